This design comes from an exercise in tuning for small area and a short achievable clock period on the open sky130 flow, not from production work. Only simulation tests tie the RTL to the original design; equivalence was not proved. Runs are listed by start time; runs that overlapped did not see each other's results, and the first one shown may already differ from the original design. Not every run is shown, and edits may drop behaviour that the tests do not exercise.

**run.sh**
```bash
#!/bin/bash
# synth_recipe.tcl (not shown) runs the flow's synth.tcl, then flattens the netlist and writes it again
# the make line also repeats each setting of config.mk as NAME=value (left out here)
make -C /OpenROAD-flow-scripts/flow DESIGN_CONFIG=/design/flow/config.mk WORK_HOME=/design/flow/orfs CLKGATE_MAP_FILE= SYNTH_SCRIPT=/design/flow/synth_recipe.tcl finish
```
**constraint.sdc**
```tcl
create_clock -name core_clock -period 300.0 [get_ports {clk}]
set_input_delay 60.0000 -clock core_clock [delete_from_list [all_inputs] [get_ports {clk}]]
set_output_delay 60.0000 -clock core_clock [all_outputs]
set_load 0.01 [all_outputs]
```
**config.mk**
```make
export PLATFORM = sky130hd
export DESIGN_NAME = wfq_admit
export DESIGN_NICKNAME = wfq_admit
export VERILOG_FILES = /design/flow/design.v
export SDC_FILE = /design/flow/constraint.sdc
export NUM_CORES = 8
export LEC_CHECK = 0
export CAP_MARGIN = 20
export CORE_MARGIN = 2
export CORE_UTILIZATION = 30
export SLEW_MARGIN = 20
```
**design.v**
```verilog
module wfq_admit (
    input  wire        clk,
    input  wire        rst,           
    input  wire        join_valid,
    input  wire [2:0]  join_flow,
    input  wire [6:0]  join_cells,
    input  wire [7:0]  join_weight,
    input  wire [2:0]  adm_limit,
    output reg  [2:0]  adm_count,
    output reg  [11:0] adm_flow,
    output reg  [47:0] vtime,
    output wire [7:0]  full
);
    localparam NF    = 8;
    localparam DEPTH = 4;
    localparam NADM  = 4;
    reg [47:0] finish [0:NF-1];
    reg [1:0]  rd_ptr [0:NF-1];
    reg [2:0]  cnt    [0:NF-1];
    reg [47:0] tagq   [0:NF*DEPTH-1];
    genvar g;
    generate
        for (g = 0; g < NF; g = g + 1) begin : g_full
            assign full[g] = (cnt[g] == DEPTH);
        end
    endgenerate
    function later;
        input [47:0] x;
        input [47:0] y;
        reg   [47:0] d;
        begin
            d = x - y;
            later = (d != 48'd0) && !d[47];
        end
    endfunction
    wire        join_acc = join_valid && !full[join_flow];
    wire [7:0]  weight   = (join_flow == 3'd7)    ? 8'd16 :
                           (join_weight == 8'd0)  ? 8'd1  : join_weight;
    wire [22:0] incr     = {join_cells, 16'd0} / weight;
    wire [47:0] fin_old  = finish[join_flow];
    wire [47:0] start    = later(fin_old, vtime) ? fin_old : vtime;
    wire [47:0] new_tag  = start + {25'd0, incr};
    wire [1:0]  wr_slot  = rd_ptr[join_flow] + cnt[join_flow][1:0];
    reg [2:0]  used [0:NF-1];
    reg [47:0] v_next;
    reg [2:0]  n_adm;
    reg [11:0] flows_next;
    reg        stop;
    reg        found;
    reg [2:0]  best;
    reg [47:0] best_tag;
    reg [47:0] head;
    reg [1:0]  slot;
    integer    k, f;
    always @* begin
        for (f = 0; f < NF; f = f + 1)
            used[f] = 3'd0;
        v_next     = vtime;
        n_adm      = 3'd0;
        flows_next = 12'd0;
        stop       = 1'b0;
        for (k = 0; k < NADM; k = k + 1) begin
            found    = 1'b0;
            best     = 3'd0;
            best_tag = 48'd0;
            for (f = 0; f < NF; f = f + 1) begin
                slot = rd_ptr[f] + used[f][1:0];
                head = tagq[f*DEPTH + slot];
                if (used[f] < cnt[f] && (!found || later(best_tag, head))) begin
                    found    = 1'b1;
                    best     = f[2:0];
                    best_tag = head;
                end
            end
            if (!stop && found && k < adm_limit) begin
                used[best]          = used[best] + 3'd1;
                v_next              = best_tag;
                flows_next[k*3 +: 3] = best;
                n_adm               = n_adm + 3'd1;
            end else begin
                stop = 1'b1;
            end
        end
    end
    integer i;
    always @(posedge clk) begin
        if (rst) begin
            vtime     <= 48'd0;
            adm_count <= 3'd0;
            adm_flow  <= 12'd0;
            for (i = 0; i < NF; i = i + 1) begin
                finish[i] <= 48'd0;
                rd_ptr[i] <= 2'd0;
                cnt[i]    <= 3'd0;
            end
        end else begin
            vtime     <= v_next;
            adm_count <= n_adm;
            adm_flow  <= flows_next;
            for (i = 0; i < NF; i = i + 1) begin
                rd_ptr[i] <= rd_ptr[i] + used[i][1:0];
                cnt[i]    <= cnt[i] - used[i]
                             + {2'd0, join_acc && (join_flow == i[2:0])};
            end
            if (join_acc)
                finish[join_flow] <= new_tag;
        end
    end
    always @(posedge clk) begin
        if (!rst && join_acc)
            tagq[{join_flow, wr_slot}] <= new_tag;
    end
endmodule
```
==> results of run 1 <==
==> cells by family after synthesis <==
kind of cell / Yosys count / share of synthesized area (%)
flops: 2023 / 24.7
simple gates: 8736 / 17.3
xor+xnor: 1191 / 4.38
fa+ha+maj: 1566 / 8.08
compound gates: 7669 / 21.1
mux: 2674 / 18.1
buf+inv: 3262 / 6.34
==> cell usage in the layout (no fill, tap or decap), types with 613 or more instances in the layout <==
cell      count
edfxtp_1   1920
ha_1       1348
nand2_1    2632
mux4_2     1228
inv_1      1886
mux2_2      639
nand3_1     613
nor2_1     2372
a21oi_1    1669
xnor2_1     806
mux2i_1     680
o21ai_0    1662
buf_4       649
==> routing by layer <==
layer / global-route usage (%) / vias up / wire [µm]
met3: 13.7 / 2623 / 205000
li1: - / 102000 / -
met5: 1.19 / - / 1720
met1: 43.3 / 121000 / 557000
met4: 17.9 / 104 / 95600
met2: 46.1 / 16400 / 559000
==> cells in the mapped netlist (all sizes together) (677+ instances only) <==
cell	number
o21ai	2173
nand2	2655
xnor2	838
ha	1373
buf	677
nor2	2427
inv	1922
a21oi	1726
edfxtp	1920
mux2	692
mux2i	710
mux4	1272
==> metrics by stage <==
step                      util [%]  cells  hold WS [ps]
after floorplan                  -  27100           522
after global placement        31.7  37100           533
after detailed placement      31.7  37100           538
after CTS                     32.7  37600           556
after global routing          32.7  37600           570
final                         32.7  37700           557
==> registers in the layout, summed over array words and instances (netlist names) <==
signal / flops
adm_flow: 12
adm_count: 3
cnt: 24
rd_ptr: 16
vtime: 48
finish: 384
tagq: 1536
==> area by class of cell <==
type | count | share of cell area (%)
clock inverters | 147 | 0.695
inverters | 1933 | 2.77
diodes | 188 | 0.179
well taps | 10600 | 5.05
flip-flops and latches | 2023 | 22.8
repair buffers | 756 | 2.28
clock buffers | 272 | 2.25
multi-input cells | 21800 | 64.0
==> impl_metrics.toml, run 1 <==
[yosys]
syn_area_per_cell_um2 = 8.90
syn_inst = 27100
synth-seq-cells = 2023
synth-edff-count = 1920
synth_area_leaders = "edfxtp_1, mux4_2, ha_1"
yosys_most_used_dff = "edfxtp_1"
synth.largest_area_cell = "edfxtp_1"
yosys.area.top_type_share_pct = 23.9
yosys_warnings = 4
synthArstFlopShare_pct = 0
syn_area_um2 = 241000
ys_types = 189
yosysSeqAreaShare_pct = 24.7

[clock_network]
cts.path.max_buffers = 4
hold_buffers = 0
clk_pin_slew_worst_paths_ps = 70
post_cts_buffers = 0
cts-root-buf = "clkbuf_16"
tritoncts = "built"
cts_resized = 0
cts_buffers = 226
cts_sinks = 2023
cts_htree_levels = 4
insertion_delay_ps = 1070

[drt]
vias_per_cell = 6.40
drtIter0Drc = 39400
wl_per_cell_um = 37.6
drc_errors = 0
vias = 242000
antenna_left = 0
wirelength_um = 1420000
drt_pass1_iterations = 10

[timing]
tightest_slew_ps = 1440
hold_viol = 0
relSlewSlack_pct = 3.21
fin_tns_setup_ps = 0
setup_slack_ps = 40330
setup_viol = 0
fin_crit_ps = 259670
timing.fmax_ghz = 0.00385
finalMaxSlewViolations = 0
fin_skew_ps = 169
period_share_pct = 86.6
rsz0062_at_grt = "no"

[setup_path]
crit_buf_inv = 45
crit_path_top_delay_cell = "o21ai_4"
timing.rr.end = "cnt[7][2]"
worstPathArrival_ps = 260530
cp.required_ps = 300870
cpPeakStageDelay_ps = 1010
reg2reg_from = "rd_ptr[0][1]"
start_kind = "flip-flop"
cp_common_cell = "o21ai_0"
rrSetupSlack_ps = 40330
crit_end = "cnt[7][2]"
startpoint = "rd_ptr[0][1]"
cpLargestDelayFamily = "compound AO/OA/AOI/OAI gates"
cp-end-kind = "flip-flop"
crit_fanout = 77
r2r_cells = 1094
cp.depth = 841
path_class = "reg2reg"

[die]
fp.dieH_um = 901
core_um2 = 802000
die-area_um2 = 812000
rows = 329
die_width_um = 901
io_pins = 95
start_util_pct = 30.1

[cells_and_area]
fillers = 82900
regArea_um2 = 59800
multi_input_comb_area_um2 = 168000
fin_area_um2 = 263000
syn_to_final_growth_pct = 8.77
drive_above_1_share_pct = 13.9
nets = 28200

[global_routing]
first_global_vias = 218000
antenna_found_initial = 193
grtUsageTotal_pct = 33.2
gr-total-overflow = 0
grt_max_degree = 94
grt_pass1_wl_um = 1880000

[placement]
gp_congestion = 1.09
port_buffers = 94
preCtsSetupSlack_ps = 48520
hpwl_um = 1160000
placed_area_um2 = 254000

[worst_hold_path]
hold-path-endpoint = "vtime[10]"
worstHoldStart = "vtime[10]"
hold_class = "reg2reg"
min_path_cells = 2

[status]
status = "no timing/DRC/antenna violations"

[job]
cap_violations = 0
Power of run 1 is not shown: the default activity estimate is doubtful for this run.
==> inputs of run 2 (changes only) <==
==> design.v (replaced) <==
module wfq_admit (
    input  wire        clk,
    input  wire        rst,           
    input  wire        join_valid,
    input  wire [2:0]  join_flow,
    input  wire [6:0]  join_cells,
    input  wire [7:0]  join_weight,
    input  wire [2:0]  adm_limit,
    output reg  [2:0]  adm_count,
    output reg  [11:0] adm_flow,
    output reg  [47:0] vtime,
    output wire [7:0]  full
);
    localparam NF    = 8;
    localparam DEPTH = 4;
    localparam NADM  = 4;
    localparam TW    = 48;            
    localparam NP    = 28;            
    function integer pidx;
        input integer f;
        input integer g;
        integer a;
        begin
            pidx = 0;
            for (a = 0; a < f; a = a + 1)
                pidx = pidx + (NF - 1 - a);
            pidx = pidx + (g - f - 1);
        end
    endfunction
    function [1:0] cmp2;
        input [TW-1:0] x;
        input [TW-1:0] y;
        reg gt, eq, s;
        begin
            gt   = x[TW-2:0] > y[TW-2:0];
            eq   = x[TW-2:0] == y[TW-2:0];
            s    = x[TW-1] ^ y[TW-1];
            cmp2 = {s ? (!gt && !eq) : gt, s ? gt : (!gt && !eq)};
        end
    endfunction
    reg [TW-1:0]     tq  [0:NF*DEPTH-1];  
    reg [2:0]        cnt [0:NF-1];        
    reg [NF-1:0]     fz;                  
    reg [NP*16-1:0]  rel;                 
    reg              pv;                  
    reg [2:0]        pf;
    reg [6:0]        pc;
    reg [7:0]        pw;
    reg [TW-1:0]     vprev;               
    genvar f, g, i, j, k;
    generate
        for (f = 0; f < NF; f = f + 1) begin : g_full
            assign full[f] = (cnt[f] == DEPTH);
        end
    endgenerate
    wire [7:0] weight = (pf == 3'd7) ? 8'd16 :
                        (pw == 8'd0) ? 8'd1  : pw;
    reg [22:0] incr;
    reg [8:0]  rem;
    reg [9:0]  dif;
    reg        nb;
    integer    b;
    always @* begin
        rem = 9'd0;
        for (b = 22; b >= 0; b = b - 1) begin
            nb  = (b >= 16) ? pc[b-16] : 1'b0;
            dif = {rem, nb} - {2'b00, weight};
            incr[b] = !dif[9];
            rem = dif[9] ? {rem[7:0], nb} : dif[8:0];
        end
    end
    wire [TW-1:0] fin_old = fz[pf] ? {TW{1'b0}} : tq[{pf, 2'd0}];
    wire [1:0]    fv      = cmp2(fin_old, vprev);
    wire [TW-1:0] start   = fv[1] ? fin_old : vprev;
    wire [TW-1:0] ptag    = start + incr;
    wire [31:0] cp;    
    wire [31:0] ct;    
    generate
        for (i = 0; i < 32; i = i + 1) begin : g_cmp
            assign {cp[i], ct[i]} = cmp2(ptag, tq[i]);
        end
    endgenerate
    wire [NF-1:0]    ins;
    wire [TW-1:0]    tv [0:NF*DEPTH-1];
    wire [NP*16-1:0] rv;
    generate
        for (f = 0; f < NF; f = f + 1) begin : g_ins
            assign ins[f] = pv && (pf == f);
            for (i = 0; i < DEPTH; i = i + 1) begin : g_slot
                if (i == 0) begin : g_s0
                    assign tv[f*4+i] = ins[f] ? ptag : tq[f*4+i];
                end else begin : g_sn
                    assign tv[f*4+i] = ins[f] ? tq[f*4+i-1] : tq[f*4+i];
                end
            end
            for (g = f + 1; g < NF; g = g + 1) begin : g_pair
                for (i = 0; i < DEPTH; i = i + 1) begin : g_i
                    for (j = 0; j < DEPTH; j = j + 1) begin : g_j
                        localparam integer B = pidx(f, g) * 16 + i * 4 + j;
                        wire from_f = (i == 0) ? cp[g*4+j] : rel[B-4];
                        wire from_g = (j == 0) ? ct[f*4+i] : rel[B-1];
                        assign rv[B] = ins[f] ? from_f : ins[g] ? from_g : rel[B];
                    end
                end
            end
        end
    endgenerate
    wire [2:0]  used  [0:NADM][0:NF-1];    
    wire [3:0]  hp    [0:NADM-1][0:NF-1];  
    wire [NF-1:0] avail [0:NADM-1];
    wire [NF-1:0] win   [0:NADM-1];        
    wire [NADM-1:0] found;
    wire [31:0] wsel  [0:NADM-1];          
    generate
        for (f = 0; f < NF; f = f + 1) begin : g_u0
            assign used[0][f] = 3'd0;
        end
        for (k = 0; k < NADM; k = k + 1) begin : g_round
            for (f = 0; f < NF; f = f + 1) begin : g_head
                wire [1:0] p = cnt[f][1:0] - 2'd1 - used[k][f][1:0];
                assign avail[k][f] = used[k][f] < cnt[f];
                assign hp[k][f]    = 4'b0001 << p;
                assign used[k+1][f] = used[k][f] + {2'd0, win[k][f]};
                for (i = 0; i < DEPTH; i = i + 1) begin : g_ws
                    assign wsel[k][f*4+i] = win[k][f] && hp[k][f][i];
                end
            end
            wire [NF*NF-1:0] rl;
            for (f = 0; f < NF; f = f + 1) begin : g_ra
                for (g = f + 1; g < NF; g = g + 1) begin : g_rj
                    localparam integer B = pidx(f, g) * 16;
                    wire [15:0] m;
                    for (i = 0; i < DEPTH; i = i + 1) begin : g_mi
                        for (j = 0; j < DEPTH; j = j + 1) begin : g_mj
                            assign m[i*4+j] = hp[k][f][i] && hp[k][g][j] && rv[B+i*4+j];
                        end
                    end
                    assign rl[f*8+g] = |m;
                end
            end
            wire [NF-1:0] kept [0:NF];
            wire [NF:0]   any;
            assign kept[0] = {NF{1'b0}};
            assign any[0]  = 1'b0;
            for (g = 0; g < NF; g = g + 1) begin : g_scan
                wire [NF-1:0] col;
                for (f = 0; f < NF; f = f + 1) begin : g_col
                    if (f < g) begin : g_lo
                        assign col[f] = kept[g][f] && rl[f*8+g];
                    end else begin : g_hi
                        assign col[f] = 1'b0;
                    end
                end
                wire sw = avail[k][g] && (!any[g] || (|col));
                assign kept[g+1] = sw ? ({{(NF-1){1'b0}}, 1'b1} << g) : kept[g];
                assign any[g+1]  = any[g] || avail[k][g];
            end
            assign win[k]   = kept[NF];
            assign found[k] = any[NF];
        end
    endgenerate
    wire [NADM-1:0] take;
    assign take[0] = found[0] && (adm_limit != 3'd0);
    assign take[1] = found[1] && (adm_limit >= 3'd2);
    assign take[2] = found[2] && (adm_limit >= 3'd3);
    assign take[3] = found[3] && (adm_limit >= 3'd4);
    wire [2:0] n_adm = {2'b00, take[0]} + {2'b00, take[1]}
                     + {2'b00, take[2]} + {2'b00, take[3]};
    function [2:0] enc8;
        input [7:0] oh;
        begin
            enc8 = {|oh[7:4], |{oh[7:6], oh[3:2]}, |{oh[7], oh[5], oh[3], oh[1]}};
        end
    endfunction
    wire [11:0] flows_next;
    generate
        for (k = 0; k < NADM; k = k + 1) begin : g_fl
            assign flows_next[k*3 +: 3] = take[k] ? enc8(win[k]) : 3'd0;
        end
    endgenerate
    wire [NADM-1:0] last = take & ~(take >> 1);
    wire [31:0] fsel = ({32{last[0]}} & wsel[0]) | ({32{last[1]}} & wsel[1])
                     | ({32{last[2]}} & wsel[2]) | ({32{last[3]}} & wsel[3]);
    reg [TW-1:0] vsel;
    integer e;
    always @* begin
        vsel = {TW{1'b0}};
        for (e = 0; e < 32; e = e + 1)
            vsel = vsel | ({TW{fsel[e]}} & tv[e]);
    end
    wire [TW-1:0] v_next = take[0] ? vsel : vtime;
    wire join_acc = join_valid && !full[join_flow];
    integer n;
    always @(posedge clk) begin
        vprev <= vtime;
        if (rst) begin
            vtime     <= {TW{1'b0}};
            adm_count <= 3'd0;
            adm_flow  <= 12'd0;
            pv        <= 1'b0;
            fz        <= {NF{1'b1}};
            for (n = 0; n < NF; n = n + 1)
                cnt[n] <= 3'd0;
        end else begin
            vtime     <= v_next;
            adm_count <= n_adm;
            adm_flow  <= flows_next;
            pv        <= join_acc;
            fz        <= fz & ~ins;
            for (n = 0; n < NF; n = n + 1)
                cnt[n] <= cnt[n]
                          - ({2'd0, take[0] && win[0][n]} + {2'd0, take[1] && win[1][n]}
                           + {2'd0, take[2] && win[2][n]} + {2'd0, take[3] && win[3][n]})
                          + {2'd0, join_acc && (join_flow == n[2:0])};
        end
        pf <= join_flow;
        pc <= join_cells;
        pw <= join_weight;
    end
    always @(posedge clk) begin
        for (n = 0; n < 32; n = n + 1)
            tq[n] <= tv[n];
        rel <= rv;
    end
endmodule
--- a/config.mk
+++ b/config.mk
@@ -5,6 +5,7 @@
 export SDC_FILE = /design/flow/constraint.sdc
 export NUM_CORES = 8
 export LEC_CHECK = 0
+export ABC_AREA = 1
 export CAP_MARGIN = 20
 export CORE_MARGIN = 2
 export CORE_UTILIZATION = 30
==> impl_metrics.toml, run 2 <==
[timing]
finalMaxSlewViolations = 0
timing.fmax_ghz = 0.0115
tightest_slew_ps = 1280
setup_viol = 0
period_share_pct = 29.1
hold_viol = 0
fin_tns_setup_ps = 0
fin_crit_ps = 87240
setup_slack_ps = 212760
relSlewSlack_pct = 14.4
rsz0062_at_grt = "no"
fin_skew_ps = 123

[clock_network]
clk_pin_slew_worst_paths_ps = 60
cts-root-buf = "clkbuf_16"
tritoncts = "built"
post_cts_buffers = 0
cts_resized = 0
cts_htree_levels = 5
cts_buffers = 285
cts_sinks = 2146
cts.path.max_buffers = 4
insertion_delay_ps = 1040
hold_buffers = 0

[setup_path]
crit_buf_inv = 83
cpPeakStageDelay_ps = 760
r2r_cells = 453
cpLargestDelayFamily = "simple AND/OR/NAND/NOR gates"
path_class = "reg2reg"
startpoint = "pw[1]"
crit_path_top_delay_cell = "nand4_1"
reg2reg_from = "pw[1]"
cp-end-kind = "flip-flop"
cp.required_ps = 300840
start_kind = "flip-flop"
cp_common_cell = "nand2_1"
crit_fanout = 25
worstPathArrival_ps = 88080
cp.depth = 453

[yosys]
synth-seq-cells = 2146
syn_area_per_cell_um2 = 6.94
syn_inst = 21900
ys_types = 91
yosys_warnings = 3
yosys.area.top_type_share_pct = 28.2
yosys_most_used_dff = "dfxtp_1"
synthTopCellsByCount = "nand2_1, inv_1, o21ai_0, dfxtp_1, ha_1"
synthArstFlopShare_pct = 0
synth.largest_area_cell = "dfxtp_1"
yosysSeqAreaShare_pct = 28.2
synth_area_leaders = "dfxtp_1, ha_1, nand2_1"
post-synth-top-count-cell = "nand2_1"
synth-edff-count = 0
syn_area_um2 = 152000

[drt]
vias = 170000
wirelength_um = 956000
antenna_left = 0
drtIter0Drc = 26500
drt_pass1_iterations = 7
vias_per_cell = 5.85
wl_per_cell_um = 33.0
drc_errors = 0

[die]
core_um2 = 505000
start_util_pct = 30.1
io_pins = 95
die-area_um2 = 513000
fp.dieH_um = 716
rows = 261
die_width_um = 716

[global_routing]
antenna_found_initial = 178
grtUsageTotal_pct = 35.6
first_global_vias = 152000
gr-total-overflow = 0
grt_max_degree = 188
grt_pass1_wl_um = 1270000

[cells_and_area]
regMostFlops = "tq"
final_cell_mix = "nand2_1, inv_1, o21ai_0, dfxtp_1, ha_1"
fin_cells = 29000
fin_area_um2 = 174000
drive_above_1_share_pct = 7.07
largest_register_ffs = 1536
nets = 23900
syn_to_final_growth_pct = 14.6
largestRegisters = "tq (1536), rel (448)"
final_common_cell = "nand2_1"

[worst_hold_path]
min_path_cells = 0
hold_class = "reg2reg"
worstHoldStart = "vtime[33]"

[placement]
gp_congestion = 1.08
port_buffers = 94
preCtsSetupSlack_ps = 213920
hpwl_um = 752000
placed_area_um2 = 164000
dp.cells = 28400

[status]
status = "no timing/DRC/antenna violations"

[job]
cap_violations = 0
==> run 2: path summary, 6_finish.rpt <==
check                   end  slack, ps
hold / removal    vprev[33]        380
setup / recovery  vtime[42]     212760
setup reg to reg  vtime[42]     212760
hold reg to reg   vprev[33]        380
==> run 2: cell type report <==
type / count / area [µm²]
well taps: 6706 / 8390
inverters: 3126 / 11800
diodes: 75 / 188
clock inverters: 117 / 1780
clock buffers: 397 / 8230
repair buffers: 729 / 5970
multi-input cells: 15700 / 95100
fillers: 54200 / 331000
flip-flops and latches: 2146 / 43000
==> run 2: per-layer routing <==
layer	global-route usage, %	share of wire, %	vias up
met5	0	0.075	-
met4	20.0	6.7	100
met3	12.2	13	2260
met2	50.0	39	10700
met1	47.2	41	81100
li1	-	-	75400
==> run 2: kinds of logic (layout without fill, tap and decap cells) <==
group / Yosys count / after routing / synth area share [%]
AOI/OAI and AO/OA: 6077 / 6077 / 23.8
xor gates and xnor gates: 225 / 225 / 1.31
adders and majority gates: 1910 / 1910 / 15.9
buffers and inverters: 4104 / 4369 / 10.3
DFF: 2146 / 2146 / 28.2
muxes: 6 / 6 / 0.0395
other: 1 / 78 / 0.00246
and+or+nand+nor: 7471 / 7471 / 20.5
==> run 2: through the flow <==
step,utilization [%],hold WS (ps)
after global routing,34.5,392
after detailed placement,32.5,372
after CTS,34.4,382
after global placement,32.4,378
final,34.5,384
after floorplan,-,390
Power of run 2 is left out: the tool's default activity adds up to more than one toggle a clock period on the data nets, which glitch-free logic cannot reach.
==> inputs of run 3 (changes only) <==
--- a/design.v
+++ b/design.v
@@ -30,12 +30,17 @@
     function [1:0] cmp2;
         input [TW-1:0] x;
         input [TW-1:0] y;
-        reg gt, eq, s;
+        reg ge, gt, s;
+        integer b;
         begin
-            gt   = x[TW-2:0] > y[TW-2:0];
-            eq   = x[TW-2:0] == y[TW-2:0];
+            ge = 1'b1;
+            gt = 1'b0;
+            for (b = 0; b < TW - 1; b = b + 1) begin
+                ge = (!x[b] && y[b]) || (!x[b] && ge) || (y[b] && ge);
+                gt = (!x[b] && y[b]) || (!x[b] && gt) || (y[b] && gt);
+            end
             s    = x[TW-1] ^ y[TW-1];
-            cmp2 = {s ? (!gt && !eq) : gt, s ? gt : (!gt && !eq)};
+            cmp2 = {s ? gt : !ge, s ? !ge : gt};
         end
     endfunction
     reg [TW-1:0]     tq  [0:NF*DEPTH-1];  
@@ -55,19 +60,160 @@
     endgenerate
     wire [7:0] weight = (pf == 3'd7) ? 8'd16 :
                         (pw == 8'd0) ? 8'd1  : pw;
+    function [24:0] recip;
+        input [6:0] idx;
+        begin
+            case (idx)
+            7'd0: recip = 25'h1000000;
+            7'd1: recip = 25'h0fe03f9;
+            7'd2: recip = 25'h0fc0fc1;
+            7'd3: recip = 25'h0fa232d;
+            7'd4: recip = 25'h0f83e10;
+            7'd5: recip = 25'h0f6603e;
+            7'd6: recip = 25'h0f4898e;
+            7'd7: recip = 25'h0f2b9d7;
+            7'd8: recip = 25'h0f0f0f1;
+            7'd9: recip = 25'h0ef2eb8;
+            7'd10: recip = 25'h0ed7304;
+            7'd11: recip = 25'h0ebbdb3;
+            7'd12: recip = 25'h0ea0ea1;
+            7'd13: recip = 25'h0e865ad;
+            7'd14: recip = 25'h0e6c2b5;
+            7'd15: recip = 25'h0e52599;
+            7'd16: recip = 25'h0e38e39;
+            7'd17: recip = 25'h0e1fc79;
+            7'd18: recip = 25'h0e07039;
+            7'd19: recip = 25'h0dee95d;
+            7'd20: recip = 25'h0dd67c9;
+            7'd21: recip = 25'h0dbeb62;
+            7'd22: recip = 25'h0da740e;
+            7'd23: recip = 25'h0d901b3;
+            7'd24: recip = 25'h0d79436;
+            7'd25: recip = 25'h0d62b81;
+            7'd26: recip = 25'h0d4c77c;
+            7'd27: recip = 25'h0d3680e;
+            7'd28: recip = 25'h0d20d21;
+            7'd29: recip = 25'h0d0b6a0;
+            7'd30: recip = 25'h0cf6475;
+            7'd31: recip = 25'h0ce168b;
+            7'd32: recip = 25'h0cccccd;
+            7'd33: recip = 25'h0cb8728;
+            7'd34: recip = 25'h0ca4588;
+            7'd35: recip = 25'h0c907db;
+            7'd36: recip = 25'h0c7ce0d;
+            7'd37: recip = 25'h0c6980d;
+            7'd38: recip = 25'h0c565c9;
+            7'd39: recip = 25'h0c43730;
+            7'd40: recip = 25'h0c30c31;
+            7'd41: recip = 25'h0c1e4bc;
+            7'd42: recip = 25'h0c0c0c1;
+            7'd43: recip = 25'h0bfa030;
+            7'd44: recip = 25'h0be82fb;
+            7'd45: recip = 25'h0bd6911;
+            7'd46: recip = 25'h0bc5265;
+            7'd47: recip = 25'h0bb3ee8;
+            7'd48: recip = 25'h0ba2e8c;
+            7'd49: recip = 25'h0b92144;
+            7'd50: recip = 25'h0b81703;
+            7'd51: recip = 25'h0b70fbc;
+            7'd52: recip = 25'h0b60b61;
+            7'd53: recip = 25'h0b509e7;
+            7'd54: recip = 25'h0b40b41;
+            7'd55: recip = 25'h0b30f64;
+            7'd56: recip = 25'h0b21643;
+            7'd57: recip = 25'h0b11fd4;
+            7'd58: recip = 25'h0b02c0c;
+            7'd59: recip = 25'h0af3ade;
+            7'd60: recip = 25'h0ae4c42;
+            7'd61: recip = 25'h0ad602c;
+            7'd62: recip = 25'h0ac7692;
+            7'd63: recip = 25'h0ab8f6a;
+            7'd64: recip = 25'h0aaaaab;
+            7'd65: recip = 25'h0a9c84b;
+            7'd66: recip = 25'h0a8e840;
+            7'd67: recip = 25'h0a80a81;
+            7'd68: recip = 25'h0a72f06;
+            7'd69: recip = 25'h0a655c5;
+            7'd70: recip = 25'h0a57eb6;
+            7'd71: recip = 25'h0a4a9d0;
+            7'd72: recip = 25'h0a3d70b;
+            7'd73: recip = 25'h0a3065f;
+            7'd74: recip = 25'h0a237c4;
+            7'd75: recip = 25'h0a16b32;
+            7'd76: recip = 25'h0a0a0a1;
+            7'd77: recip = 25'h09fd80a;
+            7'd78: recip = 25'h09f1166;
+            7'd79: recip = 25'h09e4cae;
+            7'd80: recip = 25'h09d89d9;
+            7'd81: recip = 25'h09cc8e2;
+            7'd82: recip = 25'h09c09c1;
+            7'd83: recip = 25'h09b4c70;
+            7'd84: recip = 25'h09a90e8;
+            7'd85: recip = 25'h099d723;
+            7'd86: recip = 25'h0991f1b;
+            7'd87: recip = 25'h09868c9;
+            7'd88: recip = 25'h097b426;
+            7'd89: recip = 25'h097012f;
+            7'd90: recip = 25'h0964fdb;
+            7'd91: recip = 25'h095a026;
+            7'd92: recip = 25'h094f20a;
+            7'd93: recip = 25'h0944581;
+            7'd94: recip = 25'h0939a86;
+            7'd95: recip = 25'h092f114;
+            7'd96: recip = 25'h0924925;
+            7'd97: recip = 25'h091a2b4;
+            7'd98: recip = 25'h090fdbd;
+            7'd99: recip = 25'h0905a39;
+            7'd100: recip = 25'h08fb824;
+            7'd101: recip = 25'h08f177a;
+            7'd102: recip = 25'h08e7836;
+            7'd103: recip = 25'h08dda53;
+            7'd104: recip = 25'h08d3dcc;
+            7'd105: recip = 25'h08ca29d;
+            7'd106: recip = 25'h08c08c1;
+            7'd107: recip = 25'h08b7035;
+            7'd108: recip = 25'h08ad8f3;
+            7'd109: recip = 25'h08a42f9;
+            7'd110: recip = 25'h089ae41;
+            7'd111: recip = 25'h0891ac8;
+            7'd112: recip = 25'h0888889;
+            7'd113: recip = 25'h087f781;
+            7'd114: recip = 25'h08767ac;
+            7'd115: recip = 25'h086d906;
+            7'd116: recip = 25'h0864b8b;
+            7'd117: recip = 25'h085bf38;
+            7'd118: recip = 25'h0853409;
+            7'd119: recip = 25'h084a9fa;
+            7'd120: recip = 25'h0842109;
+            7'd121: recip = 25'h0839931;
+            7'd122: recip = 25'h083126f;
+            7'd123: recip = 25'h0828cc0;
+            7'd124: recip = 25'h0820821;
+            7'd125: recip = 25'h081848e;
+            7'd126: recip = 25'h0810205;
+            7'd127: recip = 25'h0808081;
+            default: recip = 25'h0;
+            endcase
+        end
+    endfunction
+    reg [2:0]  wl;
+    reg [7:0]  wn;
+    reg [31:0] prod;
     reg [22:0] incr;
-    reg [8:0]  rem;
-    reg [9:0]  dif;
-    reg        nb;
-    integer    b;
     always @* begin
-        rem = 9'd0;
-        for (b = 22; b >= 0; b = b - 1) begin
-            nb  = (b >= 16) ? pc[b-16] : 1'b0;
-            dif = {rem, nb} - {2'b00, weight};
-            incr[b] = !dif[9];
-            rem = dif[9] ? {rem[7:0], nb} : dif[8:0];
-        end
+        casez (weight)
+            8'b1???????: wl = 3'd7;
+            8'b01??????: wl = 3'd6;
+            8'b001?????: wl = 3'd5;
+            8'b0001????: wl = 3'd4;
+            8'b00001???: wl = 3'd3;
+            8'b000001??: wl = 3'd2;
+            8'b0000001?: wl = 3'd1;
+            default:     wl = 3'd0;
+        endcase
+        wn   = weight << (3'd7 - wl);
+        prod = pc * recip(wn[6:0]);
+        incr = prod >> (4'd8 + wl);
     end
     wire [TW-1:0] fin_old = fz[pf] ? {TW{1'b0}} : tq[{pf, 2'd0}];
     wire [1:0]    fv      = cmp2(fin_old, vprev);
@@ -129,13 +275,13 @@
             for (f = 0; f < NF; f = f + 1) begin : g_ra
                 for (g = f + 1; g < NF; g = g + 1) begin : g_rj
                     localparam integer B = pidx(f, g) * 16;
-                    wire [15:0] m;
-                    for (i = 0; i < DEPTH; i = i + 1) begin : g_mi
-                        for (j = 0; j < DEPTH; j = j + 1) begin : g_mj
-                            assign m[i*4+j] = hp[k][f][i] && hp[k][g][j] && rv[B+i*4+j];
-                        end
+                    wire [3:0] row;
+                    for (j = 0; j < DEPTH; j = j + 1) begin : g_row
+                        assign row[j] = (hp[k][f][0] && rv[B+0*4+j]) || (hp[k][f][1] && rv[B+1*4+j])
+                                     || (hp[k][f][2] && rv[B+2*4+j]) || (hp[k][f][3] && rv[B+3*4+j]);
                     end
-                    assign rl[f*8+g] = |m;
+                    assign rl[f*8+g] = (hp[k][g][0] && row[0]) || (hp[k][g][1] && row[1])
+                                    || (hp[k][g][2] && row[2]) || (hp[k][g][3] && row[3]);
                 end
             end
             wire [NF-1:0] kept [0:NF];
--- a/config.mk
+++ b/config.mk
@@ -8,5 +8,5 @@
 export ABC_AREA = 1
 export CAP_MARGIN = 20
 export CORE_MARGIN = 2
-export CORE_UTILIZATION = 30
+export CORE_UTILIZATION = 55
 export SLEW_MARGIN = 20
==> impl_metrics.toml, run 3 <==
[cells_and_area]
fillers = 27600
final_cell_mix = "nand2_1, inv_1, o21ai_0, dfxtp_1, nor2_1"
nets = 26300
largestRegisters = "tq (1536), rel (448)"
final_common_cell = "nand2_1"
largest_register_ffs = 1536
syn_to_final_growth_pct = 7.93
regMostFlops = "tq"
drive_above_1_share_pct = 4.89

[worst_hold_path]
worstHoldStart = "fz[7]"
hold_class = "reg2reg"

[setup_path]
worstPathArrival_ps = 65550
crit_fanout = 27
crit_path_top_delay_cell = "inv_2"
startpoint = "adm_limit[2]"
path_cells = "clkdlybuf4s50_1 > inv_1 > nand3_1 > nand2_4 > clkinv_2 > ha_1 > buf_4 > nand4_1 > nand3_4 > buf_12 > inv_2 > nor2_1 > nor2_1 > nand2_1 > nor2_1 > a21oi_1"
path_class = "in2reg"
start_kind = "primary input"
cp-end-kind = "flip-flop"
cpPeakStageDelay_ps = 880
cp.required_ps = 300810
cp_common_cell = "nor2_1"
reg2reg_from = "pf[0]"

[yosys]
yosys_most_used_dff = "dfxtp_1"
synth-edff-count = 0
syn_inst = 26600
synth_area_leaders = "dfxtp_1, nand2_1, o21ai_0"
synth.largest_area_cell = "dfxtp_1"
post-synth-top-count-cell = "nand2_1"
ys_types = 86
yosys_warnings = 3
syn_area_per_cell_um2 = 5.83
synthArstFlopShare_pct = 0
synthTopCellsByCount = "nand2_1, inv_1, o21ai_0, dfxtp_1, nor2_1"
synth-seq-cells = 2146
yosys.area.top_type_share_pct = 27.7
yosysSeqAreaShare_pct = 27.7
syn_area_um2 = 155000

[drt]
vias = 194000
wirelength_um = 862000
drc_errors = 0
drtIter0Drc = 38600
routed-wl-met2_um = 320000
drt_pass1_iterations = 15
wl_per_cell_um = 28.8
antenna_left = 0
met1_length_um = 293000
vias_per_cell = 6.48
highest_layer = "met5"
met3WireLength_um = 159000

[clock_network]
cts.path.max_buffers = 4
hold_buffers = 0
tritoncts = "built"
clk_pin_slew_worst_paths_ps = 60
insertion_delay_ps = 970
cts_sinks = 2146
cts_htree_levels = 5
post_cts_buffers = 0
cts-root-buf = "clkbuf_16"
cts_buffers = 262
cts_resized = 0

[global_routing]
gr-total-overflow = 0
grtUsageTotal_pct = 57.3
grt_pass1_wl_um = 1200000
grt_max_degree = 188
antenna_found_initial = 120
first_global_vias = 171000

[timing]
relSlewSlack_pct = 4.17
rsz0062_at_grt = "no"
fin_crit_ps = 64740
hold_viol = 0
timing.fmax_ghz = 0.0154
fin_tns_setup_ps = 0
tightest_slew_ps = 1430
fin_skew_ps = 63.4
setup_viol = 0
period_share_pct = 21.6
finalMaxSlewViolations = 0

[die]
rows = 194
die_width_um = 535
start_util_pct = 55.4
core_um2 = 280000
fp.dieH_um = 535
io_pins = 95
die-area_um2 = 286000

[placement]
gp_congestion = 1.14
port_buffers = 94
hpwl_um = 619000

[status]
status = "no timing/DRC/antenna violations"

[job]
cap_violations = 0
run 3: cell count changes in the layout (fill, tap and decap cells not counted), moves of 243 or more:
| cell | delta |
|---|---|
| ha_1 | -1638 |
| a21oi_1 | -243 |
| nor2_1 | +1260 |
| o21ai_0 | +309 |
| inv_1 | +250 |
| a221oi_1 | -378 |
| nand2_1 | +4510 |
run 3: cell type report:
| class | instances | area (µm²) | area share [%] |
|---|---|---|---|
| inverters | 3452 | 13000 | 7.79 |
| clock inverters | 98 | 1200 | 0.719 |
| clock buffers | 365 | 7450 | 4.46 |
| multi-input cells | 19600 | 93600 | 56.0 |
| flip-flops and latches | 2146 | 43000 | 25.7 |
| well taps | 3724 | 4660 | 2.79 |
| diodes | 88 | 220 | 0.132 |
| repair buffers | 483 | 4020 | 2.41 |
run 3: per-stage QoR:
stage	utilization (%)	worst slack (ps)	instance area, µm²	cells	hold slack [ps]
finish	59.8	235260	167000	30000	448
global route	59.7	235500	167000	29900	442
CTS	59.7	235880	167000	29900	440
detailed placement	56.6	234930	158000	29400	428
global placement	56.6	234500	158000	29400	428
floorplan	-	237200	155000	26600	390
run 3: path summary, 6_finish.rpt:
| kind | cells past startpoint | to | slack, ps |
|---|---|---|---|
| setup / recovery | 16 | vtime[44] | 235260 |
| hold / removal | 2 | fz[7] | 450 |
| setup reg to reg | 252 | vtime[20] | 242240 |
| hold reg to reg | 2 | fz[7] | 450 |
run 3: logic make-up after synthesis:
family,after synthesis,synth area share [%]
AOI/OAI and AO/OA,5804,21.3
buffers and inverters,4817,12.3
adders and majority gates,427,4.09
and+or+nand+nor,13300,34.0
DFF,2146,27.7
xor gates and xnor gates,98,0.559
muxes,8,0.0517
run 3: layer usage:
| metal | global-route usage (%) | vias to the layer above |
|---|---|---|
| li1 | - | 84300 |
| met1 | 68.4 | 87100 |
| met2 | 76.2 | 17800 |
| met3 | 28.9 | 4837 |
| met4 | 46.4 | 118 |
| met5 | 1.80 | - |
run 3: critical path, delay by kind of cell:
kind	cells	cell delay, ps
fa+ha+maj	1	660
buf+inv	6	3060
simple gates	8	1670
compound gates	1	60
Power of run 3 is left out for the same reason.
==> inputs of run 4 (changes only) <==
--- a/config.mk
+++ b/config.mk
@@ -8,5 +8,5 @@
 export ABC_AREA = 1
 export CAP_MARGIN = 20
 export CORE_MARGIN = 2
-export CORE_UTILIZATION = 55
+export CORE_UTILIZATION = 30
 export SLEW_MARGIN = 20
==> impl_metrics.toml, run 4 <==
[clock_network]
hold_buffers = 0
tritoncts = "built"
clk_pin_slew_worst_paths_ps = 60
insertion_delay_ps = 1040
cts_buffers = 282
cts-root-buf = "clkbuf_16"
cts_sinks = 2146
cts.path.max_buffers = 4
cts_resized = 0
cts_htree_levels = 5
post_cts_buffers = 0

[yosys]
synth.largest_area_cell = "dfxtp_1"
syn_area_um2 = 155000
synthArstFlopShare_pct = 0
post-synth-top-count-cell = "nand2_1"
syn_area_per_cell_um2 = 5.83
synth-edff-count = 0
yosys.area.top_type_share_pct = 27.7
synthTopCellsByCount = "nand2_1, inv_1, o21ai_0, dfxtp_1, nor2_1"
synth_area_leaders = "dfxtp_1, nand2_1, o21ai_0"
syn_inst = 26600
ys_types = 86
synth-seq-cells = 2146
yosys_most_used_dff = "dfxtp_1"
yosysSeqAreaShare_pct = 27.7
yosys_warnings = 3

[cells_and_area]
regMostFlops = "tq"
largestRegisters = "tq (1536), rel (448)"
syn_to_final_growth_pct = 11.2
multi_input_comb_area_um2 = 93700
largest_register_ffs = 1536
final_cell_mix = "nand2_1, inv_1, o21ai_0, dfxtp_1, nor2_1"
fillers = 57300
nets = 26400
drive_above_1_share_pct = 5.21
regArea_um2 = 43000
final_common_cell = "nand2_1"

[timing]
fin_crit_ps = 64650
setup_slack_ps = 235350
hold_viol = 0
period_share_pct = 21.6
timing.fmax_ghz = 0.0155
setup_viol = 0
fin_tns_setup_ps = 0
finalMaxSlewViolations = 0
tightest_slew_ps = 1340
relSlewSlack_pct = 10.9
rsz0062_at_grt = "no"
fin_skew_ps = 89.7

[global_routing]
grt_pass1_wl_um = 1270000
grt_max_degree = 225
gr-total-overflow = 0
first_global_vias = 167000
grtUsageTotal_pct = 33.8
antenna_found_initial = 137

[status]
status = "no timing/DRC/antenna violations"

[drt]
routed-wl-met2_um = 382000
wl_per_cell_um = 28.0
wirelength_um = 931000
antenna_left = 0
met1_length_um = 364000
vias = 187000
vias_per_cell = 5.64
met3WireLength_um = 111000
drtIter0Drc = 29100
drt_pass1_iterations = 12
drc_errors = 0
highest_layer = "met5"

[die]
die-area_um2 = 522000
start_util_pct = 30.1
fp.dieH_um = 722
core_um2 = 514000
die_width_um = 722
io_pins = 95
rows = 263

[setup_path]
cp.required_ps = 300880
crit_fanout = 34
rrSetupSlack_ps = 244430
cp-end-kind = "flip-flop"
start_kind = "primary input"
path_class = "in2reg"
worstPathArrival_ps = 65530

[job]
cap_violations = 0

[worst_hold_path]
hold_class = "reg2reg"

[placement]
preCtsSetupSlack_ps = 234780
gp_congestion = 1.06
port_buffers = 94
hpwl_um = 687000
[run 4: cell counts after synthesis]
No cell type changed its count.
[run 4: area by class of cell]
type | count | area share [%]
multi-input combinational | 19600 | 54.4
antenna | 70 | 0.102
sequential | 2146 | 25.0
clock inverter | 76 | 0.554
inverter | 3452 | 7.57
timing repair buffer | 537 | 2.55
tap | 6890 | 5.01
clock buffer | 424 | 4.86
[run 4: final timing paths]
kind                                   start        end  cells after the start
worst max-delay path            adm_limit[2]  vtime[44]                     16
worst min-delay path                   fz[5]      fz[5]                      2
worst max register to register         pf[2]  vtime[44]                    264
worst min register to register         fz[5]      fz[5]                      2
[run 4: worst max-delay path, cell delays in order]
cell and delay [ps]:
clkdlybuf4s50_1 690, o21ai_1 120, buf_4 230, inv_2 570, nor2_2 310, buf_4 320, nand2_1 90, nor2_1 40
nor2_1 220, nand3_4 860, inv_2 1390, nor2_1 130, nor2_1 150, nand2_1 60, nor2_1 110, a21oi_1 70
[run 4: metal layers]
metal	vias up	global-route usage [%]
li1	84500	-
met1	87100	43.5
met2	12800	49.9
met3	2822	8.32
met4	78	22.4
met5	-	0.259
[run 4: logic make-up (layout without fill, tap and decap cells)]
logic type / Yosys count / after routing / share of synthesized area [%]
flops: 2146 / 2146 / 27.7
xor+xnor: 98 / 98 / 0.559
compound gates: 5804 / 5804 / 21.3
other cells: 0 / 70 / 0
fa+ha+maj: 427 / 427 / 4.09
buf+inv: 4817 / 4489 / 12.3
simple gates: 13300 / 13300 / 34.0
mux: 8 / 8 / 0.0517
[run 4: through the flow]
stage	hold slack, ps	std cells	util [%]	instance area (µm²)
5_1_grt	465	33100	33.5	172000
2_1_floorplan	390	26600	-	155000
3_3_place_gp	429	32600	31.7	163000
6_report	446	33200	33.5	172000
4_1_cts	448	33100	33.5	172000
3_5_place_dp	434	32600	31.7	163000
Power of run 4 is left out for the same reason.
==> inputs of run 5 (changes only) <==
--- a/design.v
+++ b/design.v
@@ -306,12 +306,12 @@
         end
     endgenerate
     wire [NADM-1:0] take;
-    assign take[0] = found[0] && (adm_limit != 3'd0);
-    assign take[1] = found[1] && (adm_limit >= 3'd2);
-    assign take[2] = found[2] && (adm_limit >= 3'd3);
-    assign take[3] = found[3] && (adm_limit >= 3'd4);
-    wire [2:0] n_adm = {2'b00, take[0]} + {2'b00, take[1]}
-                     + {2'b00, take[2]} + {2'b00, take[3]};
+    assign take[0] = found[0] && (adm_limit[2] || adm_limit[1] || adm_limit[0]);
+    assign take[1] = found[1] && (adm_limit[2] || adm_limit[1]);
+    assign take[2] = found[2] && (adm_limit[2] || (adm_limit[1] && adm_limit[0]));
+    assign take[3] = found[3] && adm_limit[2];
+    wire [2:0] n_adm = {take[3], take[1] && !take[3],
+                        (take[0] && !take[1]) || (take[2] && !take[3])};
     function [2:0] enc8;
         input [7:0] oh;
         begin
==> flow/run.sh (new file) <==
#!/bin/bash
# Own flow: the standard layout (standard.sh, ORFS from synthesis to the
# final layout), with one change: ABC maps the logic with an area-oriented
# script (flow/abc_area.script: dc2, dch -f, map -a) instead of ORFS's
# abc_area.script, which maps for delay and then buffers and upsizes.
# Registers are mapped before ABC runs, so they are the standard synthesis's.
set -euo pipefail
W=$(pwd)
rm -rf "$W/scripts"
cp -a "$FLOW_HOME/scripts" "$W/scripts"
cp "$W/flow/abc_area.script" "$W/scripts/abc_area.script"
export SCRIPTS_DIR="$W/scripts"
bash "$W/standard.sh" > "$W/standard_make.log" 2>&1
==> flow/abc_area.script (new file) <==
strash
dc2
dch -f
map -a
topo
stime -c
==> standard.sh (new file) <==
#!/bin/bash
# synth_recipe.tcl (not shown) runs the flow's synth.tcl, then flattens the netlist and writes it again
# the make line also repeats each setting of config.mk as NAME=value (left out here)
make -C /OpenROAD-flow-scripts/flow DESIGN_CONFIG=/design/flow/config.mk WORK_HOME=/design/flow/orfs CLKGATE_MAP_FILE= SYNTH_SCRIPT=/design/flow/synth_recipe.tcl "${@:-finish}"
removed: run.sh
==> impl_metrics.toml, run 5 <==
[clock_network]
insertion_delay_ps = 1000
hold_buffers = 0
clk_pin_slew_worst_paths_ps = 60
cts_resized = 0
cts.path.max_buffers = 4
post_cts_buffers = 0
cts_buffers = 278
tritoncts = "built"
cts-root-buf = "clkbuf_16"
cts_htree_levels = 5
cts_sinks = 2146

[yosys]
synth-adder-area-share_pct = 4.33
synthTopCellsByCount = "nand2_1, o21ai_0, clkinv_1, nor2_1, dfxtp_1"
post-synth-top-count-cell = "nand2_1"
yosys.area.top_type_share_pct = 31.7
synth_area_leaders = "dfxtp_1, nand2_1, o21ai_0"
yosys.area_share.simple_pct = 23.3
yosysSeqAreaShare_pct = 31.7
ys_types = 61
synth-edff-count = 0
syn_area_per_cell_um2 = 6.66
synth_xor_area_share_pct = 0.614
syn_area_um2 = 136000
yosys_most_used_dff = "dfxtp_1"
synthArstFlopShare_pct = 0
synth_compound_area_share_pct = 33.1
syn_inst = 20400
synth_comb_area_leader = "compound AO/OA/AOI/OAI gates"
yosys_warnings = 3
synth-seq-cells = 2146
synth.largest_area_cell = "dfxtp_1"
synth_mux_area_share_pct = 0.0905

[cells_and_area]
fillers = 48900
final_cell_mix = "nand2_1, o21ai_0, clkinv_1, nor2_1, dfxtp_1"
syn_to_final_growth_pct = 16.8
largest_register_ffs = 1536
largestRegisters = "tq (1536), rel (448)"
regMostFlops = "tq"
fin_cells = 27500
final_common_cell = "nand2_1"
drive_above_1_share_pct = 6.42
nets = 21700

[die]
start_util_pct = 30.2
die-area_um2 = 457000
fp.dieH_um = 676
die_width_um = 676
rows = 246
core_um2 = 449000
io_pins = 95

[setup_path]
reg2reg_from = "pf[1]"
cp.required_ps = 300820
path_class = "in2reg"
worstPathArrival_ps = 67040
start_kind = "primary input"
crit_fanout = 30
cp-end-kind = "flip-flop"
startpoint = "adm_limit[2]"

[status]
status = "no timing/DRC/antenna violations"

[timing]
holdWs_ps = 390
fin_skew_ps = 109
setup_slack_ps = 233780
period_share_pct = 22.1
fin_crit_ps = 66220
finalMaxSlewViolations = 0
relSlewSlack_pct = 6.47
rsz0062_at_grt = "no"
tightest_slew_ps = 1400
hold_viol = 0
setup_viol = 0
fin_tns_setup_ps = 0
timing.fmax_ghz = 0.0151

[global_routing]
gr-total-overflow = 0
grt_pass1_wl_um = 1210000
antenna_found_initial = 81
first_global_vias = 154000
grt_max_degree = 181
grtUsageTotal_pct = 36.7

[drt]
drt_pass1_iterations = 13
met1_length_um = 340000
highest_layer = "met5"
antenna_left = 0
met3WireLength_um = 97800
drtIter0Drc = 26200
wl_per_cell_um = 31.9
vias_per_cell = 6.21
drc_errors = 0
routed-wl-met2_um = 360000
vias = 171000
wirelength_um = 878000

[job]
cap_violations = 0

[placement]
gp_congestion = 1.13
preCtsSetupSlack_ps = 233370
hpwl_um = 653000
dp.cells = 26900
port_buffers = 94

[worst_hold_path]
hold_class = "reg2reg"
worstHoldStart = "vtime[34]"
[run 5: changes by cell type in the layout (fill, tap and decap cells not counted), moves of 192 or more]
| cell | previous run | this run |
|---|---|---|
| a31oi_1 | 134 | 348 |
| nand3_1 | 974 | 507 |
| o21ai_0 | 2894 | 2508 |
| nand2_1 | 9555 | 4482 |
| clkinv_1 | 47 | 2438 |
| inv_1 | 3291 | 0 |
| a22oi_1 | 70 | 988 |
| a21oi_1 | 1004 | 1380 |
| nor2_1 | 2081 | 2307 |
| nor3_1 | 61 | 253 |
[run 5: path summary, 6_finish.rpt]
check / to / slack, ps / cells after the start
worst max-delay path: vtime[42] / 233780 / 17
worst min-delay path: vprev[34] / 390 / 0
worst max register to register: vtime[42] / 237030 / 295
worst min register to register: vprev[34] / 390 / 0
[run 5: cell families after synthesis]
family	count (synthesis)
flops	2146
mux	12
xor+xnor	95
buf+inv	2483
compound gates	7289
fa+ha+maj	382
simple gates	7943
[run 5: critical path, cell delays in order]
cell and delay [ps]:
clkdlybuf4s50_1 530, nor2_1 280, clkinv_1 180, o22ai_4 160, buf_4 870, nor2_1 120
clkinv_1 500, nor2_1 360, a22oi_1 270, nand2_1 80, nor2_1 640, clkinv_2 1080
buf_4 700, a22oi_1 260, nand2_1 80, nor4_1 720, a31oi_1 150
[run 5: layer usage]
metal,GRT usage (%),vias up
met5,0,-
met1,46.2,80600
met4,27.5,32
met2,53.9,12400
met3,9.32,3065
li1,-,74600
[run 5: per-stage QoR]
step	area, µm²	util, %
6_report	158000	35.2
5_1_grt	158000	35.2
4_1_cts	158000	35.2
3_5_place_dp	149000	33.1
3_3_place_gp	149000	33.1
2_1_floorplan	136000	-
[run 5: layout make-up]
class	instances	area (µm²)	share of cell area, %
repair buffers	626	5090	3.22
clock buffers	395	8050	5.09
well taps	5952	7450	4.71
flip-flops and latches	2146	43000	27.1
inverters	2483	9400	5.94
diodes	68	170	0.108
multi-input cells	15700	83900	53.0
clock inverters	92	1260	0.799
Power of run 5 is left out for the same reason.
==> inputs of run 6 (changes only) <==
--- a/design.v
+++ b/design.v
@@ -251,22 +251,19 @@
             end
         end
     endgenerate
-    wire [2:0]  used  [0:NADM][0:NF-1];    
-    wire [3:0]  hp    [0:NADM-1][0:NF-1];  
+    wire [3:0]  hp    [0:NADM][0:NF-1];    
     wire [NF-1:0] avail [0:NADM-1];
     wire [NF-1:0] win   [0:NADM-1];        
     wire [NADM-1:0] found;
     wire [31:0] wsel  [0:NADM-1];          
     generate
-        for (f = 0; f < NF; f = f + 1) begin : g_u0
-            assign used[0][f] = 3'd0;
+        for (f = 0; f < NF; f = f + 1) begin : g_h0
+            assign hp[0][f] = {cnt[f] == 3'd4, cnt[f] == 3'd3, cnt[f] == 3'd2, cnt[f] == 3'd1};
         end
         for (k = 0; k < NADM; k = k + 1) begin : g_round
             for (f = 0; f < NF; f = f + 1) begin : g_head
-                wire [1:0] p = cnt[f][1:0] - 2'd1 - used[k][f][1:0];
-                assign avail[k][f] = used[k][f] < cnt[f];
-                assign hp[k][f]    = 4'b0001 << p;
-                assign used[k+1][f] = used[k][f] + {2'd0, win[k][f]};
+                assign avail[k][f] = |hp[k][f];
+                assign hp[k+1][f]  = win[k][f] ? {1'b0, hp[k][f][3:1]} : hp[k][f];
                 for (i = 0; i < DEPTH; i = i + 1) begin : g_ws
                     assign wsel[k][f*4+i] = win[k][f] && hp[k][f][i];
                 end
==> flow/run.sh (replaced) <==
#!/bin/bash
# Own flow: the standard layout (standard.sh, ORFS from synthesis to the
# final layout) with two changes:
# - ABC maps the logic with an area-oriented script (flow/abc_area.script:
#   dc2, dch -f, map -a) instead of ORFS's abc_area.script, which maps for
#   delay and then buffers and upsizes. Registers are mapped before ABC runs,
#   so they are the standard synthesis's.
# - ORFS's repair_timing steps (floorplan, after CTS, after global routing)
#   run with a setup margin of 237 ns, so they work on the paths longer than
#   63 ns of the 300 ns clock. The constraints are the design's.
set -euo pipefail
W=$(pwd)
rm -rf "$W/scripts"
cp -a "$FLOW_HOME/scripts" "$W/scripts"
cp "$W/flow/abc_area.script" "$W/scripts/abc_area.script"
export SCRIPTS_DIR="$W/scripts"
bash "$W/standard.sh" SETUP_SLACK_MARGIN=237 finish > "$W/standard_make.log" 2>&1
--- a/config.mk
+++ b/config.mk
@@ -6,7 +6,10 @@
 export NUM_CORES = 8
 export LEC_CHECK = 0
 export ABC_AREA = 1
-export CAP_MARGIN = 20
+export CAP_MARGIN = 10
 export CORE_MARGIN = 2
 export CORE_UTILIZATION = 30
-export SLEW_MARGIN = 20
+export CTS_BUF_LIST = sky130_fd_sc_hd__clkbuf_16
+export CTS_CLUSTER_DIAMETER = 120
+export CTS_CLUSTER_SIZE = 20
+export SLEW_MARGIN = 10
==> impl_metrics.toml, run 6 <==
[drt]
drt_pass1_iterations = 9
met1_length_um = 365000
vias_per_cell = 6.38
wl_per_cell_um = 35.5
highest_layer = "met5"
drc_errors = 0
drtIter0Drc = 29200
antenna_left = 0
vias = 174000
met3WireLength_um = 112000
routed-wl-met2_um = 398000
wirelength_um = 968000

[placement]
hpwl_um = 718000
preCtsSetupSlack_ps = 232880
port_buffers = 94
placed_area_um2 = 148000
gp_congestion = 1.14

[status]
status = "failed layout checks"
violatedChecks = "capacitance limit, slew limit"

[setup_path]
cp_common_cell = "clkinv_1"
start_kind = "primary input"
worstPathArrival_ps = 63860
cp.required_ps = 300870
cpPeakStageDelay_ps = 550
cp-end-kind = "flip-flop"
crit_fanout = 14
path_class = "in2reg"
path_cells = "dlygate4sd2_1 > a21oi_4 > clkinv_1 > o21ai_2 > buf_8 > clkinv_1 > nor2_4 > clkinv_4 > nor2_1 > clkinv_1 > o22ai_1 > a31oi_1 > nand2_4 > buf_4 > a22oi_1 > nand4_1 > nor4_1 > a41oi_1"
crit_path_top_delay_cell = "buf_4"

[cells_and_area]
nets = 21400
final_cell_mix = "nand2_1, o21ai_0, nor2_1, clkinv_1, dfxtp_1"
syn_to_final_growth_pct = 14.9
final_common_cell = "nand2_1"
fin_area_um2 = 154000
drive_above_1_share_pct = 6.92
largest_register_ffs = 1536
largestRegisters = "tq (1536), rel (448)"
regMostFlops = "tq"

[die]
die_width_um = 672
fp.dieH_um = 672
rows = 245
start_util_pct = 30.1
io_pins = 95
die-area_um2 = 451000
core_um2 = 444000

[clock_network]
clk_pin_slew_worst_paths_ps = 100
cts-root-buf = "clkbuf_16"
insertion_delay_ps = 990
cts_sinks = 2146
hold_buffers = 0
tritoncts = "built"
cts_htree_levels = 4
cts_buffers = 137
cts.path.max_buffers = 4

[yosys]
yosys_warnings = 3
synthTopCellsByCount = "nand2_1, o21ai_0, nor2_1, clkinv_1, dfxtp_1"
synth.largest_area_cell = "dfxtp_1"
yosys_most_used_dff = "dfxtp_1"
ys_types = 58
syn_inst = 20200
synth-seq-cells = 2146
yosys.area.top_type_share_pct = 32.1
synth-edff-count = 0
syn_area_per_cell_um2 = 6.61
synth_area_leaders = "dfxtp_1, nand2_1, o21ai_0"
syn_area_um2 = 134000
post-synth-top-count-cell = "nand2_1"
yosysSeqAreaShare_pct = 32.1
synthArstFlopShare_pct = 0

[timing]
hold_viol = 0
timing.fmax_ghz = 0.0159
fin_tns_setup_ps = 0
finalMaxSlewViolations = 3
tightest_slew_ps = 1510
period_share_pct = 21.0
fin_crit_ps = 63000
holdWs_ps = 421
setup_viol = 0
setup_slack_ps = 237010
relSlewSlack_pct = -1.84
rsz0062_at_grt = "no"
fin_skew_ps = 101

[global_routing]
grtUsageTotal_pct = 40.8
grt_max_degree = 176
gr-total-overflow = 0
first_global_vias = 155000
grt_pass1_wl_um = 1310000
antenna_found_initial = 129

[job]
cap_violations = 1

[worst_hold_path]
hold_class = "reg2reg"
[run 6: cell count changes after synthesis, sizes merged, moves of 52 or more]
| cell | previous run | this run |
|---|---|---|
| clkinv | 2483 | 2276 |
| a21oi | 1383 | 1565 |
| nand2 | 4495 | 4676 |
| o211ai | 342 | 201 |
| ha | 235 | 99 |
| o21ai | 2524 | 2437 |
| a22o | 75 | 143 |
| o31ai | 95 | 43 |
[run 6: kinds of logic after synthesis]
family                   synth area share, %
AND/OR/NAND/NOR                         24.2
AO/OA/AOI/OAI                           33.8
buffers and inverters                   6.39
flip-flops                              32.1
adder cells (fa/ha/maj)                 2.99
XOR/XNOR                               0.419
multiplexers                          0.0898
[run 6: timing repair]
item                       in CTS  in global routing
setup endpoints to repair      57                 48
gates cloned                   11                  2
resized for setup             188                 30
setup buffers                  42                  7
pin swaps                      21                  4
[run 6: cell type report]
class,instances,area (µm²)
fill,49100,291000
tap,5928,7420
clock inverter,33,342
clock buffer,141,3530
sequential,2146,43000
timing repair buffer,782,6590
inverter,2276,8660
antenna,104,260
multi-input combinational,15800,83900
[run 6: worst paths after layout]
check | start | to | slack, ps | cells past startpoint
worst max-delay path | adm_limit[0] | vtime[16] | 237010 | 18
worst min-delay path | vtime[45] | vprev[45] | 420 | 0
worst max register to register | pf[2] | vtime[1] | 240610 | 265
worst min register to register | vtime[45] | vprev[45] | 420 | 0
[run 6: metal layers]
layer  GRT usage (%)  vias to the layer above
met1            50.3                    82800
li1                -                    74200
met3            10.8                     3375
met2            60.0                    13300
met4            32.8                       72
met5               0                        -
[run 6: worst max-delay path, delay by kind of cell]
kind,cells,cell delay [ps]
buf+inv,7,1720
simple gates,5,980
compound gates,6,1070
[run 6: metrics by stage]
stage                     util, %  std cells
after floorplan                 -      20200
after global placement       33.3      26900
after detailed placement     33.3      26900
after CTS                    34.5      27100
after global routing         34.5      27200
final                        34.6      27200
Power of run 6 is left out for the same reason.
==> inputs of run 7 (changes only) <==
--- a/flow/run.sh
+++ b/flow/run.sh
@@ -2,7 +2,7 @@
 # Own flow: the standard layout (standard.sh, ORFS from synthesis to the
 # final layout) with two changes:
 # - ABC maps the logic with an area-oriented script (flow/abc_area.script:
-#   dc2, dch -f, map -a) instead of ORFS's abc_area.script, which maps for
+#   deepsyn for 120 s, then dch -f and amap) instead of ORFS's abc_area.script, which maps for
 #   delay and then buffers and upsizes. Registers are mapped before ABC runs,
 #   so they are the standard synthesis's.
 # - ORFS's repair_timing steps (floorplan, after CTS, after global routing)
==> flow/abc_area.script (replaced) <==
strash
&get -n
&deepsyn -T 120
&put
dch -f
amap -F 8 -A 16 -C 1000
topo
stime -c
--- a/config.mk
+++ b/config.mk
@@ -6,10 +6,10 @@
 export NUM_CORES = 8
 export LEC_CHECK = 0
 export ABC_AREA = 1
-export CAP_MARGIN = 10
+export CAP_MARGIN = 20
 export CORE_MARGIN = 2
 export CORE_UTILIZATION = 30
 export CTS_BUF_LIST = sky130_fd_sc_hd__clkbuf_16
 export CTS_CLUSTER_DIAMETER = 120
 export CTS_CLUSTER_SIZE = 20
-export SLEW_MARGIN = 10
+export SLEW_MARGIN = 20
==> impl_metrics.toml, run 7 <==
[die]
rows = 230
io_pins = 95
die_width_um = 632
die-area_um2 = 399000
fp.dieH_um = 632
core_um2 = 393000
start_util_pct = 30.1

[cells_and_area]
final_common_cell = "o22ai_1"
fillers = 41600
syn_to_final_growth_pct = 16.5
regArea_um2 = 43000
largest_register_ffs = 1536
multi_input_comb_area_um2 = 67300
regMostFlops = "tq"
drive_above_1_share_pct = 7.69
final_cell_mix = "o22ai_1, clkinv_1, dfxtp_1, nor2_1, a222oi_1"
largestRegisters = "tq (1536), rel (448)"
nets = 15800

[setup_path]
crit_fanout = 22
crit_buf_inv = 5
cpPeakStageDelay_ps = 790
cpLargestDelayFamily = "compound AO/OA/AOI/OAI gates"
start_kind = "primary input"
path_cells = "clkdlybuf4s15_2 > nor2_4 > clkinv_4 > o32ai_4 > nor2_4 > clkinv_4 > o32ai_4 > a222oi_1 > o21ai_4 > buf_12 > buf_12 > a222oi_1 > nand4_1 > a2111oi_2 > nor2_1"
path_class = "in2reg"
cp.required_ps = 300830
crit_path_top_delay_cell = "a222oi_1"
startpoint = "adm_limit[2]"
cp-end-kind = "flip-flop"
reg2reg_from = "pf[2]"
worstPathArrival_ps = 64070

[clock_network]
insertion_delay_ps = 990
cts_htree_levels = 4
cts_buffers = 135
hold_buffers = 0
cts.path.max_buffers = 4
cts_sinks = 2146
clk_pin_slew_worst_paths_ps = 90
tritoncts = "built"
cts-root-buf = "clkbuf_16"

[placement]
gp_congestion = 1.15
port_buffers = 94
hpwl_um = 643000

[yosys]
synthArstFlopShare_pct = 0
synthTopCellsByCount = "o22ai_1, clkinv_1, dfxtp_1, nor2_1, o21ai_0"
synth-edff-count = 0
synth.largest_area_cell = "dfxtp_1"
yosys_warnings = 3
synth_mux_area_share_pct = 0
post-synth-top-count-cell = "o22ai_1"
yosys.area.top_type_share_pct = 36.3
synth_area_leaders = "dfxtp_1, o22ai_1, clkinv_1"
synth-adder-area-share_pct = 3.38
syn_area_per_cell_um2 = 8.07
syn_area_um2 = 118000
synth_comb_area_leader = "compound AO/OA/AOI/OAI gates"
synth-seq-cells = 2146
yosysSeqAreaShare_pct = 36.3
synth_compound_area_share_pct = 42.5
yosys.area_share.simple_pct = 9.17
synth_xor_area_share_pct = 0
syn_inst = 14700
yosys_most_used_dff = "dfxtp_1"
ys_types = 61

[drt]
met1_length_um = 315000
wirelength_um = 890000
wl_per_cell_um = 42.6
antenna_left = 0
drt_pass1_iterations = 13
vias_per_cell = 7.36
routed-wl-met2_um = 340000
vias = 154000
drc_errors = 0
highest_layer = "met5"
drtIter0Drc = 35200
met3WireLength_um = 142000

[timing]
finalMaxSlewViolations = 0
fin_tns_setup_ps = 0
holdWs_ps = 437
setup_viol = 0
hold_viol = 0
fin_crit_ps = 63240
relSlewSlack_pct = 2.28
period_share_pct = 21.1
fin_skew_ps = 112
tightest_slew_ps = 1470
timing.fmax_ghz = 0.0158
rsz0062_at_grt = "yes"

[global_routing]
grtUsageTotal_pct = 42.1
gr-total-overflow = 0
first_global_vias = 138000
grt_pass1_wl_um = 1180000
grt_max_degree = 148
antenna_found_initial = 116

[worst_hold_path]
hold_class = "reg2reg"
worstHoldStart = "vtime[13]"

[status]
status = "no timing/DRC/antenna violations"

[job]
cap_violations = 0
## run 7: cell types whose count changed after synthesis, sizes merged, moves of 741 or more
cell | before | now
nor2 | 2395 | 1127
a21oi | 1565 | 507
nand2 | 4676 | 590
o22ai | 692 | 2725
o21ai | 2437 | 788
a222oi | 0 | 741
## run 7: final cells by class
type                    count  area share (%)
diodes                     90           0.163
clock buffers             136            2.47
clock inverters            30           0.227
inverters                2704            7.64
multi-input cells        9807            48.8
flip-flops and latches   2146            31.2
well taps                5220            4.74
repair buffers            757            4.75
repair inverters            1         0.00636
## run 7: per-layer routing
metal	vias up	GRT usage (%)
li1	60400	-
met1	73800	50.6
met2	15500	57.1
met3	4140	18.7
met4	64	34.6
met5	-	0.386
## run 7: worst reg2reg max path, delay by kind of cell, from the launching register on
kind	cells	cell delay [ps]
AOI/OAI and AO/OA	81	25920
adders and majority gates	2	710
buffers and inverters	43	12670
DFF	1	320
and+or+nand+nor	97	22750
## run 7: cells by family (layout without fill, tap and decap cells)
kind of cell	count (synthesis)	after routing
AO/OA/AOI/OAI	7117	7119
buffers and inverters	2704	3628
AND/OR/NAND/NOR	2449	2451
flip-flops	2146	2146
adder cells (fa/ha/maj)	237	237
other	0	90
## run 7: path summary, 6_finish.rpt
| path | end | slack, ps | depth (start not counted) |
|---|---|---|---|
| hold reg to reg | vprev[13] | 440 | 0 |
| setup / recovery | vtime[24] | 236760 | 15 |
| hold / removal | vprev[13] | 440 | 0 |
| setup reg to reg | vtime[11] | 237500 | 223 |
## run 7: through the flow
stage / instance area (µm²) / instances / setup slack, ps / util [%]
floorplan: 119000 / 14700 / 236680 / -
global placement: 132000 / 20500 / 232880 / 33.5
detailed placement: 132000 / 20500 / 233060 / 33.6
CTS: 137000 / 20800 / 237070 / 34.8
global route: 138000 / 20800 / 236840 / 35.1
finish: 138000 / 20900 / 236760 / 35.1
## run 7: what timing repair did
| action | 4_1_cts | 5_1_grt |
|---|---|---|
| pin swaps | 30 | 12 |
| gates resized for setup | 162 | 102 |
| endpoints found under the setup margin | 67 | 75 |
| setup buffers | 47 | 22 |
| gates cloned | 8 | 1 |
| endpoints found under the hold margin | 0 | 0 |
Power of run 7 is left out for the same reason.
==> inputs of run 8 (changes only) <==
==> flow/run.sh (replaced) <==
#!/bin/bash
# Own flow: the standard layout (standard.sh, ORFS from synthesis to the
# final layout) with three changes:
# - ABC maps the logic with an area-oriented script (flow/abc_area.script:
#   &deepsyn for 120 s, then dch -f and amap) instead of ORFS's
#   abc_area.script, which maps for delay and then buffers and upsizes.
#   Registers are mapped before ABC runs, so they are the standard
#   synthesis's.
# - ORFS's repair_timing steps (floorplan, after CTS, after global routing)
#   run with a setup margin of 237 ns, so they work on the paths longer than
#   63 ns of the 300 ns clock. The constraints are the design's.
# - The port buffers are buf_2 cells instead of the delay cells buffer_ports
#   picks by default.
set -euo pipefail
W=$(pwd)
rm -rf "$W/scripts"
cp -a "$FLOW_HOME/scripts" "$W/scripts"
cp "$W/flow/abc_area.script" "$W/scripts/abc_area.script"
export SCRIPTS_DIR="$W/scripts"
bash "$W/standard.sh" SETUP_SLACK_MARGIN=237 "BUFFER_PORTS_ARGS=-buffer_cell sky130_fd_sc_hd__buf_2" finish > "$W/standard_make.log" 2>&1
--- a/config.mk
+++ b/config.mk
@@ -8,7 +8,7 @@
 export ABC_AREA = 1
 export CAP_MARGIN = 20
 export CORE_MARGIN = 2
-export CORE_UTILIZATION = 30
+export CORE_UTILIZATION = 40
 export CTS_BUF_LIST = sky130_fd_sc_hd__clkbuf_16
 export CTS_CLUSTER_DIAMETER = 120
 export CTS_CLUSTER_SIZE = 20
==> impl_metrics.toml, run 8 <==
[clock_network]
cts-root-buf = "clkbuf_16"
cts_buffers = 136
hold_buffers = 0
cts_sinks = 2146
cts_htree_levels = 4
cts.path.max_buffers = 4

[yosys]
synthTopCellsByCount = "o22ai_1, clkinv_1, dfxtp_1, nor2_1, a222oi_1"
synth-seq-cells = 2146
syn_inst = 14700
yosys_warnings = 3
post-synth-top-count-cell = "o22ai_1"
synthArstFlopShare_pct = 0
yosys.area.top_type_share_pct = 36.3
yosysSeqAreaShare_pct = 36.3
syn_area_um2 = 118000
syn_area_per_cell_um2 = 8.06
yosys_most_used_dff = "dfxtp_1"
synth.largest_area_cell = "dfxtp_1"
ys_types = 62
synth-edff-count = 0
synth_area_leaders = "dfxtp_1, o22ai_1, clkinv_1"

[global_routing]
grt_max_degree = 132

[placement]
gp_congestion = 1.15
hpwl_um = 631000
port_buffers = 94

[die]
rows = 199
fp.dieH_um = 548
start_util_pct = 40.2
die_width_um = 548
io_pins = 95

[status]
firstError = "[ERROR GRT-0229] Vertical edge usage exceeds the maximum allowed. (4, 31) usage=65535 limit=2200"
lastStage = "5_1_grt"
status = "aborted with a tool error"
## run 8: cell count changes after synthesis, sizes merged, moves of 66 or more
| cell | delta |
|---|---|
| a22oi | -182 |
| o221ai | -86 |
| clkinv | -125 |
| a21oi | +166 |
| nand2b | -77 |
| nand4 | -66 |
| a221oi | +95 |
| o22a | +241 |
| o21ai | -130 |
| nor2 | +269 |
| o22ai | -122 |
## run 8: worst min-delay path by stage
stage	cells after the start	endpoint	slack, ps	start
after floorplan	0	vprev[10]	390	vtime[10]
after global placement	0	vprev[29]	410	vtime[29]
after detailed placement	0	vprev[29]	410	vtime[29]
after CTS	0	vprev[29]	420	vtime[29]
## run 8: cell families after synthesis
family | synth area share (%)
compound gates | 42.4
simple gates | 9.68
buf+inv | 8.18
flops | 36.3
fa+ha+maj | 3.38
xor+xnor | 0.0148
## run 8: what timing repair did
item                                    in CTS
pin swaps                                   25
endpoints found under the setup margin      56
gates resized for setup                    147
gates cloned                                 6
setup buffers                               40
## run 8: per-stage QoR
| stage | setup slack [ps] | cells | hold WS (ps) | utilization (%) | cell area (µm²) |
|---|---|---|---|---|---|
| 4_1_cts | 237000 | 19500 | 423 | 45.8 | 135000 |
| 3_5_place_dp | 233250 | 19300 | 405 | 44.1 | 130000 |
| 3_3_place_gp | 233130 | 19300 | 406 | 44.1 | 130000 |
| 2_1_floorplan | 234970 | 14700 | 393 | - | 118000 |
==> inputs of run 9 (changes only) <==
--- a/config.mk
+++ b/config.mk
@@ -8,7 +8,7 @@
 export ABC_AREA = 1
 export CAP_MARGIN = 20
 export CORE_MARGIN = 2
-export CORE_UTILIZATION = 40
+export CORE_UTILIZATION = 30
 export CTS_BUF_LIST = sky130_fd_sc_hd__clkbuf_16
 export CTS_CLUSTER_DIAMETER = 120
 export CTS_CLUSTER_SIZE = 20
==> impl_metrics.toml, run 9 <==
[timing]
fin_crit_ps = 63140
hold_viol = 0
relSlewSlack_pct = 6.38
fin_tns_setup_ps = 0
setup_viol = 0
timing.fmax_ghz = 0.0158
period_share_pct = 21.0
finalMaxSlewViolations = 0
rsz0062_at_grt = "yes"
tightest_slew_ps = 1390
fin_skew_ps = 98.9

[clock_network]
cts.path.max_buffers = 4
cts-root-buf = "clkbuf_16"
cts_sinks = 2146
tritoncts = "built"
insertion_delay_ps = 980
clk_pin_slew_worst_paths_ps = 100
cts_buffers = 135
cts_htree_levels = 4

[cells_and_area]
final_cell_mix = "o22ai_1, clkinv_1, dfxtp_1, nor2_1, a222oi_1"
fin_util_pct = 34.9
largest_register_ffs = 1536
syn_to_final_growth_pct = 15.6
drive_above_1_share_pct = 7.92
nets = 15900
largestRegisters = "tq (1536), rel (448)"
final_common_cell = "o22ai_1"
fin_area_um2 = 137000
regMostFlops = "tq"

[yosys]
yosys_warnings = 3
synthArstFlopShare_pct = 0
yosys.area.top_type_share_pct = 36.3
yosys_most_used_dff = "dfxtp_1"
synth-seq-cells = 2146
synthTopCellsByCount = "o22ai_1, clkinv_1, dfxtp_1, nor2_1, a222oi_1"
syn_area_per_cell_um2 = 8.06
post-synth-top-count-cell = "o22ai_1"
syn_area_um2 = 118000
synth-edff-count = 0
synth.largest_area_cell = "dfxtp_1"
synth_area_leaders = "dfxtp_1, o22ai_1, clkinv_1"
syn_inst = 14700
ys_types = 62
yosysSeqAreaShare_pct = 36.3

[drt]
vias_per_cell = 7.30
wl_per_cell_um = 40.8
vias = 153000
drt_pass1_iterations = 14
drtIter0Drc = 35200
wirelength_um = 856000
antenna_left = 0
drc_errors = 0

[placement]
port_buffers = 94
placed_area_um2 = 131000
hpwl_um = 616000
gp_congestion = 1.13

[die]
die-area_um2 = 400000
rows = 230
io_pins = 95
die_width_um = 632
core_um2 = 393000
start_util_pct = 30.1
fp.dieH_um = 632

[global_routing]
grt_pass1_wl_um = 1150000
first_global_vias = 136000
antenna_found_initial = 103
gr-total-overflow = 0
grtUsageTotal_pct = 40.5
grt_max_degree = 142

[setup_path]
start_kind = "primary input"
worstPathArrival_ps = 63960
cp.required_ps = 300820
rrSetupSlack_ps = 238400
path_class = "in2reg"
cp-end-kind = "flip-flop"
crit_fanout = 15

[status]
status = "no timing/DRC/antenna violations"

[worst_hold_path]
hold_class = "reg2reg"

[job]
cap_violations = 0
## run 9: cell counts after synthesis
Identical to the previous run, type by type.
## run 9: stage by stage
| stage | setup WS, ps | cells | hold WS [ps] |
|---|---|---|---|
| 3_3_place_gp | 233790 | 20600 | 406 |
| 6_report | 236860 | 21000 | 421 |
| 5_1_grt | 236770 | 20900 | 415 |
| 4_1_cts | 237050 | 20800 | 402 |
| 3_5_place_dp | 233820 | 20600 | 405 |
| 2_1_floorplan | 234970 | 14700 | 393 |
## run 9: logic make-up after synthesis
family / synth area share, %
AOI/OAI and AO/OA: 42.4
buffers and inverters: 8.18
DFF: 36.3
adders and majority gates: 3.38
and+or+nand+nor: 9.68
xor gates and xnor gates: 0.0148
## run 9: layout make-up
type,instances,area [µm²]
fillers,41700,256000
multi-input cells,9970,67300
flip-flops and latches,2146,43000
inverters,2579,9910
well taps,5220,6530
repair buffers,773,6160
clock buffers,138,3450
diodes,110,275
clock inverters,21,259
## run 9: final timing paths
path / from / endpoint / depth (start not counted)
hold reg to reg: vtime[27] / vprev[27] / 0
setup reg to reg: pf[2] / vtime[17] / 240
setup / recovery: adm_limit[2] / vtime[2] / 12
hold / removal: vtime[27] / vprev[27] / 0
## run 9: what timing repair did
item,CTS,global route
hold buffers,0,0
pin swaps,23,20
setup buffers,40,22
gates cloned,5,2
gates resized for setup,145,87
endpoints found under the setup margin,52,75
## run 9: layer usage
metal | track usage (%) | wire [µm] | vias to the layer above | part of all wire, %
met5 | 0.0362 | 710 | - | 0.083
met4 | 33.1 | 88800 | 62 | 10
met3 | 17.3 | 137000 | 4033 | 16
met2 | 54.8 | 326000 | 15300 | 38
met1 | 49.2 | 304000 | 73300 | 35
li1 | - | - | 60300 | -
## run 9: critical path, cell delays in order
cell      delay, ps
buf_6           120
o31ai_1         220
clkinv_2        210
nand2_2         230
nor2_1          250
a222oi_1        590
o21ai_4         180
clkinv_2        240
buf_4           590
o22ai_1         170
nor4_1          890
a31oi_1         180
Power of run 9 is left out for the same reason.
==> inputs of run 10 (changes only) <==
--- a/design.v
+++ b/design.v
@@ -335,7 +335,10 @@
     wire join_acc = join_valid && !full[join_flow];
     integer n;
     always @(posedge clk) begin
-        vprev <= vtime;
+        if (rst)
+            vprev <= {TW{1'b0}};
+        else
+            vprev <= vtime;
         if (rst) begin
             vtime     <= {TW{1'b0}};
             adm_count <= 3'd0;
==> impl_metrics.toml, run 10 <==
[timing]
relSlewSlack_pct = 8.54
tightest_slew_ps = 1370
holdWs_ps = 446
fin_tns_setup_ps = 0
setup_viol = 0
hold_viol = 0
timing.fmax_ghz = 0.0158
rsz0062_at_grt = "yes"
period_share_pct = 21.1
fin_crit_ps = 63150
finalMaxSlewViolations = 0
fin_skew_ps = 123

[cells_and_area]
syn_to_final_growth_pct = 16.1
fin_util_pct = 35.1
nets = 15800
final_cell_mix = "clkinv_1, o22ai_1, dfxtp_1, nor2_1, a222oi_1"
regMostFlops = "tq"
largestRegisters = "tq (1536), rel (448)"
largest_register_ffs = 1536
final_common_cell = "clkinv_1"
drive_above_1_share_pct = 8.17

[clock_network]
cts-root-buf = "clkbuf_16"
tritoncts = "built"
clk_pin_slew_worst_paths_ps = 90
cts.path.max_buffers = 4
hold_buffers = 0
cts_sinks = 2146
cts_buffers = 138
insertion_delay_ps = 1010
cts_htree_levels = 4

[yosys]
synth.largest_area_cell = "dfxtp_1"
syn_inst = 14600
synth-seq-cells = 2146
ys_types = 62
yosys_warnings = 3
syn_area_per_cell_um2 = 8.11
synthArstFlopShare_pct = 0
synth-edff-count = 0
synthTopCellsByCount = "clkinv_1, o22ai_1, dfxtp_1, nor2_1, a222oi_1"
yosysSeqAreaShare_pct = 36.2
syn_area_um2 = 119000
yosys.area.top_type_share_pct = 36.2
post-synth-top-count-cell = "clkinv_1"
yosys_most_used_dff = "dfxtp_1"
synth_area_leaders = "dfxtp_1, o22ai_1, clkinv_1"

[setup_path]
cp-end-kind = "flip-flop"
worstPathArrival_ps = 64000
cp.required_ps = 300850
start_kind = "primary input"
crit_fanout = 8
path_class = "in2reg"

[job]
cap_violations = 0

[global_routing]
antenna_found_initial = 111
grt_max_degree = 123
grtUsageTotal_pct = 39.8
grt_pass1_wl_um = 1130000
gr-total-overflow = 0
first_global_vias = 136000

[placement]
gp_congestion = 1.15
hpwl_um = 608000
port_buffers = 94

[die]
fp.dieH_um = 633
io_pins = 95
rows = 230
die-area_um2 = 401000
core_um2 = 393000
die_width_um = 633
start_util_pct = 30.2

[drt]
vias_per_cell = 7.30
drtIter0Drc = 35400
drt_pass1_iterations = 22
vias = 153000
wl_per_cell_um = 40.3
drc_errors = 0
wirelength_um = 842000
antenna_left = 0

[worst_hold_path]
hold_class = "reg2reg"

[status]
status = "no timing/DRC/antenna violations"
==> run 10: worst max-delay path, cell delays in order <==
cell	delay (ps)
buf_12	110
nor2_4	160
buf_4	150
buf_12	100
a21oi_4	50
clkinv_4	100
nor2_4	70
clkinv_4	130
nor2_1	80
a21o_1	170
a222oi_1	610
bufbuf_16	430
clkinv_16	170
buf_16	210
buf_12	140
a22oi_2	290
o221ai_2	160
nor4_2	220
o2111a_1	240
o2111ai_2	120
nor2_1	150
nor2_1	50
==> run 10: logic make-up after synthesis <==
group | after synthesis | synth area share (%)
AO/OA/AOI/OAI | 7082 | 42.8
AND/OR/NAND/NOR | 2727 | 9.91
buffers and inverters | 2436 | 7.70
flip-flops | 2146 | 36.2
adder cells (fa/ha/maj) | 237 | 3.37
XOR/XNOR | 1 | 0.00738
==> run 10: layer usage <==
metal  vias to the layer above  track usage [%]  share of wire [%]
met5                         -            0.338               0.10
met4                        66             32.8                 10
met3                      4092             17.4                 16
met2                     15300             53.8                 38
met1                     72900             48.1                 35
li1                      60300                -                  -
==> run 10: worst paths after layout <==
check | startpoint | end | slack (ps) | cells after the start
max | adm_limit[2] | vtime[36] | 236850 | 22
min | fz[6] | fz[6] | 450 | 2
max reg2reg | pf[0] | vtime[33] | 238520 | 245
min reg2reg | fz[6] | fz[6] | 450 | 2
==> run 10: per-stage QoR <==
| stage | area (µm²) | cells | worst slack (ps) |
|---|---|---|---|
| after global routing | 138000 | 20800 | 236770 |
| after CTS | 136000 | 20700 | 236910 |
| after detailed placement | 132000 | 20500 | 233510 |
| after floorplan | 119000 | 14600 | 235290 |
| after global placement | 131000 | 20500 | 233470 |
| final | 138000 | 20900 | 236850 |
==> run 10: area by class of cell <==
type                            count  area, µm²
Multi-Input combinational cell  10000      68300
Clock inverter                     26        372
Antenna cell                       99        248
Timing Repair inverter              1       8.76
Clock buffer                      140       3500
Timing Repair Buffer              783       6410
Inverter                         2436       9420
Tap cell                         5220       6530
Sequential cell                  2146      43000
Fill cell                       41800     255000
==> run 10: repair_timing <==
| action | in CTS | in global routing |
|---|---|---|
| setup buffers | 26 | 40 |
| cloned | 2 | 0 |
| pin swaps | 31 | 51 |
| endpoints found under the setup margin | 52 | 75 |
| gates resized for setup | 155 | 120 |
Power of run 10 is left out for the same reason.

[static timing again, ports no longer ideal]
In the flow no input, the clock included, has a driving cell. The finished layouts below were timed again as built, in two steps. Step 1 (the two cells are an assumption about what drives the block):
set clk [get_ports {clk}]
set_driving_cell -lib_cell sky130_fd_sc_hd__clkbuf_16 $clk
set_driving_cell -lib_cell sky130_fd_sc_hd__buf_2 [delete_from_list [all_inputs] $clk]
Step 2 times the ports against the registers' clock, not the clock port: input delays grow and output delays shrink by t, the midpoint of the rising clock arrivals with the driver on. a / b / c = no drivers / after step 1 / after step 2; a / b = the first two.
run | shift t [ns] | setup slack, ns | hold slack, ns | slew at the worst register clock pin (ns) | cell pins on the clock port's net
run 1 | 1.123 | 40.334 / 40.334 / 40.334 | 0.557 / 0.557 / 0.557 | 0.09 / 0.09 | 1
run 2 | 1.108 | 212.759 / 212.759 / 212.759 | 0.384 / 0.384 / 0.384 | 0.09 / 0.09 | 1
run 3 | 1.060 | 235.263 / 235.360 / 234.300 | 0.448 / 0.448 / 0.448 | 0.07 / 0.07 | 1
run 4 | 1.121 | 235.348 / 235.359 / 234.238 | 0.446 / 0.446 / 0.446 | 0.07 / 0.07 | 1
run 5 | 1.067 | 233.782 / 233.875 / 232.809 | 0.390 / 0.390 / 0.390 | 0.08 / 0.08 | 1
run 6 | 1.070 | 237.005 / 237.069 / 236.016 | 0.421 / 0.421 / 0.421 | 0.11 / 0.11 | 1
run 7 | 1.063 | 236.756 / 236.861 / 235.798 | 0.437 / 0.437 / 0.437 | 0.11 / 0.11 | 1
run 9 | 1.045 | 236.864 / 236.844 / 235.900 | 0.421 / 0.421 / 0.421 | 0.10 / 0.10 | 1
run 10 | 1.064 | 236.850 / 236.917 / 235.853 | 0.446 / 0.446 / 0.446 | 0.11 / 0.11 | 1
For run 4, which loses most, drivers alone change the setup slack by +0.011 ns; drivers and shift together by -1.110 ns.
